This design comes from an exercise in tuning for small area and few clock cycles per item on the open sky130 flow, not from production work.
Function was checked by simulation only, so behaviour that the tests miss may differ from the original.
Order is by start time. A run may have started before the one above it ended, and the first run may already hold edits.
Not every run is shown, and edits may drop behaviour that the tests do not exercise.

==> design.v <==
module ctl_pid (
    input  wire        clk,
    input  wire        rst,
    input  wire        in_valid,
    output wire        in_ready,
    input  wire        restart,
    input  wire [31:0] y,
    input  wire [31:0] ri,
    input  wire [31:0] u0,
    input  wire        slew_en,
    input  wire [30:0] slew,
    input  wire [23:0] kp,
    input  wire [23:0] ki,
    input  wire [23:0] kd,
    input  wire [23:0] kn,
    input  wire [31:0] lo,
    input  wire [31:0] hi,
    input  wire [31:0] rp_in,
    input  wire [31:0] yp_in,
    input  wire [47:0] d_in,
    input  wire [47:0] i_in,
    input  wire [31:0] u_prev_in,
    input  wire        reinit_in,
    output reg         out_valid,
    output reg  [31:0] u,
    output reg  [31:0] r_out,
    output reg  [47:0] d_out,
    output reg  [47:0] i_out
);
    assign in_ready = 1'b1;
    function signed [31:0] sat32_34;
        input signed [33:0] v;
        begin
            if (v > 34'sd2147483647)       sat32_34 = 32'sh7FFFFFFF;
            else if (v < -34'sd2147483648) sat32_34 = 32'sh80000000;
            else                           sat32_34 = v[31:0];
        end
    endfunction
    function signed [31:0] sat32_40;
        input signed [39:0] v;
        begin
            if (v > 40'sd2147483647)       sat32_40 = 32'sh7FFFFFFF;
            else if (v < -40'sd2147483648) sat32_40 = 32'sh80000000;
            else                           sat32_40 = v[31:0];
        end
    endfunction
    localparam signed [59:0] MAX48 = 60'sd140737488355327;     
    localparam signed [59:0] MIN48 = -60'sd140737488355328;    
    function signed [47:0] sat48;
        input signed [59:0] v;
        begin
            if (v > MAX48)      sat48 = 48'sh7FFFFFFFFFFF;
            else if (v < MIN48) sat48 = 48'sh800000000000;
            else                sat48 = v[47:0];
        end
    endfunction
    reg               v0;
    reg               restart0, slew_en0, reinit0;
    reg signed [31:0] y0, ri0, u00, lo0, hi0, rp0, yp0, up0;
    reg        [30:0] slew0;
    reg signed [23:0] kp0, ki0, kd0, kn0;
    reg signed [47:0] d0, i0;
    always @(posedge clk) begin
        if (rst) v0 <= 1'b0;
        else     v0 <= in_valid;
        restart0 <= restart;   slew_en0 <= slew_en; reinit0 <= reinit_in;
        y0  <= y;   ri0 <= ri;  u00 <= u0;  lo0 <= lo;  hi0 <= hi;
        rp0 <= rp_in; yp0 <= yp_in; up0 <= u_prev_in;
        slew0 <= slew;
        kp0 <= kp;  ki0 <= ki;  kd0 <= kd;  kn0 <= kn;
        d0  <= d_in; i0 <= i_in;
    end
    reg signed [31:0] s1_rp, s1_yp, s1_up, s1_r, s1_e, s1_dy, s1_step;
    reg signed [47:0] s1_d;
    reg               s1_reinit;
    reg        [16:0] s1_kn;
    reg signed [31:0] s1_slew;
    always @* begin
        if (restart0) begin
            s1_rp     = y0;
            s1_yp     = y0;
            s1_d      = 48'sd0;
            if (u00 < lo0)      s1_up = lo0;
            else if (u00 > hi0) s1_up = hi0;
            else                s1_up = u00;
            s1_reinit = 1'b1;
        end else begin
            s1_rp     = rp0;
            s1_yp     = yp0;
            s1_d      = d0;
            s1_up     = up0;
            s1_reinit = reinit0;
        end
        s1_slew = {1'b0, slew0};
        s1_step = sat32_34({{2{ri0[31]}}, ri0} - {{2{s1_rp[31]}}, s1_rp});
        if (s1_step > s1_slew)       s1_step = s1_slew;
        else if (s1_step < -s1_slew) s1_step = -s1_slew;
        s1_r = slew_en0 ? s1_rp + s1_step : ri0;
        s1_e  = sat32_34({{2{s1_r[31]}}, s1_r} - {{2{y0[31]}}, y0});
        s1_dy = sat32_34({{2{y0[31]}}, y0} - {{2{s1_yp[31]}}, s1_yp});
        if (kn0 < 0)                     s1_kn = 17'd0;
        else if (kn0 > 24'sh010000)      s1_kn = 17'h10000;
        else                             s1_kn = kn0[16:0];
    end
    reg               v1, reinit1;
    reg signed [31:0] r1, e1, dy1, up1, lo1, hi1;
    reg signed [47:0] d1, i1;
    reg        [16:0] kn1;
    reg signed [23:0] kp1, ki1, kd1;
    always @(posedge clk) begin
        if (rst) v1 <= 1'b0;
        else     v1 <= v0;
        reinit1 <= s1_reinit;
        r1 <= s1_r;  e1 <= s1_e;  dy1 <= s1_dy;  up1 <= s1_up;
        lo1 <= lo0;  hi1 <= hi0;  d1 <= s1_d;    i1 <= i0;
        kn1 <= s1_kn; kp1 <= kp0; ki1 <= ki0;    kd1 <= kd0;
    end
    wire signed [55:0] kpe  = kp1 * e1;
    wire signed [55:0] kie  = ki1 * e1;
    wire signed [55:0] kddy = kd1 * dy1;
    reg               v2, reinit2;
    reg signed [55:0] kpe2, kie2, kddy2;
    reg signed [31:0] r2, up2, lo2, hi2;
    reg signed [47:0] d2, i2;
    reg        [16:0] kn2;
    always @(posedge clk) begin
        if (rst) v2 <= 1'b0;
        else     v2 <= v1;
        reinit2 <= reinit1;
        kpe2 <= kpe;  kie2 <= kie;  kddy2 <= kddy;
        r2 <= r1;  up2 <= up1;  lo2 <= lo1;  hi2 <= hi1;
        d2 <= d1;  i2 <= i1;    kn2 <= kn1;
    end
    reg signed [47:0] s3_g, s3_d;
    reg signed [48:0] s3_gd;
    reg signed [66:0] s3_prod;
    reg signed [50:0] s3_step;
    reg signed [39:0] s3_pr;
    reg signed [31:0] s3_p;
    always @* begin
        s3_g    = sat48(-{{4{kddy2[55]}}, kddy2});
        s3_gd   = {s3_g[47], s3_g} - {d2[47], d2};
        s3_prod = $signed({1'b0, kn2}) * s3_gd;
        s3_step = (s3_prod + 67'sd32768 - (s3_prod < 0 ? 67'sd1 : 67'sd0)) >>> 16;
        s3_d    = sat48({{12{d2[47]}}, d2} + {{9{s3_step[50]}}, s3_step});
        s3_pr   = (kpe2 + 56'sd32768 - (kpe2 < 0 ? 56'sd1 : 56'sd0)) >>> 16;
        s3_p    = sat32_40(s3_pr);
    end
    reg               v3, reinit3;
    reg signed [31:0] p3, r3, up3, lo3, hi3;
    reg signed [47:0] d3, i3;
    reg signed [55:0] kie3;
    always @(posedge clk) begin
        if (rst) v3 <= 1'b0;
        else     v3 <= v2;
        reinit3 <= reinit2;
        p3 <= s3_p;  r3 <= r2;  up3 <= up2;  lo3 <= lo2;  hi3 <= hi2;
        d3 <= s3_d;  i3 <= i2;  kie3 <= kie2;
    end
    reg signed [47:0] s4_i, s4_ic;
    reg signed [48:0] s4_icd;
    reg signed [33:0] s4_q;
    reg signed [31:0] s4_v, s4_u;
    always @* begin
        if (reinit3)
            s4_i = sat48({{12{up3[31]}}, up3, 16'd0} - {{12{p3[31]}}, p3, 16'd0}
                         - {{12{d3[47]}}, d3});
        else
            s4_i = i3;
        s4_ic  = sat48({{12{s4_i[47]}}, s4_i} + {{4{kie3[55]}}, kie3});
        s4_icd = {s4_ic[47], s4_ic} + {d3[47], d3};
        s4_q   = ($signed({s4_icd[48], s4_icd}) + 50'sd32768 - (s4_icd < 0 ? 50'sd1 : 50'sd0)) >>> 16;
        s4_v   = sat32_40({{8{p3[31]}}, p3} + {{6{s4_q[33]}}, s4_q});
        if (s4_v > lo3 && s4_v < hi3) s4_i = s4_ic;
        if (s4_v < lo3)      s4_u = lo3;
        else if (s4_v > hi3) s4_u = hi3;
        else                 s4_u = s4_v;
    end
    always @(posedge clk) begin
        if (rst) out_valid <= 1'b0;
        else     out_valid <= v3;
        u     <= s4_u;
        r_out <= r3;
        d_out <= d3;
        i_out <= s4_i;
    end
endmodule
==> run.sh <==
#!/bin/bash
# synth_recipe.tcl (not shown) runs the flow's synth.tcl, then flattens the netlist and writes it again
# the make line also repeats each setting of config.mk as NAME=value (left out here)
make -C /OpenROAD-flow-scripts/flow DESIGN_CONFIG=/design/flow/config.mk WORK_HOME=/design/flow/orfs CLKGATE_MAP_FILE= SYNTH_SCRIPT=/design/flow/synth_recipe.tcl finish
==> config.mk <==
export PLATFORM = sky130hd
export DESIGN_NAME = ctl_pid
export DESIGN_NICKNAME = ctl_pid
export VERILOG_FILES = /design/flow/design.v
export SDC_FILE = /design/flow/constraint.sdc
export NUM_CORES = 4
export LEC_CHECK = 0
export CAP_MARGIN = 20
export CORE_MARGIN = 2
export CORE_UTILIZATION = 40
export SLEW_MARGIN = 20
==> constraint.sdc <==
create_clock -name core_clock -period 20.0 [get_ports {clk}]
set_input_delay 4.0000 -clock core_clock [delete_from_list [all_inputs] [get_ports {clk}]]
set_output_delay 4.0000 -clock core_clock [all_outputs]
set_load 0.01 [all_outputs]
==> results.sh, run 1 <==
export IMPL_met1_usage=0.346
export IMPL_floorplan_die_height_microns=682
export IMPL_route_detailed_drc=0
export IMPL_clockRootBuffer="sky130_fd_sc_hd__clkbuf_16"
export IMPL_ant_nets=0
export IMPL_syn_cell_area_sq_mm=0.184
export IMPL_final_max_slew_viol_count=0
export IMPL_routed_wl_microns=598000
export IMPL_final_util=0.458
export IMPL_timing_worst_setup_path_type="register to register"
export IMPL_wl_per_cell_microns=22.2
export IMPL_grt_busiest_layer="met2"
export IMPL_die_area_sq_mm=0.465
export IMPL_timing_critical_path_fanout_max=45
export IMPL_dr_pass1_iters=7
export IMPL_postSynthRegisterBits=1748
export IMPL_synth_cell_type_count=90
export IMPL_clock_sinks=1748
export IMPL_critPathArrivalTime_ns=19.77
export IMPL_first_global_vias=144247
export IMPL_dr_first_iter_drc_count=9027
export IMPL_cp_data_required_time_ns=20.92
export IMPL_synthArstFlopShare=0
export IMPL_tightestPinTransition_ns=1.38
export IMPL_place_port_buffers=645
export IMPL_ys_top_cells_by_area="sky130_fd_sc_hd__fa_1 (34%), sky130_fd_sc_hd__dfxtp_1 (19%), sky130_fd_sc_hd__ha_1 (9.4%), sky130_fd_sc_hd__inv_1 (7.6%), sky130_fd_sc_hd__nand2_1 (5.3%)"
export IMPL_use_met3=0.0417
export IMPL_critical_path_top_cell_by_count="sky130_fd_sc_hd__buf_4"
export IMPL_fill_cell_total_of_the_finished_layout=43979
export IMPL_worstHoldPathType="register to register"
export IMPL_finClkSkew_ns=0.142
export IMPL_route_detailed_vias_per_inst=5.13
export IMPL_place_hpwl_microns=479000
export IMPL_drive_above_1_share=0.0717
export IMPL_syn_area_per_cell_sq_um=9.32
export IMPL_grt_max_degree=62
export IMPL_gate_count_post_synth=19724
export IMPL_row_count=248
export IMPL_groute_usage_overall=0.257
export IMPL_max_cap_viols=0
export IMPL_synthFlopType="sky130_fd_sc_hd__dfxtp_1"
export IMPL_crit_path_launch_type="register"
export IMPL_num_vias=138350
export IMPL_area_growth_syn_to_layout_pct=14.0
export IMPL_netlist_area_leader_share=0.345
export IMPL_overflow=0
export IMPL_stdcell_count=26969
export IMPL_setup_worst_path_end_class="register"
export IMPL_clk_latency_ns=0.99
export IMPL_cpMaxStageDelayCell="sky130_fd_sc_hd__o21ai_1"
export IMPL_timing_hold_violations_final=0
export IMPL_top_cell_type_by_total_area_after_synthesis="sky130_fd_sc_hd__fa_1"
export IMPL_first_pass_grt_wire_length_microns=901000
export IMPL_cts_buffers_inserted=201
export IMPL_critPathMaxStageDelay_ns=0.71
export IMPL_cts_hold_fix_buffers=0
export IMPL_globalplace_congestion=0.966
export IMPL_grt_use_met2=0.408
export IMPL_synth_enable_flop_cells=0
export IMPL_path_clk_slew_ns=0.07
export IMPL_timing_hold_ws_ns=0.277
export IMPL_reg2reg_slack_ns=1.15
export IMPL_timing_max_slew_rel_slack=0.0731
export IMPL_initial_utilization=0.402
export IMPL_nets=25673
export IMPL_maximum_achievable_frequency_mhz=53.1
export IMPL_cts_tree="done"
export IMPL_final_design_area_no_fill_sq_mm=0.209
export IMPL_setup_viol_count_final=0
export IMPL_antenna_violations_before_repair=62
export IMPL_boundaryPins=647
export IMPL_proportion_of_synthesized_chip_area_in_sequential_cells=0.190
export IMPL_yosysWarnings=1
export IMPL_outcome="complete, no violations"
export IMPL_cts_htree_levels=4
export IMPL_numPlacedInstances=26552
export IMPL_postPlaceCellArea_sq_mm=0.202
export IMPL_mappedNetlistNets=24752
export IMPL_period_needed_ns=18.85
export IMPL_die_x_microns=682
export IMPL_coreArea_sq_mm=0.457
export IMPL_final_min_period_over_clock_period=0.942
export IMPL_max_clock_path_buffers=4
-- stage by stage --
step,setup TNS (ns),setup slack [ns]
after floorplan,0,1.43
after global placement,-26.47,-0.428
after detailed placement,-28.24,-0.521
after CTS,0,0.0399
after global routing,-0.176,-0.0477
final,0,1.15
-- layout by cell type, fill, tap and decap left out, types with 71 or more instances in the layout --
cell type                         instances
sky130_fd_sc_hd__inv_1                 3710
sky130_fd_sc_hd__fa_1                  3166
sky130_fd_sc_hd__nand2_1               2580
sky130_fd_sc_hd__dfxtp_1               1658
sky130_fd_sc_hd__ha_1                  1377
sky130_fd_sc_hd__and2_1                1034
sky130_fd_sc_hd__buf_4                  820
sky130_fd_sc_hd__a21oi_1                798
sky130_fd_sc_hd__clkdlybuf4s50_1        645
sky130_fd_sc_hd__o21ai_0                597
sky130_fd_sc_hd__xnor2_1                526
sky130_fd_sc_hd__a21o_1                 512
sky130_fd_sc_hd__nor2_1                 378
sky130_fd_sc_hd__nand2b_1               264
sky130_fd_sc_hd__xor2_1                 263
sky130_fd_sc_hd__nor2b_1                234
sky130_fd_sc_hd__clkbuf_16              201
sky130_fd_sc_hd__nand3_1                188
sky130_fd_sc_hd__o21bai_1               143
sky130_fd_sc_hd__nand4_1                133
sky130_fd_sc_hd__nor3_1                 113
sky130_fd_sc_hd__o21a_1                  96
sky130_fd_sc_hd__dfxtp_2                 87
sky130_fd_sc_hd__and3_1                  78
sky130_fd_sc_hd__a31oi_1                 71
-- worst paths after layout --
kind	start	to	cells after the start
setup / recovery	kddy2[9]	d3[39]	83
hold / removal	i2[26]	i3[26]	0
hold reg to reg	i2[26]	i3[26]	0
setup reg to reg	kddy2[9]	d3[39]	83
-- synth_stat cells (all sizes together) (18+ instances only) --
cell type,instances
xor2,263
inv,3712
nand2b,264
nor4,36
maj3,18
nand3,189
o211ai,24
nor3,118
o31ai,51
mux2i,70
nor2,385
a22oi,60
a221oi,21
ha,1377
nor2b,234
a32oi,37
o21bai,143
a21o,513
a211o,19
a211oi,60
a31oi,75
nand4,133
a21oi,817
a21boi,40
or3,42
buf,51
and3,78
o21ai,629
xnor2,533
clkbuf,726
fa,3166
o21a,96
a221o,45
mux2,62
nand2,2582
dfxtp,1748
and2,1037
or2,31
and4,35
-- metal layers --
metal | part of all wire | vias to the layer above
met4 | 0.054 | 26
li1 | - | 63058
met2 | 0.45 | 4554
met1 | 0.43 | 69727
met5 | 0.00030 | -
met3 | 0.068 | 985
-- critical path: cells and delay by family (launching register included) --
kind	cells	cell delay [ns]
buffers and inverters	15	2.26
DFF	1	0.32
adders and majority gates	9	4.23
xor gates and xnor gates	3	0.47
AOI/OAI and AO/OA	33	7.13
and+or+nand+nor	23	4.35
-- area by class of cell --
cell class	count	area, sq um	share of cell area
Antenna cell	35	87.6	0.000418
Clock buffer	239	5350	0.0256
Clock inverter	128	1740	0.00829
Inverter	3714	13900	0.0666
Multi-Input combinational cell	13489	132000	0.632
Sequential cell	1748	35100	0.168
Tap cell	6125	7660	0.0366
Timing Repair Buffer	1491	13100	0.0625
-- logic make-up (layout without fill, tap and decap cells) --
kind of cell | after synthesis | after routing | share of synthesized area
AO/OA/AOI/OAI | 2784 | 2784 | 0.0962
XOR/XNOR | 796 | 796 | 0.0379
adder cells (fa/ha/maj) | 4561 | 4561 | 0.440
buffers and inverters | 4491 | 5572 | 0.0920
flip-flops | 1748 | 1748 | 0.190
multiplexers | 132 | 132 | 0.00761
other | 1 | 36 | 0.0000204
AND/OR/NAND/NOR | 5211 | 5215 | 0.136
-- sequential cells by signal (all words and copies together) (netlist names), 56 cells and up --
register	count
kddy2	56
kie3	56
kie2	56
kpe2	56
-- repair_timing --
item | 4_1_cts | 5_1_grt
hold endpoints to repair | 0 | 0
cloned | 2 | 2
pin swaps | 1 | 14
setup buffers | 0 | 10
gates resized for setup | 9 | 81
setup endpoints to repair | 80 | 128
Testbench counts, summed over its fixed seeds: cycles 32,040, items 32,000.
Power of run 1 is left out: the tool's default activity adds up to more than one toggle a clock period on the data nets, which glitch-free logic cannot reach.
==> run 2: changes to the inputs <==
==> design.v (replaced) <==
module ctl_pid (
    input  wire        clk,
    input  wire        rst,
    input  wire        in_valid,
    output wire        in_ready,
    input  wire        restart,
    input  wire [31:0] y,
    input  wire [31:0] ri,
    input  wire [31:0] u0,
    input  wire        slew_en,
    input  wire [30:0] slew,
    input  wire [23:0] kp,
    input  wire [23:0] ki,
    input  wire [23:0] kd,
    input  wire [23:0] kn,
    input  wire [31:0] lo,
    input  wire [31:0] hi,
    input  wire [31:0] rp_in,
    input  wire [31:0] yp_in,
    input  wire [47:0] d_in,
    input  wire [47:0] i_in,
    input  wire [31:0] u_prev_in,
    input  wire        reinit_in,
    output reg         out_valid,
    output reg  [31:0] u,
    output reg  [31:0] r_out,
    output reg  [47:0] d_out,
    output reg  [47:0] i_out
);
    assign in_ready = 1'b1;
    wire signed [31:0] ys  = y;
    wire signed [31:0] ris = ri;
    wire signed [31:0] los = lo;
    wire signed [31:0] his = hi;
    wire signed [31:0] rp = restart ? ys : $signed(rp_in);
    wire signed [47:0] d0 = restart ? 48'sd0 : $signed(d_in);
    wire signed [31:0] u0s = u0;
    wire signed [31:0] u0c = (u0s < los) ? los : (u0s > his) ? his : u0s;
    wire signed [31:0] up  = restart ? u0c : $signed(u_prev_in);
    wire signed [32:0] rhi = rp + $signed({2'b00, slew});
    wire signed [32:0] rlo = rp - $signed({2'b00, slew});
    wire signed [31:0] r = !slew_en ? ris :
                           (ris > rhi) ? rhi[31:0] :
                           (ris < rlo) ? rlo[31:0] : ris;
    wire signed [32:0] ew  = r - ys;
    wire signed [31:0] e   = (ew > 33'sd2147483647) ? 32'sh7FFFFFFF :
                             (ew < -33'sd2147483648) ? 32'sh80000000 : ew[31:0];
    wire signed [32:0] dyw = restart ? 33'sd0 : ys - $signed(yp_in);
    wire signed [31:0] dy  = (dyw > 33'sd2147483647) ? 32'sh7FFFFFFF :
                             (dyw < -33'sd2147483648) ? 32'sh80000000 : dyw[31:0];
    wire signed [23:0] kns = kn;
    wire        [16:0] knc = kns[23] ? 17'd0 : (kns > 24'sh010000) ? 17'h10000 : kn[16:0];
    wire [24:0] kdx = {kd, 1'b0};
    wire [32:0] dyx = {dy[31], dy};
    reg  [55:0] kdy_s, rowd, negd;
    reg  [32:0] seld;
    reg  [2:0]  td;
    integer     j;
    always @* begin
        negd = 56'd0;
        kdy_s = 56'd0;
        for (j = 0; j < 12; j = j + 1) begin
            td = kdx[2*j +: 3];
            seld = ({33{td[0] ^ td[1]}} & dyx) | ({33{(td == 3'b011) | (td == 3'b100)}} & {dyx[31:0], 1'b0});
            seld = seld ^ {33{~td[2]}};
            negd[2*j] = ~td[2];
            rowd = {23'd0, ~seld[32], seld[31:0]} << (2*j);
            kdy_s = kdy_s + rowd;
        end
    end
    localparam [55:0] BOFF = -(56'h555555 << 32);
    wire signed [55:0] gw   = kdy_s + negd + BOFF;
    wire               g_hi = (gw > 56'sd140737488355327);
    wire               g_lo = (gw < -56'sd140737488355328);
    wire        [55:0] gdw  = kdy_s + negd + BOFF - {{8{d0[47]}}, d0};
    wire signed [48:0] gd_n = gdw[48:0];
    wire signed [48:0] gd_h = 49'sd140737488355327 - d0;
    wire signed [48:0] gd_l = -49'sd140737488355328 - d0;
    wire signed [48:0] gd   = g_hi ? gd_h : g_lo ? gd_l : gd_n;
    reg               vb, reinitb;
    reg signed [31:0] eb, rb, upb, lob, hib;
    reg        [23:0] kpb, kib;
    reg signed [48:0] gdb;
    reg signed [47:0] d0b, ib;
    reg        [16:0] knb;
    always @(posedge clk) begin
        if (rst) vb <= 1'b0;
        else     vb <= in_valid;
        reinitb <= restart | reinit_in;
        eb <= e;   rb <= r;   upb <= up;  lob <= los;  hib <= his;
        kpb <= kp; kib <= ki; gdb <= gd;  d0b <= d0;   ib <= i_in;
        knb <= knc;
    end
    wire [24:0] kpx = {kpb, 1'b0};
    wire [24:0] kix = {kib, 1'b0};
    wire [32:0] ex  = {eb[31], eb};
    reg  [55:0] kpe_s, kie_s, rowp, rowi, negp, negi;
    reg  [32:0] selp, seli;
    reg  [2:0]  tp, ti;
    integer     k;
    always @* begin
        negp = 56'd0; negi = 56'd0;
        kpe_s = 56'd0; kie_s = 56'd0;
        for (k = 0; k < 12; k = k + 1) begin
            tp = kpx[2*k +: 3];
            ti = kix[2*k +: 3];
            selp = ({33{tp[0] ^ tp[1]}} & ex) | ({33{(tp == 3'b011) | (tp == 3'b100)}} & {ex[31:0], 1'b0});
            seli = ({33{ti[0] ^ ti[1]}} & ex) | ({33{(ti == 3'b011) | (ti == 3'b100)}} & {ex[31:0], 1'b0});
            selp = selp ^ {33{tp[2]}};
            seli = seli ^ {33{ti[2]}};
            negp[2*k] = tp[2];
            negi[2*k] = ti[2];
            rowp = {23'd0, ~selp[32], selp[31:0]} << (2*k);
            rowi = {23'd0, ~seli[32], seli[31:0]} << (2*k);
            kpe_s = kpe_s + rowp;
            kie_s = kie_s + rowi;
        end
    end
    wire        kpe_neg = (|kpb) & (|eb) & (kpb[23] ^ eb[31]);
    wire [55:0] kpr = kpe_s + negp + BOFF + 56'h7FFF + {55'd0, ~kpe_neg};
    wire signed [55:0] kie = kie_s + negi + BOFF;
    wire signed [39:0] pr = kpr[55:16];
    wire signed [31:0] p  = (pr > 40'sd2147483647) ? 32'sh7FFFFFFF :
                            (pr < -40'sd2147483648) ? 32'sh80000000 : pr[31:0];
    wire [17:0] knx = {knb, 1'b0};
    wire [49:0] gdx = {gdb[48], gdb};
    wire        fneg = (|knb) & gdb[48];
    reg  [63:0] f_s, f_neg, rowf;
    reg  [49:0] self;
    reg  [2:0]  tf;
    integer     m;
    always @* begin
        f_s = 64'd0; f_neg = 64'd0;
        for (m = 0; m < 9; m = m + 1) begin
            tf = (m == 8) ? {1'b0, knx[17:16]} : knx[2*m +: 3];
            self = ({50{tf[0] ^ tf[1]}} & gdx) | ({50{(tf == 3'b011) | (tf == 3'b100)}} & {gdx[48:0], 1'b0});
            self = self ^ {50{tf[2]}};
            f_neg[2*m] = tf[2];
            rowf = {13'd0, ~self[49], self[48:0]} << (2*m);
            f_s = f_s + rowf;
        end
    end
    localparam [63:0] FOFF = -(64'h15555 << 49);
    wire [63:0] fsum = f_s + f_neg + FOFF + {d0b, 16'd0} + 64'h7FFF + {63'd0, ~fneg};
    wire signed [47:0] dn = fsum[63:16];
    wire signed [49:0] iw = $signed({upb, 16'd0}) - $signed({p, 16'd0}) - dn;
    wire signed [47:0] ir = (iw > 50'sd140737488355327) ? 48'sh7FFFFFFFFFFF :
                            (iw < -50'sd140737488355328) ? 48'sh800000000000 : iw[47:0];
    wire signed [47:0] i1 = reinitb ? ir : ib;
    wire signed [56:0] icw = i1 + kie;
    wire signed [47:0] ic  = (icw > 57'sd140737488355327) ? 48'sh7FFFFFFFFFFF :
                             (icw < -57'sd140737488355328) ? 48'sh800000000000 : icw[47:0];
    reg               vc;
    reg signed [47:0] icc, i1c, dnc;
    reg signed [31:0] pc, rc, loc, hic;
    always @(posedge clk) begin
        if (rst) vc <= 1'b0;
        else     vc <= vb;
        icc <= ic;  i1c <= i1;  dnc <= dn;
        pc <= p;    rc <= rb;   loc <= lob;  hic <= hib;
    end
    wire signed [48:0] icd = icc + dnc;
    wire               qc  = icd[15] & ((|icd[14:0]) | ~icd[48]);
    wire signed [33:0] vw  = pc + $signed(icd[48:16]) + $signed({1'b0, qc});
    wire signed [31:0] v   = (vw > 34'sd2147483647) ? 32'sh7FFFFFFF :
                             (vw < -34'sd2147483648) ? 32'sh80000000 : vw[31:0];
    wire               inlim = (v > loc) && (v < hic);
    always @* begin
        out_valid = vc;
        u     = (v < loc) ? loc : (v > hic) ? hic : v;
        r_out = rc;
        d_out = dnc;
        i_out = inlim ? icc : i1c;
    end
endmodule
==> results.sh, run 2 <==
export IMPL_clock_sinks=645
export IMPL_timing_hold_violations_final=0
export IMPL_cts_htree_levels=3
export IMPL_cpMaxStageDelayCell="sky130_fd_sc_hd__clkdlybuf4s50_1"
export IMPL_critPathTopFamily="compound AO/OA/AOI/OAI gates"
export IMPL_routed_wl_microns=483000
export IMPL_die_x_microns=556
export IMPL_netlist_area_leader_share=0.213
export IMPL_timing_max_slew_rel_slack=0.256
export IMPL_timing_critical_path_fanout_max=17
export IMPL_ant_nets=0
export IMPL_num_vias=108684
export IMPL_yosysWarnings=1
export IMPL_worst_hold_startpoint="lob[30]"
export IMPL_maximum_achievable_frequency_mhz=52.9
export IMPL_drive_above_1_share=0.0653
export IMPL_min_to="loc[30]"
export IMPL_first_global_vias=104347
export IMPL_nets=17268
export IMPL_synthFlopType="sky130_fd_sc_hd__dfxtp_1"
export IMPL_ys_top_cells_by_area="sky130_fd_sc_hd__fa_1 (21%), sky130_fd_sc_hd__ha_1 (13%), sky130_fd_sc_hd__xnor2_1 (11%), sky130_fd_sc_hd__dfxtp_1 (11%), sky130_fd_sc_hd__a22oi_1 (8.0%)"
export IMPL_rsz0062_at_grt="no"
export IMPL_worst_r2r_cell_count=65
export IMPL_gate_count_post_synth=14187
export IMPL_final_cell_mix="sky130_fd_sc_hd__inv_1 (1741), sky130_fd_sc_hd__xnor2_1 (1545), sky130_fd_sc_hd__a22oi_1 (1298)"
export IMPL_globalplace_congestion=0.986
export IMPL_cts_tree="done"
export IMPL_fin_tns_setup_ns=0
export IMPL_cts_buffers_inserted=90
export IMPL_route_detailed_drc=0
export IMPL_dr_pass1_iters=7
export IMPL_final_min_period_over_clock_period=0.946
export IMPL_finClkSkew_ns=0.0909
export IMPL_place_port_buffers=645
export IMPL_crit_path_launch_type="register"
export IMPL_regMostFlops="gdb"
export IMPL_max_reg_flops=49
export IMPL_groute_usage_overall=0.303
export IMPL_crit_reg2reg_launch="knb[3]"
export IMPL_route_detailed_vias_per_inst=5.95
export IMPL_initial_utilization=0.402
export IMPL_mappedNetlistNets=17268
export IMPL_postSynthRegisterBits=645
export IMPL_proportion_of_synthesized_chip_area_in_sequential_cells=0.106
export IMPL_row_count=202
export IMPL_setup_viol_count_final=0
export IMPL_final_max_slew_viol_count=0
export IMPL_clk_latency_ns=0.87
export IMPL_grt_max_degree=51
export IMPL_die_area_sq_mm=0.309
export IMPL_yosys_cell_count_top_type="sky130_fd_sc_hd__inv_1"
export IMPL_clockRootBuffer="sky130_fd_sc_hd__clkbuf_16"
export IMPL_synthArstFlopShare=0
export IMPL_max_cap_viols=0
export IMPL_synth_enable_flop_cells=0
export IMPL_max_clock_path_buffers=4
export IMPL_timing_worst_setup_path_type="register to output pin"
export IMPL_synth_cell_type_count=106
export IMPL_mostFrequentLayoutCell="sky130_fd_sc_hd__inv_1"
export IMPL_number_of_instances_on_the_worst_hold_path=0
export IMPL_floorplan_die_height_microns=556
export IMPL_top_cell_type_by_total_area_after_synthesis="sky130_fd_sc_hd__fa_1"
export IMPL_antenna_violations_before_repair=51
export IMPL_boundaryPins=647
export IMPL_critPathMaxStageDelay_ns=0.63
export IMPL_tightestPinTransition_ns=1.11
export IMPL_r2r_end="icc[28]"
export IMPL_syn_cell_area_sq_mm=0.122
export IMPL_period_needed_ns=18.91
export IMPL_reg2reg_slack_ns=1.10
export IMPL_fill_cell_total_of_the_finished_layout=29797
export IMPL_syn_area_per_cell_sq_um=8.59
export IMPL_setup_worst_path_end_class="output pin"
export IMPL_cp_data_required_time_ns=16.00
export IMPL_overflow=0
export IMPL_critPathArrivalTime_ns=14.91
export IMPL_cp_num_buf_inv=5
export IMPL_synth_cells_most_frequent="sky130_fd_sc_hd__inv_1 (1743), sky130_fd_sc_hd__xnor2_1 (1547), sky130_fd_sc_hd__ha_1 (1299)"
export IMPL_path_clk_slew_ns=0.06
export IMPL_area_growth_syn_to_layout_pct=11.1
export IMPL_wl_per_cell_microns=26.5
export IMPL_outcome="complete, no violations"
export IMPL_worstHoldPathType="register to register"
export IMPL_dr_first_iter_drc_count=11780
export IMPL_coreArea_sq_mm=0.303
export IMPL_place_hpwl_microns=375000
export IMPL_first_pass_grt_wire_length_microns=706000
[run 2: cell families (layout without fill, tap and decap cells)]
family | count (synthesis) | in the layout | share of synthesized area
AOI/OAI and AO/OA | 3954 | 3954 | 0.224
xor gates and xnor gates | 1856 | 1856 | 0.133
adders and majority gates | 2599 | 2599 | 0.347
buffers and inverters | 2880 | 2948 | 0.0895
DFF | 645 | 645 | 0.106
muxes | 199 | 199 | 0.0181
other | 1 | 24 | 0.0000308
and+or+nand+nor | 2053 | 2054 | 0.0826
[run 2: worst max-delay path by stage]
stage          cells past startpoint  endpoint     from  slack (ns)
3_5_place_dp                      69     u[19]   dnc[0]        0.92
2_1_floorplan                     68    eb[10]  restart        2.56
5_1_grt                           70     u[22]   dnc[0]        0.03
3_3_place_gp                      69     u[19]   dnc[0]        1.11
4_1_cts                           69     u[19]   dnc[0]        0.07
6_report                          69     u[28]   dnc[0]        1.09
[run 2: final cells by class]
type,count,area (sq um),area share
clock buffers,106,2400,0.0177
inverters,1770,6640,0.0491
repair buffers,1017,9310,0.0688
flip-flops and latches,645,13000,0.0961
clock inverters,55,673,0.00497
well taps,3978,4980,0.0368
diodes,23,57.6,0.000425
multi-input cells,10663,98300,0.726
[run 2: repair_timing]
item,in CTS,in global routing
gates cloned,0,1
pin swaps,0,6
gates resized for setup,1,22
setup buffers,0,6
hold buffers,0,0
endpoints found under the setup margin,2,80
[run 2: per-layer routing]
layer	GRT usage	routed length, microns
met5	0	269
met2	0.470	212000
met3	0.0544	46500
met1	0.417	203000
met4	0.116	20800
[run 2: stage by stage]
| step | hold WS, ns | util | std cells | cell area, sq um | setup WS [ns] |
|---|---|---|---|---|---|
| after floorplan | 0.310 | - | 14187 | 122000 | 2.56 |
| final | 0.300 | 0.447 | 18257 | 135000 | 1.09 |
| after detailed placement | 0.312 | 0.436 | 18066 | 132000 | 0.920 |
| after CTS | 0.286 | 0.446 | 18227 | 135000 | 0.0718 |
| after global placement | 0.310 | 0.436 | 18066 | 132000 | 1.11 |
| after global routing | 0.293 | 0.447 | 18238 | 135000 | 0.0314 |
Testbench counts for the RTL of run 2, summed over its fixed seeds: cycles 32,016, items 32,000.
Power of run 2 is left out for the same reason.
==> run 3: changes to the inputs <==
--- a/design.v
+++ b/design.v
@@ -73,6 +73,6 @@
     wire               g_hi = (gw > 56'sd140737488355327);
     wire               g_lo = (gw < -56'sd140737488355328);
-    wire        [55:0] gdw  = kdy_s + negd + BOFF - {{8{d0[47]}}, d0};
-    wire signed [48:0] gd_n = gdw[48:0];
+    wire        [48:0] gdw  = gw[48:0] - {d0[47], d0};
+    wire signed [48:0] gd_n = gdw;
     wire signed [48:0] gd_h = 49'sd140737488355327 - d0;
     wire signed [48:0] gd_l = -49'sd140737488355328 - d0;
@@ -148,7 +148,8 @@
                             (iw < -50'sd140737488355328) ? 48'sh800000000000 : iw[47:0];
     wire signed [47:0] i1 = reinitb ? ir : ib;
-    wire signed [56:0] icw = i1 + kie;
-    wire signed [47:0] ic  = (icw > 57'sd140737488355327) ? 48'sh7FFFFFFFFFFF :
-                             (icw < -57'sd140737488355328) ? 48'sh800000000000 : icw[47:0];
+    wire               kie_big = (kie[55:48] != {8{kie[48]}});
+    wire signed [49:0] icw = i1 + $signed(kie[48:0]);
+    wire signed [47:0] ic  = (kie_big ? !kie[55] : (icw > 50'sd140737488355327)) ? 48'sh7FFFFFFFFFFF :
+                             (kie_big ?  kie[55] : (icw < -50'sd140737488355328)) ? 48'sh800000000000 : icw[47:0];
     reg               vc;
     reg signed [47:0] icc, i1c, dnc;
@@ -165,8 +166,10 @@
     wire signed [31:0] v   = (vw > 34'sd2147483647) ? 32'sh7FFFFFFF :
                              (vw < -34'sd2147483648) ? 32'sh80000000 : vw[31:0];
-    wire               inlim = (v > loc) && (v < hic);
+    wire               v_lt_lo = (v < loc);
+    wire               v_gt_hi = (v > hic);
+    wire               inlim = !v_lt_lo && (v != loc) && !v_gt_hi && (v != hic);
     always @* begin
         out_valid = vc;
-        u     = (v < loc) ? loc : (v > hic) ? hic : v;
+        u     = v_lt_lo ? loc : v_gt_hi ? hic : v;
         r_out = rc;
         d_out = dnc;
--- a/config.mk
+++ b/config.mk
@@ -8,4 +8,5 @@
 export CAP_MARGIN = 20
 export CORE_MARGIN = 2
-export CORE_UTILIZATION = 40
+export CORE_UTILIZATION = 55
+export CTS_BUF_LIST = sky130_fd_sc_hd__clkbuf_4 sky130_fd_sc_hd__clkbuf_8
 export SLEW_MARGIN = 20
==> results.sh, run 3 <==
export IMPL_outcome="complete, no violations"
export IMPL_clockRootBuffer="sky130_fd_sc_hd__clkbuf_8"
export IMPL_yosysWarnings=1
export IMPL_first_pass_grt_wire_length_microns=683000
export IMPL_final_max_slew_viol_count=0
export IMPL_area_growth_syn_to_layout_pct=10.2
export IMPL_timing_hold_ws_ns=0.293
export IMPL_timing_max_slew_rel_slack=0.189
export IMPL_mostFrequentLayoutCell="sky130_fd_sc_hd__inv_1"
export IMPL_synthMuxAreaShare=0.0201
export IMPL_boundaryPins=647
export IMPL_period_needed_ns=18.99
export IMPL_route_detailed_vias_per_inst=6.48
export IMPL_num_vias=108679
export IMPL_synth_cell_type_count=103
export IMPL_mappedNetlistNets=16811
export IMPL_final_cell_mix="sky130_fd_sc_hd__inv_1 (1695), sky130_fd_sc_hd__xnor2_1 (1667), sky130_fd_sc_hd__a22oi_1 (1428)"
export IMPL_synth_cells_most_frequent="sky130_fd_sc_hd__inv_1 (1696), sky130_fd_sc_hd__xnor2_1 (1668), sky130_fd_sc_hd__a22oi_1 (1428)"
export IMPL_max_clock_path_buffers=3
export IMPL_clock_sinks=645
export IMPL_worst_r2r_cell_count=68
export IMPL_place_port_buffers=645
export IMPL_worst_hold_startpoint="rb[18]"
export IMPL_antenna_violations_before_repair=31
export IMPL_synth_compound_gate_area_share=0.213
export IMPL_syn_area_per_cell_sq_um=8.72
export IMPL_nets=16885
export IMPL_dr_first_iter_drc_count=11733
export IMPL_min_to="rc[18]"
export IMPL_setup_worst_path_end_class="register"
export IMPL_grt_max_degree=87
export IMPL_proportion_of_synthesized_chip_area_in_sequential_cells=0.108
export IMPL_setup_viol_count_final=0
export IMPL_post_synth_fa_ha_maj_area_fraction=0.352
export IMPL_critPathMaxStageDelay_ns=0.89
export IMPL_yosys_cell_count_top_type="sky130_fd_sc_hd__inv_1"
export IMPL_route_detailed_drc=0
export IMPL_cp_num_buf_inv=5
export IMPL_cts_buffers_inserted=116
export IMPL_wl_per_cell_microns=27.3
export IMPL_critPathTopFamily="compound AO/OA/AOI/OAI gates"
export IMPL_netlist_area_leader_share=0.217
export IMPL_drive_above_1_share=0.0703
export IMPL_cp_data_required_time_ns=20.77
export IMPL_gate_count_post_synth=13738
export IMPL_synth_enable_flop_cells=0
export IMPL_place_hpwl_microns=351000
export IMPL_groute_usage_overall=0.401
export IMPL_final_min_period_over_clock_period=0.950
export IMPL_globalplace_congestion=0.993
export IMPL_crit_path_launch_type="input pin"
export IMPL_max_cap_viols=0
export IMPL_synthFlopType="sky130_fd_sc_hd__dfxtp_1"
export IMPL_ys_top_cells_by_area="sky130_fd_sc_hd__fa_1 (22%), sky130_fd_sc_hd__ha_1 (13%), sky130_fd_sc_hd__xnor2_1 (12%), sky130_fd_sc_hd__dfxtp_1 (11%), sky130_fd_sc_hd__a22oi_1 (9.0%)"
export IMPL_timing_hold_violations_final=0
export IMPL_tightestPinTransition_ns=1.21
export IMPL_timing_critical_path_fanout_max=23
export IMPL_top_cell_type_by_total_area_after_synthesis="sky130_fd_sc_hd__fa_1"
export IMPL_overflow=0
export IMPL_finClkSkew_ns=0.133
export IMPL_timing_worst_setup_path_type="input pin to register"
export IMPL_regMostFlops="gdb"
export IMPL_critical_path_top_cell_by_count="sky130_fd_sc_hd__o21ai_0"
export IMPL_clk_latency_ns=0.98
export IMPL_dr_pass1_iters=7
export IMPL_post_synth_xor_area_fraction=0.146
export IMPL_first_global_vias=109964
export IMPL_maximum_achievable_frequency_mhz=52.7
export IMPL_die_area_sq_mm=0.221
export IMPL_path_clk_slew_ns=0.07
export IMPL_max_reg_flops=49
export IMPL_ant_nets=0
export IMPL_cts_htree_levels=3
export IMPL_floorplan_die_height_microns=471
export IMPL_synthArstFlopShare=0
export IMPL_die_x_microns=471
export IMPL_coreArea_sq_mm=0.217
export IMPL_number_of_instances_on_the_worst_hold_path=0
export IMPL_critPathArrivalTime_ns=19.76
export IMPL_cpMaxStageDelayCell="sky130_fd_sc_hd__o311ai_0"
export IMPL_routed_wl_microns=459000
export IMPL_worstHoldPathType="register to register"
export IMPL_row_count=171
export IMPL_syn_cell_area_sq_mm=0.120
export IMPL_initial_utilization=0.552
export IMPL_r2r_end="icc[26]"
export IMPL_reg2reg_slack_ns=1.24
export IMPL_synth_simple_area_share=0.0731
export IMPL_largest_family_of_logic_cells_by_synthesized_area="adder cells"
export IMPL_cts_hold_fix_buffers=0
export IMPL_postSynthRegisterBits=645
export IMPL_crit_reg2reg_launch="kpb[7]"
export IMPL_worst_setup_path_startpoint="y[1]"
export IMPL_cts_tree="done"
==> run 3: cell count changes in the layout (fill, tap and decap cells not counted), sizes merged, moves of 58 or more <==
cell,before,now
a21oi,821,612
nor2,531,436
a22oi,1298,1428
a221oi,142,17
clkbuf,106,167
a22o,149,55
xnor2,1547,1668
inv,1779,1721
==> run 3: per-stage QoR <==
| step | setup slack (ns) | instance area (sq um) | std cells | TNS [ns] | util |
|---|---|---|---|---|---|
| detailed placement | 0.536 | 129000 | 16547 | 0 | 0.595 |
| global placement | 0.964 | 129000 | 16547 | 0 | 0.595 |
| global route | -0.0297 | 132000 | 16766 | -0.152 | 0.609 |
| finish | 1.01 | 132000 | 16780 | 0 | 0.609 |
| CTS | 0.00777 | 132000 | 16760 | 0 | 0.609 |
| floorplan | 3.73 | 120000 | 13738 | 0 | - |
==> run 3: worst max-delay path by stage <==
stage	end	depth (start not counted)
floorplan	gdb[48]	57
global placement	gdb[29]	53
detailed placement	gdb[29]	53
CTS	i_out[17]	66
global route	i_out[17]	67
finish	gdb[46]	58
==> run 3: per-layer routing <==
| layer | global-route usage | share of wire |
|---|---|---|
| met3 | 0.0879 | 0.11 |
| met1 | 0.511 | 0.38 |
| met5 | 0.00151 | 0.00024 |
| met2 | 0.632 | 0.45 |
| met4 | 0.220 | 0.063 |
==> run 3: cell families (layout without fill, tap and decap cells) <==
family                     after synthesis  after routing
and+or+nand+nor                       1800           1800
other                                    1             20
buffers and inverters                 2800           2969
xor gates and xnor gates              1996           1996
adders and majority gates             2590           2590
muxes                                  220            220
AOI/OAI and AO/OA                     3686           3686
DFF                                    645            645
==> run 3: layout make-up <==
type                            instances  area [sq um]
Multi-Input combinational cell      10293         96500
Tap cell                             2854          3570
Clock buffer                          167          2140
Sequential cell                       645         13000
Timing Repair Buffer                 1027          9420
Fill cell                           18924         84800
Antenna cell                           19          47.5
Inverter                             1729          6500
Clock inverter                         46           845
==> run 3: timing repair <==
action	4_1_cts	5_1_grt
setup buffers	0	1
setup endpoints to repair	0	80
gates resized for setup	0	13
Testbench counts for the RTL of run 3, summed over its fixed seeds: cycles 32,016, items 32,000.
Power of run 3 is left out for the same reason.
==> run 4: changes to the inputs <==
==> flow/run.sh (new file) <==
#!/bin/bash
# Own layout flow: the standard synthesis and layout, with two changes
# between them and in them:
#  - after synthesis, flow/polopt.py re-picks the polarity of full adders and
#    XOR gates so that fewer inverters are needed (same registers, same
#    function; see the script);
#  - port buffering uses the smallest buffer, sky130_fd_sc_hd__buf_1.
# Each step's full output goes to a log file of its own in this folder.
set -euo pipefail
R=orfs/results/${FLOW_PLATFORM}/ctl_pid/base

bash standard.sh synth > std_synth.log 2>&1

cp "$R/1_2_yosys.v" 1_2_yosys.std.v
python3 flow/polopt.py 1_2_yosys.std.v 1_2_yosys.polopt.v > polopt.log 2>&1
cp 1_2_yosys.polopt.v "$R/1_2_yosys.v"
rm -f "$R/1_synth.odb" "$R/1_synth.sdc"

export BUFFER_PORTS_ARGS="-buffer_cell sky130_fd_sc_hd__buf_1"
bash standard.sh finish > std_finish.log 2>&1
rm -f 1_2_yosys.std.v 1_2_yosys.polopt.v
==> flow/polopt.py (new file) <==
#!/usr/bin/env python3
"""Inverter polarity optimisation of a flat sky130hd gate netlist written by Yosys.

Full adders are self-dual (complementing all three inputs complements both
outputs) and XOR/XNOR gates only change type when an input or the output is
complemented. This pass removes the netlist's inverters, picks for each full
adder and XOR gate the polarity that needs the fewest inverters, and puts back
one inverter per net that still needs its complement. Registers, ports and all
other cells are untouched.

usage: polopt.py IN.v OUT.v
"""
import re
import sys
from collections import defaultdict

INV = re.compile(r"^sky130_fd_sc_hd__(inv|clkinv)_\d+$")
FA = re.compile(r"^sky130_fd_sc_hd__fa_\d+$")
XOR = re.compile(r"^sky130_fd_sc_hd__(xor2|xnor2)_(\d+)$")
OUT_PINS = {"X", "Y", "Q", "Q_N", "SUM", "COUT", "HI", "LO", "GCLK"}

CELL = re.compile(r"^\s*(sky130_fd_sc_hd__\w+)\s+(\S+)\s*\((.*?)\);", re.S | re.M)
PIN = re.compile(r"\.(\w+)\(\s*([^()]*?)\s*\)")


def main(src, dst):
    text = open(src).read()
    mstart = text.index("module ")
    body_start = text.index(";", mstart) + 1
    end = text.rindex("endmodule")
    header = text[:body_start]
    body = text[body_start:end]
    if re.search(r"^\s*assign\b", body, re.M):
        raise SystemExit("netlist has assign statements; not handled")

    # declarations (input/output/wire lines) are kept as they are
    decls = []
    for line in body.splitlines():
        s = line.strip()
        if s.startswith(("input ", "output ", "wire ", "inout ")):
            decls.append(line)
    outputs = set()
    for line in decls:
        m = re.match(r"\s*output\s+(\[(\d+):(\d+)\]\s+)?(\S+);", line)
        if m:
            name = m.group(4)
            if m.group(1):
                hi, lo = int(m.group(2)), int(m.group(3))
                for i in range(min(hi, lo), max(hi, lo) + 1):
                    outputs.add(f"{name}[{i}]")
            else:
                outputs.add(name)

    cells = []
    for m in CELL.finditer(body):
        typ, name, pins = m.group(1), m.group(2), m.group(3)
        pm = [(p, n) for p, n in PIN.findall(pins)]
        cells.append([typ, name, pm])
    ncell_text = len(re.findall(r"^\s*sky130_fd_sc_hd__", body, re.M))
    if ncell_text != len(cells):
        raise SystemExit(f"parsed {len(cells)} cells of {ncell_text}")

    def norm(n):
        return n.replace(" ", "")

    driver = {}
    for ci, (typ, name, pm) in enumerate(cells):
        for p, n in pm:
            if p in OUT_PINS:
                driver[norm(n)] = (ci, p)

    # inverters whose output is a port stay as ordinary cells
    is_inv = [bool(INV.match(c[0])) and norm(dict(c[2])["Y"]) not in outputs for c in cells]

    def resolve(n):
        par = 0
        seen = 0
        while True:
            d = driver.get(n)
            if d is None or not is_inv[d[0]]:
                return n, par
            n = norm(dict(cells[d[0]][2])["A"])
            par ^= 1
            seen += 1
            if seen > 1000:
                raise SystemExit("inverter loop")

    # variables: FA polarity and XOR output polarity, one per cell
    var_of_cell = {}
    nvar = 0
    kind = []
    for ci, c in enumerate(cells):
        if FA.match(c[0]) or XOR.match(c[0]):
            var_of_cell[ci] = nvar
            kind.append("fa" if FA.match(c[0]) else "xor")
            nvar += 1

    # per root: availability variable (or None), and consumers
    # consumer entry: (q, var) needs physical polarity q ^ p[var] (var None -> q);
    # XOR inputs are flexible and need nothing.
    cons = defaultdict(list)
    root_var = {}
    pin_root = {}  # (ci, pin) -> (root, parity)
    for ci, (typ, name, pm) in enumerate(cells):
        if is_inv[ci]:
            continue
        v = var_of_cell.get(ci)
        for p, n in pm:
            n = norm(n)
            if p in OUT_PINS:
                if v is not None:
                    root_var[n] = v
                continue
            if n.startswith("1'") or n == "":
                pin_root[(ci, p)] = (n, 0)
                continue
            r, par = resolve(n)
            pin_root[(ci, p)] = (r, par)
            if v is not None and kind[v] == "xor":
                cons[r].append((par, None, True))
            elif v is not None:
                cons[r].append((par, v, False))
            else:
                cons[r].append((par, None, False))
    # output ports read their net directly
    for o in outputs:
        r, par = resolve(o)
        if r != o:
            raise SystemExit(f"port {o} driven through removable inverter")
        cons[r].append((0, None, False))

    forced = set()
    for r in root_var:
        if r in outputs:
            forced.add(root_var[r])

    p = [0] * nvar
    roots_of_var = defaultdict(set)
    for r, lst in cons.items():
        for q, v, flex in lst:
            if v is not None:
                roots_of_var[v].add(r)
    for r, v in root_var.items():
        roots_of_var[v].add(r)

    def cost(r):
        a = p[root_var[r]] if r in root_var else 0
        for q, v, flex in cons.get(r, ()):
            if flex:
                continue
            need = q ^ (p[v] if v is not None else 0)
            if need != a:
                return 1
        return 0

    total = sum(cost(r) for r in cons)
    orig_inv = sum(1 for x in is_inv if x)
    print(f"cells {len(cells)}, removable inverters {orig_inv}, vars {nvar}, start cost {total}")
    for it in range(20):
        improved = 0
        for v in range(nvar):
            if v in forced:
                continue
            rs = roots_of_var[v]
            before = sum(cost(r) for r in rs)
            p[v] ^= 1
            after = sum(cost(r) for r in rs)
            if after < before or (after == before and it % 2 == 1 and False):
                total += after - before
                improved += 1
            else:
                p[v] ^= 1
        print(f"pass {it}: cost {total}, flips {improved}")
        if not improved:
            break

    # rewrite
    new_cells = []
    inv_net = {}
    inv_cells = []
    counter = [0]

    def phys(r, need):
        a = p[root_var[r]] if r in root_var else 0
        if need == a:
            return r
        if r not in inv_net:
            counter[0] += 1
            nn = f"_polinv_{counter[0]}_"
            inv_net[r] = nn
            inv_cells.append((f"_polinvc_{counter[0]}_", r, nn))
        return inv_net[r]

    for ci, (typ, name, pm) in enumerate(cells):
        if is_inv[ci]:
            continue
        v = var_of_cell.get(ci)
        newpm = []
        xflip = 0
        for pn, n in pm:
            nn = norm(n)
            if pn in OUT_PINS:
                newpm.append((pn, nn))
                continue
            r, par = pin_root[(ci, pn)]
            if nn.startswith("1'") or nn == "":
                newpm.append((pn, n))
                continue
            if v is not None and kind[v] == "xor":
                a = p[root_var[r]] if r in root_var else 0
                # use what is there; remember the complement it adds
                if r in inv_net and False:
                    pass
                newpm.append((pn, r))
                xflip ^= par ^ a
            elif v is not None:
                newpm.append((pn, phys(r, par ^ p[v])))
            else:
                newpm.append((pn, phys(r, par)))
        if v is not None and kind[v] == "xor":
            # the output must carry true ^ p[v]
            xflip ^= p[v]
            if xflip:
                m = XOR.match(typ)
                to_xnor = m.group(1) == 'xor2'
                typ = f"sky130_fd_sc_hd__{'xnor2' if to_xnor else 'xor2'}_{m.group(2)}"
                newpm = [(("Y" if to_xnor else "X") if pn in ("X", "Y") else pn, n) for pn, n in newpm]
        new_cells.append((typ, name, newpm))

    def esc(n):
        return n + " " if n.startswith("\\") else n

    out = [header]
    declared = set()
    for line in decls:
        out.append(line)
    for cname, a, y in inv_cells:
        out.append(f"  wire {y};")
    for typ, name, pm in new_cells:
        pins = ",\n".join(f"    .{pn}({esc(n)})" for pn, n in pm)
        out.append(f"  {typ} {name} (\n{pins}\n  );")
    for cname, a, y in inv_cells:
        out.append(f"  sky130_fd_sc_hd__inv_1 {cname} (\n    .A({esc(a)}),\n    .Y({y})\n  );")
    out.append("endmodule\n")
    open(dst, "w").write("\n".join(out))
    print(f"inverters: {orig_inv} -> {len(inv_cells)}")


if __name__ == "__main__":
    main(sys.argv[1], sys.argv[2])
==> standard.sh (new file) <==
#!/bin/bash
# synth_recipe.tcl (not shown) runs the flow's synth.tcl, then flattens the netlist and writes it again
# the make line also repeats each setting of config.mk as NAME=value (left out here)
make -C /OpenROAD-flow-scripts/flow DESIGN_CONFIG=/design/flow/config.mk WORK_HOME=/design/flow/orfs CLKGATE_MAP_FILE= SYNTH_SCRIPT=/design/flow/synth_recipe.tcl "${@:-finish}"
removed: run.sh
==> results.sh, run 4 <==
export IMPL_outcome="complete, no violations"
export IMPL_setup_slack_ns=0.686
export IMPL_critPathArrivalTime_ns=20.14
export IMPL_yosysWarnings=1
export IMPL_pre_cts_slack_ns=0.865
export IMPL_first_global_vias=106176
export IMPL_endpoint="icc[28]"
export IMPL_row_count=169
export IMPL_coreArea_sq_mm=0.213
export IMPL_clock_sinks=645
export IMPL_maximum_achievable_frequency_mhz=51.8
export IMPL_route_detailed_drc=0
export IMPL_cts_htree_levels=3
export IMPL_reg2reg_slack_ns=0.69
export IMPL_grt_max_degree=87
export IMPL_timing_max_slew_rel_slack=0.191
export IMPL_timing_hold_violations_final=0
export IMPL_rsz0062_at_grt="no"
export IMPL_crit_path_launch_type="register"
export IMPL_worst_r2r_cell_count=64
export IMPL_dr_first_iter_drc_count=12518
export IMPL_mostFrequentLayoutCell="sky130_fd_sc_hd__xnor2_1"
export IMPL_cts_buffers_inserted=115
export IMPL_cp_data_required_time_ns=20.83
export IMPL_seqCellArea_sq_mm=0.0130
export IMPL_final_max_slew_viol_count=0
export IMPL_gate_count_post_synth=13233
export IMPL_die_area_sq_mm=0.218
export IMPL_crit_reg2reg_launch="knb[9]"
export IMPL_worst_setup_path_startpoint="knb[9]"
export IMPL_nets=16284
export IMPL_globalplace_congestion=1.02
export IMPL_syn_cell_area_sq_mm=0.118
export IMPL_r2r_end="icc[28]"
export IMPL_routed_wl_microns=452000
export IMPL_stdcell_count=16154
export IMPL_timing_worst_setup_path_type="register to register"
export IMPL_final_cell_mix="sky130_fd_sc_hd__xnor2_1 (1485), sky130_fd_sc_hd__a22oi_1 (1428), sky130_fd_sc_hd__fa_1 (1297)"
export IMPL_antenna_violations_before_repair=38
export IMPL_mappedNetlistNets=16306
export IMPL_boundaryPins=647
export IMPL_cpMaxStageDelayCell="sky130_fd_sc_hd__dfxtp_1"
export IMPL_max_cap_viols=0
export IMPL_worstHoldPathType="register to register"
export IMPL_place_hpwl_microns=345000
export IMPL_area_growth_syn_to_layout_pct=6.29
export IMPL_period_needed_ns=19.31
export IMPL_timing_critical_path_fanout_max=47
export IMPL_fin_tns_setup_ns=0
export IMPL_multi_input_area_sq_mm=0.0966
export IMPL_clk_latency_ns=0.97
export IMPL_regMostFlops="gdb"
export IMPL_clockRootBuffer="sky130_fd_sc_hd__clkbuf_8"
export IMPL_ant_nets=0
export IMPL_critPathMaxStageDelay_ns=0.77
export IMPL_num_vias=106234
export IMPL_max_reg_flops=49
export IMPL_place_port_buffers=645
export IMPL_path_clk_slew_ns=0.07
export IMPL_syn_area_per_cell_sq_um=8.91
export IMPL_finClkSkew_ns=0.145
export IMPL_route_detailed_vias_per_inst=6.58
export IMPL_initial_utilization=0.555
export IMPL_wl_per_cell_microns=28.0
export IMPL_floorplan_die_height_microns=467
export IMPL_setup_viol_count_final=0
export IMPL_first_pass_grt_wire_length_microns=670000
export IMPL_fill_cell_total_of_the_finished_layout=19125
export IMPL_groute_usage_overall=0.403
export IMPL_dr_pass1_iters=9
export IMPL_setup_worst_path_end_class="register"
export IMPL_cts_hold_fix_buffers=0
export IMPL_numPlacedInstances=15912
export IMPL_drive_above_1_share=0.0653
export IMPL_die_x_microns=467
export IMPL_overflow=0
export IMPL_tightestPinTransition_ns=1.20
export IMPL_cts_tree="done"
export IMPL_max_clock_path_buffers=3
export IMPL_final_min_period_over_clock_period=0.966
==> run 4: repair_timing <==
item | 4_1_cts | 5_1_grt
setup buffers | 0 | 2
cloned | 1 | 0
resized for setup | 4 | 16
pin swaps | 1 | 1
endpoints found under the setup margin | 73 | 80
==> run 4: layout make-up <==
| cell class | count | share of cell area |
|---|---|---|
| timing repair buffer | 931 | 0.0370 |
| clock inverter | 48 | 0.00613 |
| inverter | 1224 | 0.0367 |
| antenna | 28 | 0.000559 |
| sequential | 645 | 0.104 |
| tap | 2821 | 0.0282 |
| multi-input combinational | 10294 | 0.771 |
| clock buffer | 163 | 0.0167 |
==> run 4: worst min-delay path by stage <==
stage / slack [ns] / depth (start not counted) / end / startpoint
6_report: 0.32 / 0 / hic[24] / hib[24]
5_1_grt: 0.32 / 0 / rc[18] / rb[18]
4_1_cts: 0.32 / 0 / hic[26] / hib[26]
3_5_place_dp: 0.31 / 0 / hic[8] / hib[8]
3_3_place_gp: 0.31 / 0 / loc[0] / lob[0]
2_1_floorplan: 0.31 / 0 / hic[0] / hib[0]
==> run 4: stage by stage <==
stage               cell area, sq um  utilization  hold slack (ns)
floorplan                     118000            -            0.310
finish                        125000        0.589            0.321
CTS                           125000        0.589            0.322
detailed placement            122000        0.575            0.312
global placement              122000        0.575            0.310
global route                  125000        0.589            0.323
==> run 4: layer usage <==
metal  GRT usage  part of all wire
met2       0.632              0.45
met1       0.515              0.39
met5           0           0.00019
met4       0.230             0.064
met3      0.0839              0.10
==> run 4: critical path: cells and delay by family, from the launching register on <==
family	cells	cell delay [ns]
buffers and inverters	6	1.34
AO/OA/AOI/OAI	29	8.48
multiplexers	1	0.48
XOR/XNOR	3	0.47
adder cells (fa/ha/maj)	10	4.15
AND/OR/NAND/NOR	15	3.40
flip-flops	1	0.77
Power of run 4 is left out for the same reason.
==> run 5: changes to the inputs <==
--- a/design.v
+++ b/design.v
@@ -79,8 +79,9 @@
     wire signed [48:0] gd   = g_hi ? gd_h : g_lo ? gd_l : gd_n;
     reg               vb, reinitb;
-    reg signed [31:0] eb, rb, upb, lob, hib;
+    reg signed [31:0] eb, rb, lob, hib;
     reg        [23:0] kpb, kib;
     reg signed [48:0] gdb;
-    reg signed [47:0] d0b, ib;
+    reg signed [47:0] d0b;
+    reg signed [47:0] zb;         
     reg        [16:0] knb;
     always @(posedge clk) begin
@@ -88,6 +89,7 @@
         else     vb <= in_valid;
         reinitb <= restart | reinit_in;
-        eb <= e;   rb <= r;   upb <= up;  lob <= los;  hib <= his;
-        kpb <= kp; kib <= ki; gdb <= gd;  d0b <= d0;   ib <= i_in;
+        eb <= e;   rb <= r;   lob <= los;  hib <= his;
+        kpb <= kp; kib <= ki; gdb <= gd;  d0b <= d0;
+        zb <= (restart | reinit_in) ? {up, 16'd0} : i_in;
         knb <= knc;
     end
@@ -144,8 +146,8 @@
     wire [63:0] fsum = f_s + f_neg + FOFF + {d0b, 16'd0} + 64'h7FFF + {63'd0, ~fneg};
     wire signed [47:0] dn = fsum[63:16];
-    wire signed [49:0] iw = $signed({upb, 16'd0}) - $signed({p, 16'd0}) - dn;
+    wire signed [49:0] iw = zb - $signed({p, 16'd0}) - dn;
     wire signed [47:0] ir = (iw > 50'sd140737488355327) ? 48'sh7FFFFFFFFFFF :
                             (iw < -50'sd140737488355328) ? 48'sh800000000000 : iw[47:0];
-    wire signed [47:0] i1 = reinitb ? ir : ib;
+    wire signed [47:0] i1 = reinitb ? ir : zb;
     wire               kie_big = (kie[55:48] != {8{kie[48]}});
     wire signed [49:0] icw = i1 + $signed(kie[48:0]);
@@ -164,12 +166,12 @@
     wire               qc  = icd[15] & ((|icd[14:0]) | ~icd[48]);
     wire signed [33:0] vw  = pc + $signed(icd[48:16]) + $signed({1'b0, qc});
-    wire signed [31:0] v   = (vw > 34'sd2147483647) ? 32'sh7FFFFFFF :
-                             (vw < -34'sd2147483648) ? 32'sh80000000 : vw[31:0];
-    wire               v_lt_lo = (v < loc);
-    wire               v_gt_hi = (v > hic);
-    wire               inlim = !v_lt_lo && (v != loc) && !v_gt_hi && (v != hic);
+    wire signed [33:0] lox = loc;
+    wire signed [33:0] hix = hic;
+    wire               v_lt_lo = (vw < lox);
+    wire               v_gt_hi = (vw > hix);
+    wire               inlim = !v_lt_lo && (vw != lox) && !v_gt_hi && (vw != hix);
     always @* begin
         out_valid = vc;
-        u     = v_lt_lo ? loc : v_gt_hi ? hic : v;
+        u     = v_lt_lo ? loc : v_gt_hi ? hic : vw[31:0];
         r_out = rc;
         d_out = dnc;
==> flow/run.sh (replaced) <==
#!/bin/bash
# Own layout flow: the standard synthesis and layout, with these changes:
#  - after synthesis, flow/polopt.py re-picks the polarity of full adders and
#    XOR gates so that fewer inverters are needed (same registers, same
#    function; see the script);
#  - port buffering uses the smallest buffer, sky130_fd_sc_hd__buf_1;
#  - clock tree synthesis inserts no dummy loads.
# Each step's full output goes to a log file of its own in this folder.
set -euo pipefail
R=orfs/results/${FLOW_PLATFORM}/ctl_pid/base

bash standard.sh synth > std_synth.log 2>&1

cp "$R/1_2_yosys.v" 1_2_yosys.std.v
python3 flow/polopt.py 1_2_yosys.std.v 1_2_yosys.polopt.v > polopt.log 2>&1
cp 1_2_yosys.polopt.v "$R/1_2_yosys.v"
rm -f "$R/1_synth.odb" "$R/1_synth.sdc" 1_2_yosys.std.v 1_2_yosys.polopt.v

export BUFFER_PORTS_ARGS="-buffer_cell sky130_fd_sc_hd__buf_1"
export CTS_ARGS="-sink_clustering_enable -repair_clock_nets -dont_use_dummy_load -buf_list {sky130_fd_sc_hd__clkbuf_4 sky130_fd_sc_hd__clkbuf_8}"
bash standard.sh finish > std_finish.log 2>&1
==> results.sh, run 5 <==
export IMPL_floorplan_die_height_microns=467
export IMPL_cpMaxStageDelayCell="sky130_fd_sc_hd__a211oi_1"
export IMPL_drive_above_1_share=0.0537
export IMPL_cp_data_required_time_ns=20.71
export IMPL_final_cell_mix="sky130_fd_sc_hd__xnor2_1 (1486), sky130_fd_sc_hd__a22oi_1 (1441), sky130_fd_sc_hd__ha_1 (1303)"
export IMPL_min_to="loc[12]"
export IMPL_ant_nets=0
export IMPL_wl_per_cell_microns=27.5
export IMPL_clock_sinks=613
export IMPL_cts_tree="done"
export IMPL_final_min_period_over_clock_period=0.960
export IMPL_boundaryPins=647
export IMPL_timing_hold_violations_final=0
export IMPL_place_port_buffers=645
export IMPL_reg2reg_slack_ns=0.80
export IMPL_outcome="complete, no violations"
export IMPL_worst_hold_startpoint="lob[12]"
export IMPL_first_pass_grt_wire_length_microns=664000
export IMPL_worstHoldPathType="register to register"
export IMPL_cts_htree_levels=3
export IMPL_crit_reg2reg_launch="kpb[5]"
export IMPL_tightestPinTransition_ns=1.34
export IMPL_cts_buffers_inserted=108
export IMPL_grt_max_degree=80
export IMPL_initial_utilization=0.555
export IMPL_globalplace_congestion=1.01
export IMPL_setup_viol_count_final=0
export IMPL_final_util=0.581
export IMPL_antenna_violations_before_repair=16
export IMPL_timing_max_slew_rel_slack=0.102
export IMPL_die_area_sq_mm=0.218
export IMPL_area_growth_syn_to_layout_pct=4.83
export IMPL_timing_critical_path_fanout_max=47
export IMPL_row_count=169
export IMPL_overflow=0
export IMPL_first_global_vias=107513
export IMPL_maximum_achievable_frequency_mhz=52.1
export IMPL_stdcell_count=16156
export IMPL_critPathArrivalTime_ns=19.91
export IMPL_yosysWarnings=1
export IMPL_syn_area_per_cell_sq_um=8.82
export IMPL_coreArea_sq_mm=0.213
export IMPL_route_detailed_vias_per_inst=6.53
export IMPL_timing_worst_setup_path_type="register to register"
export IMPL_final_max_slew_viol_count=0
export IMPL_num_vias=105429
export IMPL_clk_latency_ns=0.91
export IMPL_setup_worst_path_end_class="register"
export IMPL_dr_pass1_iters=8
export IMPL_die_x_microns=467
export IMPL_route_detailed_drc=0
export IMPL_groute_usage_overall=0.397
export IMPL_critical_path_top_cell_by_count="sky130_fd_sc_hd__a21oi_1"
export IMPL_syn_cell_area_sq_mm=0.118
export IMPL_period_needed_ns=19.20
export IMPL_r2r_end="icc[23]"
export IMPL_dr_first_iter_drc_count=10956
export IMPL_max_clock_path_buffers=3
export IMPL_crit_path_launch_type="register"
export IMPL_max_cap_viols=0
export IMPL_routed_wl_microns=444000
export IMPL_finClkSkew_ns=0.167
export IMPL_numPlacedInstances=16041
export IMPL_fill_cell_total_of_the_finished_layout=19234
export IMPL_mappedNetlistNets=16462
export IMPL_critPathMaxStageDelay_ns=0.75
export IMPL_worst_r2r_cell_count=57
export IMPL_path_clk_slew_ns=0.06
export IMPL_number_of_instances_on_the_worst_hold_path=0
export IMPL_postCtsSetupBuffers=0
export IMPL_max_reg_flops=49
export IMPL_regMostFlops="gdb"
export IMPL_fin_tns_setup_ns=0
export IMPL_mostFrequentLayoutCell="sky130_fd_sc_hd__xnor2_1"
export IMPL_nets=16422
export IMPL_clockRootBuffer="sky130_fd_sc_hd__clkbuf_8"
export IMPL_place_hpwl_microns=334000
export IMPL_gate_count_post_synth=13370
export IMPL_cts_hold_fix_buffers=0
export IMPL_rsz0062_at_grt="no"
## run 5: metal layers
layer,part of all wire,global-route usage,up-vias
met5,0,0,-
met4,0.064,0.228,0
met3,0.095,0.0749,1430
met2,0.45,0.621,6203
met1,0.39,0.513,51800
li1,-,-,45996
## run 5: worst max path at each step
stage	startpoint	to	cells past startpoint
finish	kpb[5]	icc[23]	57
global route	kpb[5]	icc[23]	57
floorplan	yp_in[1]	gdb[47]	52
global placement	kpb[5]	icc[14]	56
detailed placement	kpb[5]	icc[45]	57
CTS	kpb[5]	icc[45]	57
## run 5: stage by stage
step / hold WS, ns / setup WS [ns] / area [sq um]
after CTS: 0.296 / 0.666 / 124000
after detailed placement: 0.312 / 0.642 / 122000
after floorplan: 0.310 / 4.37 / 118000
final: 0.302 / 0.801 / 124000
after global placement: 0.312 / 0.704 / 122000
after global routing: 0.303 / 0.00551 / 124000
## run 5: critical path: cells and delay by family (launching register included)
kind / cells / cell delay [ns]
AOI/OAI and AO/OA: 30 / 9.02
xor gates and xnor gates: 2 / 0.59
adders and majority gates: 12 / 4.71
buffers and inverters: 6 / 2.01
DFF: 1 / 0.30
muxes: 1 / 0.59
and+or+nand+nor: 6 / 1.82
## run 5: what timing repair did
action / CTS / global route
endpoints found under the setup margin: 0 / 47
resized for setup: 0 / 2
endpoints found under the hold margin: 0 / 0
## run 5: final cells by class
class	instances	area, sq um	area share
Antenna cell	7	17.5	0.000142
Clock buffer	108	1490	0.0120
Inverter	1290	4850	0.0392
Multi-Input combinational cell	10432	97100	0.786
Sequential cell	613	12300	0.0998
Tap cell	2821	3530	0.0286
Timing Repair Buffer	885	4230	0.0343
Testbench counts for the RTL of run 5, summed over its fixed seeds: cycles 32,016, items 32,000.
Power of run 5 is left out for the same reason.
==> run 6: changes to the inputs <==
--- a/flow/run.sh
+++ b/flow/run.sh
@@ -1,4 +1,8 @@
 #!/bin/bash
 # Own layout flow: the standard synthesis and layout, with these changes:
+#  - synthesis maps the logic left after the full and half adders with an
+#    area-oriented ABC script (flow/abc_area.script, through ABC_AREA=1 and a
+#    copy of ORFS's scripts folder); registers are mapped before ABC runs, so
+#    they are the standard synthesis's;
 #  - after synthesis, flow/polopt.py re-picks the polarity of full adders and
 #    XOR gates so that fewer inverters are needed (same registers, same
@@ -10,5 +14,8 @@
 R=orfs/results/${FLOW_PLATFORM}/ctl_pid/base
 
-bash standard.sh synth > std_synth.log 2>&1
+rm -rf scripts_abc
+cp -r "$FLOW_HOME/scripts" scripts_abc
+cp flow/abc_area.script scripts_abc/abc_area.script
+SCRIPTS_DIR="$PWD/scripts_abc" ABC_AREA=1 bash standard.sh synth > std_synth.log 2>&1
 
 cp "$R/1_2_yosys.v" 1_2_yosys.std.v
@@ -20,2 +27,3 @@
 export CTS_ARGS="-sink_clustering_enable -repair_clock_nets -dont_use_dummy_load -buf_list {sky130_fd_sc_hd__clkbuf_4 sky130_fd_sc_hd__clkbuf_8}"
 bash standard.sh finish > std_finish.log 2>&1
+rm -rf scripts_abc
==> flow/abc_area.script (new file) <==
&get -n
&st
&dch
&nf -R 1000 -p
&put
topo
stime -c
dnsize -c
==> results.sh, run 6 <==
export IMPL_outcome="complete, no violations"
export IMPL_mappedNetlistNets=15119
export IMPL_max_clock_path_buffers=3
export IMPL_cts_tree="done"
export IMPL_final_util=0.601
export IMPL_final_min_period_over_clock_period=0.947
export IMPL_route_detailed_vias_per_inst=6.60
export IMPL_path_clk_slew_ns=0.06
export IMPL_mostFrequentLayoutCell="sky130_fd_sc_hd__a22oi_1"
export IMPL_overflow=0
export IMPL_boundaryPins=647
export IMPL_groute_usage_overall=0.422
export IMPL_clockRootBuffer="sky130_fd_sc_hd__clkbuf_8"
export IMPL_die_x_microns=452
export IMPL_critPathArrivalTime_ns=19.68
export IMPL_max_reg_flops=49
export IMPL_timing_hold_violations_final=0
export IMPL_number_of_instances_on_the_worst_hold_path=0
export IMPL_clock_sinks=613
export IMPL_ant_nets=0
export IMPL_initial_utilization=0.553
export IMPL_cpMaxStageDelayCell="sky130_fd_sc_hd__dfxtp_2"
export IMPL_grt_max_degree=98
export IMPL_worst_r2r_cell_count=67
export IMPL_routed_wl_microns=442000
export IMPL_setup_worst_path_end_class="register"
export IMPL_dr_pass1_iters=10
export IMPL_clk_latency_ns=0.91
export IMPL_floorplan_die_height_microns=452
export IMPL_syn_cell_area_sq_mm=0.110
export IMPL_fill_cell_total_of_the_finished_layout=17711
export IMPL_finClkSkew_ns=0.176
export IMPL_crit_path_launch_type="register"
export IMPL_syn_area_per_cell_sq_um=9.18
export IMPL_critical_path_top_cell_by_count="sky130_fd_sc_hd__fa_1"
export IMPL_regMostFlops="gdb"
export IMPL_critPathMaxStageDelay_ns=0.62
export IMPL_max_cap_viols=0
export IMPL_setup_viol_count_final=0
export IMPL_timing_critical_path_fanout_max=46
export IMPL_place_hpwl_microns=335000
export IMPL_cp_num_buf_inv=7
export IMPL_antenna_violations_before_repair=34
export IMPL_timing_max_slew_rel_slack=0.178
export IMPL_final_max_slew_viol_count=0
export IMPL_die_area_sq_mm=0.204
export IMPL_cts_htree_levels=3
export IMPL_first_global_vias=106514
export IMPL_dr_first_iter_drc_count=11720
export IMPL_drive_above_1_share=0.0392
export IMPL_cp_data_required_time_ns=20.75
export IMPL_area_growth_syn_to_layout_pct=8.76
export IMPL_globalplace_congestion=1.03
export IMPL_final_cell_mix="sky130_fd_sc_hd__a22oi_1 (1542), sky130_fd_sc_hd__ha_1 (1306), sky130_fd_sc_hd__xor2_1 (1302)"
export IMPL_coreArea_sq_mm=0.200
export IMPL_num_vias=103828
export IMPL_tightestPinTransition_ns=1.22
export IMPL_row_count=164
export IMPL_critPathTopFamily="compound AO/OA/AOI/OAI gates"
export IMPL_first_pass_grt_wire_length_microns=659000
export IMPL_timing_worst_setup_path_type="register to register"
export IMPL_gate_count_post_synth=12027
export IMPL_route_detailed_drc=0
export IMPL_period_needed_ns=18.94
export IMPL_place_port_buffers=645
export IMPL_cts_buffers_inserted=109
export IMPL_wl_per_cell_microns=28.1
export IMPL_yosysWarnings=1
export IMPL_maximum_achievable_frequency_mhz=52.8
export IMPL_cp_num_cells=67
export IMPL_nets=16143
export IMPL_worstHoldPathType="register to register"
## run 6: cell count changes in the layout (fill, tap and decap cells not counted), moves of 100 or more
cell                       delta
sky130_fd_sc_hd__a21o_1     -119
sky130_fd_sc_hd__inv_1      -139
sky130_fd_sc_hd__mux2_2     -166
sky130_fd_sc_hd__xnor2_1    -612
sky130_fd_sc_hd__o211ai_1   +100
sky130_fd_sc_hd__mux2_1     +116
sky130_fd_sc_hd__o21ai_0    +161
sky130_fd_sc_hd__a22oi_1    +101
sky130_fd_sc_hd__xor2_1     +783
sky130_fd_sc_hd__nand2_1    +339
## run 6: metal layers
metal	vias to the layer above	share of wire	track usage	wire length, microns
met5	-	0.00036	0	157
met4	22	0.086	0.298	37900
met3	1872	0.11	0.104	47600
met2	6887	0.45	0.670	198000
met1	50341	0.36	0.502	158000
li1	44706	-	-	-
## run 6: metrics by stage
stage	area [sq um]	setup TNS [ns]	cells	worst slack [ns]	hold slack (ns)
2_1_floorplan	110000	0	12027	0.343	0.310
3_3_place_gp	118000	-0.733	15590	-0.311	0.311
3_5_place_dp	118000	0	15590	0.0167	0.312
4_1_cts	120000	0	15699	0.111	0.322
5_1_grt	120000	-0.0105	15713	-0.0105	0.324
6_report	120000	0	15721	1.06	0.321
## run 6: path summary, 6_finish.rpt
check	startpoint	to	slack, ns
max reg2reg	kpb[11]	icc[3]	1.06
min	lob[4]	loc[4]	0.32
min reg2reg	lob[4]	loc[4]	0.32
max	kpb[11]	icc[3]	1.06
## run 6: cell type report
class | instances | area, sq um | share of cell area
antenna | 16 | 40.0 | 0.000333
clock buffer | 109 | 1500 | 0.0125
inverter | 1145 | 4300 | 0.0358
multi-input combinational | 10270 | 94100 | 0.784
sequential | 613 | 12400 | 0.103
tap | 2656 | 3320 | 0.0277
timing repair buffer | 912 | 4450 | 0.0371
## run 6: timing repair
action / 4_1_cts / 5_1_grt
setup endpoints to repair: 0 / 90
hold buffers: 0 / 0
resized for setup: 0 / 8
setup buffers: 0 / 4
Power of run 6 is left out for the same reason.
--- run 7: outline of the changes from run 6 ---
design.v: 180 -> 7845 lines; modules unchanged: 0
  ctl_pid: edited, 180 -> 7845 lines, shown in part
==> module ctl_pid, changes in run 7, first 36 of 7814 lines <==
@@ -51,24 +51,1841 @@
     wire signed [23:0] kns = kn;
     wire        [16:0] knc = kns[23] ? 17'd0 : (kns > 24'sh010000) ? 17'h10000 : kn[16:0];
-    wire [24:0] kdx = {kd, 1'b0};
-    wire [32:0] dyx = {dy[31], dy};
-    reg  [55:0] kdy_s, rowd, negd;
-    reg  [32:0] seld;
-    reg  [2:0]  td;
-    integer     j;
-    always @* begin
-        negd = 56'd0;
-        kdy_s = 56'd0;
-        for (j = 0; j < 12; j = j + 1) begin
-            td = kdx[2*j +: 3];
-            seld = ({33{td[0] ^ td[1]}} & dyx) | ({33{(td == 3'b011) | (td == 3'b100)}} & {dyx[31:0], 1'b0});
-            seld = seld ^ {33{~td[2]}};
-            negd[2*j] = ~td[2];
-            rowd = {23'd0, ~seld[32], seld[31:0]} << (2*j);
-            kdy_s = kdy_s + rowd;
-        end
-    end
-    localparam [55:0] BOFF = -(56'h555555 << 32);
-    wire signed [55:0] gw   = kdy_s + negd + BOFF;
+    wire bkd_one0 = 1'b0 ^ kd[0];
+    wire bkd_two0 = (kd[1] & ~kd[0] & ~1'b0) | (~kd[1] & kd[0] & 1'b0);
+    wire bkd_neg0 = ~kd[1];
+    wire bkd_r0_0 = (((bkd_one0 & dy[0]) | (bkd_two0 & 1'b0)) ^ bkd_neg0);
+    wire bkd_r0_1 = (((bkd_one0 & dy[1]) | (bkd_two0 & dy[0])) ^ bkd_neg0);
+    wire bkd_r0_2 = (((bkd_one0 & dy[2]) | (bkd_two0 & dy[1])) ^ bkd_neg0);
+    wire bkd_r0_3 = (((bkd_one0 & dy[3]) | (bkd_two0 & dy[2])) ^ bkd_neg0);
+    wire bkd_r0_4 = (((bkd_one0 & dy[4]) | (bkd_two0 & dy[3])) ^ bkd_neg0);
+    wire bkd_r0_5 = (((bkd_one0 & dy[5]) | (bkd_two0 & dy[4])) ^ bkd_neg0);
+    wire bkd_r0_6 = (((bkd_one0 & dy[6]) | (bkd_two0 & dy[5])) ^ bkd_neg0);
+    wire bkd_r0_7 = (((bkd_one0 & dy[7]) | (bkd_two0 & dy[6])) ^ bkd_neg0);
+    wire bkd_r0_8 = (((bkd_one0 & dy[8]) | (bkd_two0 & dy[7])) ^ bkd_neg0);
+    wire bkd_r0_9 = (((bkd_one0 & dy[9]) | (bkd_two0 & dy[8])) ^ bkd_neg0);
==> results.sh, run 7 <==
export IMPL_floorplan_die_height_microns=447
export IMPL_outcome="complete, no violations"
export IMPL_clockRootBuffer="sky130_fd_sc_hd__clkbuf_8"
export IMPL_row_count=162
export IMPL_routed_wl_microns=464000
export IMPL_route_detailed_drc=0
export IMPL_gate_count_post_synth=12261
export IMPL_stdcell_count=15938
export IMPL_finClkSkew_ns=0.149
export IMPL_cpMaxStageDelayCell="sky130_fd_sc_hd__nor3_2"
export IMPL_mappedNetlistNets=15029
export IMPL_critPathArrivalTime_ns=14.98
export IMPL_syn_area_per_cell_sq_um=8.82
export IMPL_fin_tns_setup_ns=0
export IMPL_final_min_period_over_clock_period=0.949
export IMPL_timing_critical_path_fanout_max=65
export IMPL_max_reg_flops=49
export IMPL_critPathMaxStageDelay_ns=0.49
export IMPL_cts_htree_levels=3
export IMPL_area_growth_syn_to_layout_pct=9.65
export IMPL_route_detailed_vias_per_inst=6.61
export IMPL_final_max_slew_viol_count=0
export IMPL_timing_hold_ws_ns=0.234
export IMPL_crit_path_launch_type="register"
export IMPL_timing_max_slew_rel_slack=0.138
export IMPL_coreArea_sq_mm=0.195
export IMPL_mostFrequentLayoutCell="sky130_fd_sc_hd__xor2_1"
export IMPL_first_global_vias=106720
export IMPL_maximum_achievable_frequency_mhz=52.7
export IMPL_drive_above_1_share=0.0446
export IMPL_dr_first_iter_drc_count=12870
export IMPL_antenna_violations_before_repair=42
export IMPL_die_area_sq_mm=0.200
export IMPL_groute_usage_overall=0.454
export IMPL_final_cell_mix="sky130_fd_sc_hd__xor2_1 (1342), sky130_fd_sc_hd__fa_1 (1309), sky130_fd_sc_hd__inv_1 (1184)"
export IMPL_cts_buffers_inserted=115
export IMPL_period_needed_ns=18.98
export IMPL_overflow=0
export IMPL_postCtsSetupBuffers=0
export IMPL_grt_max_degree=98
export IMPL_critical_path_top_cell_by_count="sky130_fd_sc_hd__nand2_1"
export IMPL_path_clk_slew_ns=0.06
export IMPL_nets=16055
export IMPL_dr_pass1_iters=9
export IMPL_syn_cell_area_sq_mm=0.108
export IMPL_clock_sinks=613
export IMPL_tightestPinTransition_ns=1.29
export IMPL_worstHoldPathType="register to register"
export IMPL_place_port_buffers=645
export IMPL_num_vias=105418
export IMPL_die_x_microns=447
export IMPL_setup_viol_count_final=0
export IMPL_regMostFlops="gdb"
export IMPL_wl_per_cell_microns=29.1
export IMPL_max_clock_path_buffers=3
export IMPL_cp_data_required_time_ns=16.00
export IMPL_timing_hold_violations_final=0
export IMPL_globalplace_congestion=1.06
export IMPL_ant_nets=0
export IMPL_yosysWarnings=1
export IMPL_initial_utilization=0.554
export IMPL_max_cap_viols=0
export IMPL_cts_tree="done"
export IMPL_first_pass_grt_wire_length_microns=681000
export IMPL_boundaryPins=647
export IMPL_clk_latency_ns=0.97
export IMPL_numPlacedInstances=15793
export IMPL_setup_worst_path_end_class="output pin"
export IMPL_timing_worst_setup_path_type="register to output pin"
export IMPL_place_hpwl_microns=349000
[run 7: routing by layer]
layer | vias to the layer above | wire length, microns | track usage
li1 | 45268 | - | -
met1 | 50667 | 164000 | 0.536
met2 | 7519 | 195000 | 0.675
met3 | 1934 | 57700 | 0.144
met4 | 30 | 47100 | 0.375
met5 | - | 307 | 0.00342
[run 7: path summary, 6_finish.rpt]
check | from | endpoint | slack (ns) | depth (start not counted)
worst min register to register | lob[18] | loc[18] | 0.23 | 0
worst max register to register | kpb[5] | icc[23] | 1.61 | 63
worst max-delay path | dnc[0] | i_out[1] | 1.02 | 73
worst min-delay path | lob[18] | loc[18] | 0.23 | 0
[run 7: stage by stage]
step	cell area, sq um	setup WS [ns]	utilization
final	119000	1.02	0.608
after global routing	119000	-0.0502	0.607
after floorplan	108000	0.581	-
after global placement	117000	2.06	0.599
after detailed placement	117000	1.71	0.599
after CTS	118000	0.564	0.607
[run 7: critical path, delay by kind of cell, from the launching register on]
| kind | cells | cell delay (ns) |
|---|---|---|
| DFF | 1 | 0.34 |
| adders and majority gates | 4 | 1.41 |
| AOI/OAI and AO/OA | 31 | 7.08 |
| and+or+nand+nor | 32 | 3.58 |
| xor gates and xnor gates | 2 | 0.55 |
| buffers and inverters | 4 | 0.97 |
[run 7: what timing repair did]
| item | 4_1_cts | 5_1_grt |
|---|---|---|
| setup endpoints to repair | 0 | 68 |
| hold buffers | 0 | 0 |
| resized for setup | 0 | 7 |
[run 7: area by class of cell]
type / instances / area (sq um)
well taps: 2624 / 3280
diodes: 29 / 72.6
fillers: 17677 / 76600
multi-input cells: 10462 / 92400
inverters: 1185 / 4450
clock buffers: 115 / 1580
flip-flops and latches: 613 / 12400
repair buffers: 910 / 4460
Testbench counts for the RTL of run 7, summed over its fixed seeds: cycles 32,016, items 32,000.
Power of run 7 is left out for the same reason.
==> run 8: changes to the inputs <==
==> flow/abc_area.script (replaced) <==
&get -n
&st
&dch
&nf -R 20 -p
&put
topo
stime -c
dnsize -c
==> results.sh, run 8 <==
export IMPL_timing_max_slew_rel_slack=0.186
export IMPL_cts_resized_gates=0
export IMPL_ant_nets=0
export IMPL_final_min_period_over_clock_period=0.904
export IMPL_num_vias=107232
export IMPL_boundaryPins=647
export IMPL_area_growth_syn_to_layout_pct=9.26
export IMPL_dr_first_iter_drc_count=13550
export IMPL_die_area_sq_mm=0.202
export IMPL_first_global_vias=108696
export IMPL_worstHoldPathType="register to register"
export IMPL_setup_viol_count_final=0
export IMPL_cts_buffers_inserted=115
export IMPL_first_pass_grt_wire_length_microns=694000
export IMPL_postCtsSetupBuffers=0
export IMPL_max_cap_viols=0
export IMPL_worst_hold_startpoint="lob[10]"
export IMPL_antenna_violations_before_repair=34
export IMPL_crit_path_launch_type="register"
export IMPL_max_reg_flops=49
export IMPL_timing_hold_violations_final=0
export IMPL_grt_max_degree=108
export IMPL_critPathArrivalTime_ns=14.08
export IMPL_floorplan_die_height_microns=450
export IMPL_critPathMaxStageDelay_ns=0.62
export IMPL_cts_htree_levels=3
export IMPL_period_needed_ns=18.08
export IMPL_rsz0062_at_grt="no"
export IMPL_overflow=0
export IMPL_endpoint="i_out[1]"
export IMPL_cts_tree="done"
export IMPL_coreArea_sq_mm=0.197
export IMPL_fin_tns_setup_ns=0
export IMPL_reg2reg_slack_ns=2.20
export IMPL_critical_path_top_cell_by_count="sky130_fd_sc_hd__o21ai_0"
export IMPL_drive_above_1_share=0.0408
export IMPL_route_detailed_vias_per_inst=6.73
export IMPL_dr_pass1_iters=9
export IMPL_path_clk_slew_ns=0.06
export IMPL_syn_area_per_cell_sq_um=8.90
export IMPL_mostFrequentLayoutCell="sky130_fd_sc_hd__xor2_1"
export IMPL_place_hpwl_microns=354000
export IMPL_setup_worst_path_end_class="output pin"
export IMPL_finClkSkew_ns=0.171
export IMPL_yosysWarnings=1
export IMPL_nets=16045
export IMPL_timing_critical_path_fanout_max=49
export IMPL_route_detailed_drc=0
export IMPL_tightestPinTransition_ns=1.22
export IMPL_maximum_achievable_frequency_mhz=55.3
export IMPL_wl_per_cell_microns=29.6
export IMPL_cpMaxStageDelayCell="sky130_fd_sc_hd__buf_4"
export IMPL_clock_sinks=613
export IMPL_routed_wl_microns=471000
export IMPL_timing_hold_ws_ns=0.262
export IMPL_syn_cell_area_sq_mm=0.109
export IMPL_place_port_buffers=645
export IMPL_gate_count_post_synth=12281
export IMPL_cp_data_required_time_ns=16.00
export IMPL_die_x_microns=450
export IMPL_row_count=163
export IMPL_crit_reg2reg_launch="eb[4]"
export IMPL_timing_worst_setup_path_type="register to output pin"
export IMPL_initial_utilization=0.553
export IMPL_groute_usage_overall=0.454
export IMPL_clockRootBuffer="sky130_fd_sc_hd__clkbuf_8"
export IMPL_clk_latency_ns=0.98
export IMPL_cts_hold_fix_buffers=0
export IMPL_outcome="complete, no violations"
export IMPL_max_clock_path_buffers=3
export IMPL_r2r_end="icc[32]"
export IMPL_final_max_slew_viol_count=0
export IMPL_worst_setup_path_startpoint="dnc[0]"
export IMPL_final_cell_mix="sky130_fd_sc_hd__xor2_1 (1336), sky130_fd_sc_hd__fa_1 (1309), sky130_fd_sc_hd__inv_1 (1195)"
export IMPL_mappedNetlistNets=15049
export IMPL_regMostFlops="gdb"
export IMPL_globalplace_congestion=1.07
export IMPL_worst_r2r_cell_count=54
-- run 8: metrics by stage --
| stage | setup WS [ns] | instances | utilization | cell area (sq um) |
|---|---|---|---|---|
| 2_1_floorplan | 0.787 | 12281 | - | 109000 |
| 3_3_place_gp | 3.18 | 15798 | 0.596 | 118000 |
| 3_5_place_dp | 2.84 | 15799 | 0.596 | 118000 |
| 4_1_cts | 2.22 | 15914 | 0.604 | 119000 |
| 5_1_grt | 1.28 | 15926 | 0.604 | 119000 |
| 6_report | 1.92 | 15936 | 0.605 | 119000 |
-- run 8: critical path, delay by kind of cell (launching register included) --
| family | cells | cell delay (ns) |
|---|---|---|
| flip-flops | 1 | 0.34 |
| adder cells (fa/ha/maj) | 5 | 1.76 |
| AO/OA/AOI/OAI | 31 | 7.62 |
| AND/OR/NAND/NOR | 13 | 1.68 |
| buffers and inverters | 3 | 0.90 |
| XOR/XNOR | 3 | 0.71 |
-- run 8: cell type report --
| class | count | area [sq um] |
|---|---|---|
| clock buffer | 115 | 1580 |
| inverter | 1196 | 4490 |
| fill | 17792 | 78100 |
| multi-input combinational | 10471 | 93300 |
| tap | 2640 | 3300 |
| antenna | 21 | 52.6 |
| timing repair buffer | 880 | 4250 |
| sequential | 613 | 12400 |
-- run 8: how the worst min path moves through the flow --
stage / end / slack (ns) / depth (start not counted)
final: loc[10] / 0.26 / 0
after global routing: loc[6] / 0.27 / 0
after CTS: loc[6] / 0.26 / 0
after detailed placement: rc[19] / 0.31 / 0
after global placement: loc[5] / 0.31 / 0
after floorplan: hic[0] / 0.31 / 0
-- run 8: metal layers --
layer / GRT usage / wire length (microns) / vias to the layer above
li1: - / - / 45454
met2: 0.681 / 200000 / 7874
met5: 0.00473 / 285 / -
met1: 0.540 / 167000 / 51771
met3: 0.140 / 58400 / 2107
met4: 0.357 / 46200 / 26
Power of run 8 is left out for the same reason.
==> run 9: changes to the inputs <==
--- a/flow/run.sh
+++ b/flow/run.sh
@@ -9,5 +9,7 @@
 #    function; see the script);
 #  - port buffering uses the smallest buffer, sky130_fd_sc_hd__buf_1;
-#  - clock tree synthesis inserts no dummy loads.
+#  - clock tree synthesis inserts no dummy loads;
+#  - after global routing, cells on paths with slack to spare are downsized
+#    (ORFS's power recovery, RECOVER_POWER).
 # Each step's full output goes to a log file of its own in this folder.
 set -euo pipefail
@@ -26,4 +28,5 @@
 export BUFFER_PORTS_ARGS="-buffer_cell sky130_fd_sc_hd__buf_1"
 export CTS_ARGS="-sink_clustering_enable -repair_clock_nets -dont_use_dummy_load -buf_list {sky130_fd_sc_hd__clkbuf_4 sky130_fd_sc_hd__clkbuf_8}"
+export RECOVER_POWER=100
 bash standard.sh finish > std_finish.log 2>&1
 rm -rf scripts_abc
==> flow/abc_area.script (replaced) <==
&get -n
&st
&dch
&nf -R 1000 -p
&put
topo
stime -c
dnsize -c
==> results.sh, run 9 <==
export IMPL_outcome="complete, but fails checks"
export IMPL_so_faults="max-capacitance violations, max-slew violations"
export IMPL_timing_max_slew_rel_slack=-1.02
export IMPL_clockRootBuffer="sky130_fd_sc_hd__clkbuf_8"
export IMPL_row_count=162
export IMPL_syn_area_per_cell_sq_um=8.82
export IMPL_postCtsSetupBuffers=0
export IMPL_max_clock_path_buffers=3
export IMPL_drive_above_1_share=0.0435
export IMPL_yosysWarnings=1
export IMPL_regMostFlops="gdb"
export IMPL_syn_cell_area_sq_mm=0.108
export IMPL_tightestPinTransition_ns=3.03
export IMPL_path_clk_slew_ns=0.07
export IMPL_timing_worst_setup_path_type="register to register"
export IMPL_grt_max_degree=98
export IMPL_reg2reg_slack_ns=0.94
export IMPL_clk_latency_ns=0.97
export IMPL_boundaryPins=647
export IMPL_cts_hold_fix_buffers=0
export IMPL_routed_wl_microns=464000
export IMPL_seqCellArea_sq_mm=0.0124
export IMPL_globalplace_congestion=1.06
export IMPL_cts_buffers_inserted=115
export IMPL_ant_nets=0
export IMPL_num_vias=105403
export IMPL_multi_input_area_sq_mm=0.0924
export IMPL_critPathMaxStageDelay_ns=1.13
export IMPL_timing_hold_violations_final=0
export IMPL_place_hpwl_microns=349000
export IMPL_mappedNetlistNets=15029
export IMPL_critPathArrivalTime_ns=19.84
export IMPL_gate_count_post_synth=12261
export IMPL_first_pass_grt_wire_length_microns=681000
export IMPL_dr_first_iter_drc_count=13116
export IMPL_cp_data_required_time_ns=20.78
export IMPL_final_max_slew_viol_count=240
export IMPL_worstHoldPathType="register to register"
export IMPL_clock_sinks=613
export IMPL_max_reg_flops=49
export IMPL_cpMaxStageDelayCell="sky130_fd_sc_hd__clkbuf_1"
export IMPL_nets=16055
export IMPL_coreArea_sq_mm=0.195
export IMPL_worst_hold_startpoint="lob[18]"
export IMPL_cts_tree="done"
export IMPL_setup_worst_path_end_class="register"
export IMPL_die_area_sq_mm=0.200
export IMPL_maximum_achievable_frequency_mhz=52.5
export IMPL_setup_viol_count_final=0
export IMPL_floorplan_die_height_microns=447
export IMPL_crit_reg2reg_launch="knb[7]"
export IMPL_stdcell_count=15941
export IMPL_min_to="loc[18]"
export IMPL_dr_pass1_iters=7
export IMPL_r2r_end="icc[1]"
export IMPL_antenna_violations_before_repair=42
export IMPL_final_cell_mix="sky130_fd_sc_hd__xor2_1 (1342), sky130_fd_sc_hd__fa_1 (1309), sky130_fd_sc_hd__inv_1 (1184)"
export IMPL_die_x_microns=447
export IMPL_initial_utilization=0.554
export IMPL_max_cap_viols=5
export IMPL_crit_path_launch_type="register"
export IMPL_overflow=0
export IMPL_cts_htree_levels=3
export IMPL_period_needed_ns=19.06
export IMPL_place_port_buffers=645
export IMPL_worst_r2r_cell_count=51
export IMPL_numPlacedInstances=15793
export IMPL_timing_critical_path_fanout_max=54
export IMPL_final_min_period_over_clock_period=0.953
export IMPL_route_detailed_vias_per_inst=6.61
export IMPL_finClkSkew_ns=0.144
export IMPL_route_detailed_drc=0
export IMPL_mostFrequentLayoutCell="sky130_fd_sc_hd__xor2_1"
export IMPL_area_growth_syn_to_layout_pct=9.60
export IMPL_groute_usage_overall=0.454
export IMPL_wl_per_cell_microns=29.1
export IMPL_first_global_vias=106720
export IMPL_number_of_instances_on_the_worst_hold_path=0
export IMPL_fill_cell_total_of_the_finished_layout=17688
[run 9: area by class of cell]
cell class	instances	share of cell area
inverter	1185	0.0375
timing repair buffer	910	0.0373
sequential	613	0.104
antenna	32	0.000675
tap	2624	0.0277
clock buffer	115	0.0134
multi-input combinational	10462	0.779
[run 9: stage by stage]
step / setup WS, ns / instance area [sq um] / utilization / hold slack [ns] / setup TNS, ns
after floorplan: 0.581 / 108000 / - / 0.310 / 0
after global placement: 2.06 / 117000 / 0.599 / 0.310 / 0
after detailed placement: 1.71 / 117000 / 0.599 / 0.312 / 0
after CTS: 0.564 / 118000 / 0.607 / 0.234 / 0
after global routing: -0.0406 / 119000 / 0.607 / 0.237 / -0.0522
final: 0.938 / 119000 / 0.607 / 0.232 / 0
[run 9: what timing repair did]
item                                   4_1_cts  5_1_grt
endpoints found under the hold margin        0        0
resized for setup                            0        7
setup endpoints to repair                    0       68
[run 9: worst max-delay path by stage]
stage          slack, ns  endpoint  depth (start not counted)  startpoint
2_1_floorplan       0.58    icc[1]                         61      kpb[3]
3_3_place_gp        2.06  i_out[1]                         71      dnc[0]
3_5_place_dp        1.71  i_out[1]                         73      icc[0]
4_1_cts             0.56  i_out[1]                         71      dnc[0]
5_1_grt            -0.04  i_out[1]                         73      dnc[0]
6_report            0.94    icc[1]                         51      knb[7]
[run 9: metal layers]
layer | vias up | track usage | share of wire
li1 | 45249 | - | -
met1 | 50686 | 0.536 | 0.35
met2 | 7538 | 0.675 | 0.42
met3 | 1900 | 0.144 | 0.12
met4 | 30 | 0.375 | 0.10
met5 | - | 0.00342 | 0.00062
[run 9: critical path: cells and delay by family, from the launching register on]
kind / cells / cell delay (ns)
AOI/OAI and AO/OA: 20 / 6.74
xor gates and xnor gates: 4 / 1.24
adders and majority gates: 8 / 3.64
buffers and inverters: 6 / 3.19
DFF: 1 / 0.33
and+or+nand+nor: 13 / 3.78
Power of run 9 is left out for the same reason.
==> run 10: changes to the inputs <==
--- a/flow/run.sh
+++ b/flow/run.sh
@@ -9,7 +9,5 @@
 #    function; see the script);
 #  - port buffering uses the smallest buffer, sky130_fd_sc_hd__buf_1;
-#  - clock tree synthesis inserts no dummy loads;
-#  - after global routing, cells on paths with slack to spare are downsized
-#    (ORFS's power recovery, RECOVER_POWER).
+#  - clock tree synthesis inserts no dummy loads.
 # Each step's full output goes to a log file of its own in this folder.
 set -euo pipefail
@@ -28,5 +26,4 @@
 export BUFFER_PORTS_ARGS="-buffer_cell sky130_fd_sc_hd__buf_1"
 export CTS_ARGS="-sink_clustering_enable -repair_clock_nets -dont_use_dummy_load -buf_list {sky130_fd_sc_hd__clkbuf_4 sky130_fd_sc_hd__clkbuf_8}"
-export RECOVER_POWER=100
 bash standard.sh finish > std_finish.log 2>&1
 rm -rf scripts_abc
--- a/config.mk
+++ b/config.mk
@@ -6,7 +6,7 @@
 export NUM_CORES = 4
 export LEC_CHECK = 0
-export CAP_MARGIN = 20
+export CAP_MARGIN = 5
 export CORE_MARGIN = 2
 export CORE_UTILIZATION = 55
 export CTS_BUF_LIST = sky130_fd_sc_hd__clkbuf_4 sky130_fd_sc_hd__clkbuf_8
-export SLEW_MARGIN = 20
+export SLEW_MARGIN = 5
==> results.sh, run 10 <==
export IMPL_outcome="complete, no violations"
export IMPL_routed_wl_microns=464000
export IMPL_grt_busiest_layer="met2"
export IMPL_syn_cell_area_sq_mm=0.108
export IMPL_clk_latency_ns=0.97
export IMPL_worstHoldPathType="register to register"
export IMPL_antenna_violations_before_repair=43
export IMPL_final_min_period_over_clock_period=0.949
export IMPL_final_max_slew_viol_count=0
export IMPL_area_growth_syn_to_layout_pct=9.62
export IMPL_cts_htree_levels=3
export IMPL_reg2reg_slack_ns=1.64
export IMPL_met1_usage=0.536
export IMPL_place_port_buffers=645
export IMPL_grt_max_degree=98
export IMPL_finClkSkew_ns=0.139
export IMPL_nets=16054
export IMPL_drive_above_1_share=0.0441
export IMPL_cpMaxStageDelayCell="sky130_fd_sc_hd__nor3_2"
export IMPL_setup_viol_count_final=0
export IMPL_groute_usage_overall=0.454
export IMPL_use_met3=0.144
export IMPL_path_clk_slew_ns=0.06
export IMPL_max_reg_flops=49
export IMPL_tightestPinTransition_ns=1.32
export IMPL_timing_worst_setup_path_type="register to output pin"
export IMPL_crit_path_launch_type="register"
export IMPL_syn_area_per_cell_sq_um=8.82
export IMPL_dr_first_iter_drc_count=13261
export IMPL_mappedNetlistNets=15029
export IMPL_critPathArrivalTime_ns=14.98
export IMPL_globalplace_congestion=1.06
export IMPL_grt_use_met2=0.675
export IMPL_clockRootBuffer="sky130_fd_sc_hd__clkbuf_8"
export IMPL_setup_worst_path_end_class="output pin"
export IMPL_floorplan_die_height_microns=447
export IMPL_route_detailed_vias_per_inst=6.61
export IMPL_coreArea_sq_mm=0.195
export IMPL_critical_path_top_cell_by_count="sky130_fd_sc_hd__nand2_1"
export IMPL_boundaryPins=647
export IMPL_overflow=0
export IMPL_numPlacedInstances=15793
export IMPL_timing_critical_path_fanout_max=65
export IMPL_critPathMaxStageDelay_ns=0.47
export IMPL_clock_sinks=613
export IMPL_mostFrequentLayoutCell="sky130_fd_sc_hd__xor2_1"
export IMPL_final_cell_mix="sky130_fd_sc_hd__xor2_1 (1343), sky130_fd_sc_hd__fa_1 (1309), sky130_fd_sc_hd__inv_1 (1184)"
export IMPL_wl_per_cell_microns=29.1
export IMPL_die_area_sq_mm=0.200
export IMPL_route_detailed_drc=0
export IMPL_first_pass_grt_wire_length_microns=681000
export IMPL_row_count=162
export IMPL_die_x_microns=447
export IMPL_maximum_achievable_frequency_mhz=52.7
export IMPL_initial_utilization=0.554
export IMPL_stdcell_count=15943
export IMPL_first_global_vias=106720
export IMPL_dr_pass1_iters=10
export IMPL_fill_cell_total_of_the_finished_layout=17681
export IMPL_timing_max_slew_rel_slack=0.111
export IMPL_timing_hold_violations_final=0
export IMPL_period_needed_ns=18.98
export IMPL_yosysWarnings=1
export IMPL_regMostFlops="gdb"
export IMPL_cts_buffers_inserted=115
export IMPL_gate_count_post_synth=12261
export IMPL_cts_tree="done"
export IMPL_cp_data_required_time_ns=16.00
export IMPL_max_clock_path_buffers=3
export IMPL_ant_nets=0
export IMPL_cts_hold_fix_buffers=0
export IMPL_max_cap_viols=0
export IMPL_num_vias=105413
export IMPL_place_hpwl_microns=349000
## run 10: layout make-up
| cell class | count | area [sq um] | area share |
|---|---|---|---|
| inverter | 1185 | 4450 | 0.0375 |
| multi-input combinational | 10462 | 92300 | 0.779 |
| tap | 2624 | 3280 | 0.0277 |
| antenna | 35 | 87.6 | 0.000739 |
| timing repair buffer | 909 | 4450 | 0.0375 |
| clock buffer | 115 | 1580 | 0.0133 |
| sequential | 613 | 12400 | 0.104 |
## run 10: worst paths after layout
kind                               from        to  cells past startpoint
worst min register to register  lob[18]   loc[18]                      0
worst max register to register   kpb[5]   icc[18]                     63
worst min-delay path            lob[18]   loc[18]                      0
worst max-delay path             dnc[0]  i_out[1]                     73
## run 10: timing repair
item | in CTS | in global routing
gates resized for setup | 0 | 7
endpoints found under the setup margin | 0 | 68
setup buffers | 0 | 0
## run 10: critical path, delay by kind of cell, from the launching register on
family	cells	cell delay, ns
fa+ha+maj	4	1.41
flops	1	0.34
buf+inv	4	0.97
compound gates	31	7.06
simple gates	32	3.58
xor+xnor	2	0.56
## run 10: layer usage
layer / part of all wire / wire length (microns) / up-vias
met4: 0.10 / 46600 / 30
li1: - / - / 45271
met2: 0.42 / 196000 / 7544
met3: 0.12 / 57300 / 1922
met1: 0.35 / 165000 / 50646
met5: 0.00061 / 281 / -
## run 10: per-stage QoR
step	TNS (ns)	area [sq um]	setup slack [ns]	util	hold slack, ns
detailed placement	0	117000	1.71	0.599	0.312
finish	0	119000	1.02	0.607	0.227
floorplan	0	108000	0.581	-	0.310
CTS	0	118000	0.564	0.607	0.234
global route	-0.0714	119000	-0.0502	0.607	0.237
global placement	0	117000	2.06	0.599	0.310
Power of run 10 is left out for the same reason.
==> run 11: changes to the inputs <==
--- a/flow/run.sh
+++ b/flow/run.sh
@@ -25,5 +25,5 @@
 
 export BUFFER_PORTS_ARGS="-buffer_cell sky130_fd_sc_hd__buf_1"
-export CTS_ARGS="-sink_clustering_enable -repair_clock_nets -dont_use_dummy_load -buf_list {sky130_fd_sc_hd__clkbuf_4 sky130_fd_sc_hd__clkbuf_8}"
+export CTS_ARGS="-sink_clustering_enable -repair_clock_nets -dont_use_dummy_load -buf_list {sky130_fd_sc_hd__clkbuf_4}"
 bash standard.sh finish > std_finish.log 2>&1
 rm -rf scripts_abc
--- a/config.mk
+++ b/config.mk
@@ -6,7 +6,7 @@
 export NUM_CORES = 4
 export LEC_CHECK = 0
-export CAP_MARGIN = 5
+export CAP_MARGIN = 20
 export CORE_MARGIN = 2
 export CORE_UTILIZATION = 55
-export CTS_BUF_LIST = sky130_fd_sc_hd__clkbuf_4 sky130_fd_sc_hd__clkbuf_8
-export SLEW_MARGIN = 5
+export CTS_BUF_LIST = sky130_fd_sc_hd__clkbuf_4
+export SLEW_MARGIN = 20
==> results.sh, run 11 <==
export IMPL_cts_buffers_inserted=175
export IMPL_reg2reg_slack_ns=1.65
export IMPL_mappedNetlistNets=15029
export IMPL_cpMaxStageDelayCell="sky130_fd_sc_hd__mux2_1"
export IMPL_place_hpwl_microns=349000
export IMPL_endpoint="i_out[2]"
export IMPL_die_x_microns=447
export IMPL_route_detailed_drc=0
export IMPL_regMostFlops="gdb"
export IMPL_worst_r2r_cell_count=62
export IMPL_antenna_violations_before_repair=46
export IMPL_setup_worst_path_end_class="output pin"
export IMPL_fill_cell_total_of_the_finished_layout=17731
export IMPL_crit_reg2reg_launch="kpb[5]"
export IMPL_clockRootBuffer="sky130_fd_sc_hd__clkbuf_4"
export IMPL_overflow=0
export IMPL_place_port_buffers=645
export IMPL_drive_above_1_share=0.0492
export IMPL_critPathMaxStageDelay_ns=0.52
export IMPL_max_clock_path_buffers=3
export IMPL_clk_latency_ns=1.35
export IMPL_final_min_period_over_clock_period=0.945
export IMPL_fin_tns_setup_ns=0
export IMPL_routed_wl_microns=464000
export IMPL_multi_input_area_sq_mm=0.0924
export IMPL_period_needed_ns=18.91
export IMPL_r2r_end="icc[20]"
export IMPL_wl_per_cell_microns=29.0
export IMPL_coreArea_sq_mm=0.195
export IMPL_cp_data_required_time_ns=16.00
export IMPL_num_vias=105699
export IMPL_ant_nets=0
export IMPL_maximum_achievable_frequency_mhz=52.9
export IMPL_row_count=162
export IMPL_timing_hold_violations_final=0
export IMPL_final_max_slew_viol_count=0
export IMPL_dr_pass1_iters=10
export IMPL_grt_max_degree=98
export IMPL_max_reg_flops=49
export IMPL_die_area_sq_mm=0.200
export IMPL_cts_hold_fix_buffers=0
export IMPL_max_cap_viols=0
export IMPL_groute_usage_overall=0.455
export IMPL_path_clk_slew_ns=0.06
export IMPL_dr_first_iter_drc_count=13053
export IMPL_worst_setup_path_startpoint="dnc[0]"
export IMPL_floorplan_die_height_microns=447
export IMPL_cts_htree_levels=4
export IMPL_setup_viol_count_final=0
export IMPL_first_global_vias=107221
export IMPL_clock_sinks=613
export IMPL_first_pass_grt_wire_length_microns=682000
export IMPL_nets=16117
export IMPL_cts_tree="done"
export IMPL_route_detailed_vias_per_inst=6.60
export IMPL_timing_critical_path_fanout_max=65
export IMPL_final_cell_mix="sky130_fd_sc_hd__xor2_1 (1341), sky130_fd_sc_hd__fa_1 (1309), sky130_fd_sc_hd__inv_1 (1184)"
export IMPL_mostFrequentLayoutCell="sky130_fd_sc_hd__xor2_1"
export IMPL_yosysWarnings=1
export IMPL_area_growth_syn_to_layout_pct=9.46
export IMPL_tightestPinTransition_ns=1.26
export IMPL_outcome="complete, no violations"
export IMPL_crit_path_launch_type="register"
export IMPL_finClkSkew_ns=0.206
export IMPL_gate_count_post_synth=12261
export IMPL_boundaryPins=647
export IMPL_worstHoldPathType="register to register"
export IMPL_rsz0062_at_grt="no"
export IMPL_critical_path_top_cell_by_count="sky130_fd_sc_hd__nand2_1"
export IMPL_critPathArrivalTime_ns=14.91
export IMPL_globalplace_congestion=1.06
export IMPL_syn_area_per_cell_sq_um=8.82
export IMPL_initial_utilization=0.554
export IMPL_seqCellArea_sq_mm=0.0124
export IMPL_timing_worst_setup_path_type="register to output pin"
export IMPL_timing_max_slew_rel_slack=0.157
export IMPL_syn_cell_area_sq_mm=0.108
-- run 11: cell type report --
| type | count | area share |
|---|---|---|
| clock buffer | 175 | 0.0111 |
| tap | 2624 | 0.0277 |
| antenna | 36 | 0.000761 |
| sequential | 613 | 0.105 |
| inverter | 1185 | 0.0376 |
| multi-input combinational | 10462 | 0.780 |
| timing repair buffer | 912 | 0.0378 |
-- run 11: through the flow --
stage | std cells | setup WS (ns) | util | hold slack, ns | instance area, sq um
after CTS | 15968 | 0.164 | 0.605 | 0.247 | 118000
after floorplan | 12261 | 0.581 | - | 0.310 | 108000
final | 16007 | 1.09 | 0.607 | 0.240 | 118000
after global routing | 15996 | 0.0796 | 0.606 | 0.248 | 118000
after detailed placement | 15793 | 1.71 | 0.599 | 0.312 | 117000
after global placement | 15793 | 2.06 | 0.599 | 0.310 | 117000
-- run 11: how the worst min path moves through the flow --
| stage | start | endpoint | slack, ns | depth (start not counted) |
|---|---|---|---|---|
| after floorplan | hib[0] | hic[0] | 0.31 | 0 |
| after global placement | lob[8] | loc[8] | 0.31 | 0 |
| after detailed placement | lob[14] | loc[14] | 0.31 | 0 |
| after CTS | hib[25] | hic[25] | 0.25 | 0 |
| after global routing | hib[25] | hic[25] | 0.25 | 0 |
| final | hib[25] | hic[25] | 0.24 | 0 |
-- run 11: layer usage --
metal	wire [microns]	global-route usage	up-vias
met5	231	0.000244	-
met4	47000	0.374	36
met3	56500	0.148	1923
met2	195000	0.676	7392
met1	165000	0.534	50897
li1	-	-	45451
-- run 11: repair_timing --
item                                    CTS  global route
setup buffers                             0             1
gates resized for setup                   0            11
endpoints found under the setup margin    0            80
-- run 11: worst max-delay path, delay by kind of cell, from the launching register on --
kind            cells  cell delay [ns]
simple gates       31             3.36
mux                 1             0.52
compound gates     30             6.33
buf+inv             5             1.04
xor+xnor            2             0.34
flops               1             0.34
fa+ha+maj           4             1.41
Power of run 11 is left out for the same reason.
==> run 12: changes to the inputs <==
--- a/config.mk
+++ b/config.mk
@@ -6,7 +6,7 @@
 export NUM_CORES = 4
 export LEC_CHECK = 0
-export CAP_MARGIN = 20
+export CAP_MARGIN = 5
 export CORE_MARGIN = 2
 export CORE_UTILIZATION = 55
 export CTS_BUF_LIST = sky130_fd_sc_hd__clkbuf_4
-export SLEW_MARGIN = 20
+export SLEW_MARGIN = 5
==> results.sh, run 12 <==
export IMPL_outcome="complete, no violations"
export IMPL_path_clk_slew_ns=0.06
export IMPL_cts_buffers_inserted=175
export IMPL_regMostFlops="gdb"
export IMPL_dr_first_iter_drc_count=13541
export IMPL_antenna_violations_before_repair=47
export IMPL_final_max_slew_viol_count=0
export IMPL_rsz0062_at_grt="no"
export IMPL_nets=16115
export IMPL_syn_area_per_cell_sq_um=8.82
export IMPL_coreArea_sq_mm=0.195
export IMPL_area_growth_syn_to_layout_pct=9.40
export IMPL_fin_tns_setup_ns=0
export IMPL_grt_max_degree=98
export IMPL_worst_setup_path_startpoint="dnc[7]"
export IMPL_timing_hold_violations_final=0
export IMPL_max_reg_flops=49
export IMPL_final_design_area_no_fill_sq_mm=0.118
export IMPL_crit_reg2reg_launch="kpb[5]"
export IMPL_setup_worst_path_end_class="output pin"
export IMPL_max_cap_viols=0
export IMPL_overflow=0
export IMPL_cts_htree_levels=4
export IMPL_fill_cell_total_of_the_finished_layout=17740
export IMPL_clock_sinks=613
export IMPL_wl_per_cell_microns=29.0
export IMPL_worstHoldPathType="register to register"
export IMPL_setup_viol_count_final=0
export IMPL_critPathTopFamily="compound AO/OA/AOI/OAI gates"
export IMPL_boundaryPins=647
export IMPL_ant_nets=0
export IMPL_tightestPinTransition_ns=1.42
export IMPL_cts_hold_fix_buffers=0
export IMPL_die_area_sq_mm=0.200
export IMPL_timing_worst_setup_path_type="register to output pin"
export IMPL_place_hpwl_microns=349000
export IMPL_yosysWarnings=1
export IMPL_route_detailed_drc=0
export IMPL_cp_data_required_time_ns=16.00
export IMPL_clockRootBuffer="sky130_fd_sc_hd__clkbuf_4"
export IMPL_syn_cell_area_sq_mm=0.108
export IMPL_mappedNetlistNets=15029
export IMPL_routed_wl_microns=464000
export IMPL_first_pass_grt_wire_length_microns=682000
export IMPL_place_port_buffers=645
export IMPL_num_vias=105414
export IMPL_groute_usage_overall=0.455
export IMPL_globalplace_congestion=1.06
export IMPL_critical_path_top_cell_by_count="sky130_fd_sc_hd__nand2_1"
export IMPL_cpMaxStageDelayCell="sky130_fd_sc_hd__dfxtp_1"
export IMPL_final_min_period_over_clock_period=0.945
export IMPL_timing_critical_path_fanout_max=65
export IMPL_die_x_microns=447
export IMPL_row_count=162
export IMPL_dr_pass1_iters=11
export IMPL_final_cell_mix="sky130_fd_sc_hd__xor2_1 (1343), sky130_fd_sc_hd__fa_1 (1309), sky130_fd_sc_hd__inv_1 (1184)"
export IMPL_cts_tree="done"
export IMPL_first_global_vias=107221
export IMPL_drive_above_1_share=0.0486
export IMPL_critPathMaxStageDelay_ns=0.78
export IMPL_cp_num_buf_inv=4
export IMPL_postPlaceCellArea_sq_mm=0.117
export IMPL_timing_max_slew_rel_slack=0.0430
export IMPL_finClkSkew_ns=0.199
export IMPL_mostFrequentLayoutCell="sky130_fd_sc_hd__xor2_1"
export IMPL_worst_hold_startpoint="hib[25]"
export IMPL_timing_hold_ws_ns=0.244
export IMPL_max_clock_path_buffers=3
export IMPL_initial_utilization=0.554
export IMPL_floorplan_die_height_microns=447
export IMPL_critPathArrivalTime_ns=14.89
export IMPL_route_detailed_vias_per_inst=6.59
export IMPL_period_needed_ns=18.89
export IMPL_crit_path_launch_type="register"
export IMPL_maximum_achievable_frequency_mhz=52.9
export IMPL_clk_latency_ns=1.35
export IMPL_gate_count_post_synth=12261
[run 12: final timing paths]
| kind | end | cells past startpoint | slack, ns |
|---|---|---|---|
| setup / recovery | i_out[2] | 68 | 1.11 |
| hold / removal | hic[25] | 0 | 0.24 |
| setup reg to reg | icc[20] | 62 | 1.62 |
| hold reg to reg | hic[25] | 0 | 0.24 |
[run 12: metrics by stage]
step                setup slack, ns   util  instances
floorplan                     0.581      -      12261
global placement               2.06  0.599      15793
detailed placement             1.71  0.599      15793
CTS                           0.164  0.605      15968
global route                 0.0774  0.606      15994
finish                         1.11  0.606      16006
[run 12: repair_timing]
item | CTS | global route
resized for setup | 0 | 11
setup buffers | 0 | 1
endpoints found under the hold margin | 0 | 0
endpoints found under the setup margin | 0 | 80
[run 12: final cells by class]
type                            instances  area, sq um  share of cell area
Sequential cell                       613        12400               0.105
Tap cell                             2624         3280              0.0277
Multi-Input combinational cell      10462        92300               0.780
Clock buffer                          175         1310              0.0111
Inverter                             1185         4450              0.0376
Timing Repair Buffer                  910         4460              0.0377
Antenna cell                           37         92.6            0.000782
[run 12: layer usage]
layer  vias up  part of all wire  global-route usage
met5         -           0.00054            0.000244
met4        38              0.10               0.374
met3      1878              0.13               0.148
met2      7437              0.42               0.676
met1     50627              0.35               0.534
li1      45434                 -                   -
Power of run 12 is left out for the same reason.

## separate check: timing with driven ports
The results above use ideal ports. As a check the final layouts listed here were re-extracted and re-timed, cells and wires unchanged.
Step 1: set_driving_cell puts a clkbuf_16 on clk and a buf_2 on each other input, an assumption about the parent block.
Step 2, shift: input delay + t, output delay - t, t = (earliest + latest rising clock arrival at the registers) / 2. This alone moves slack from input paths to output paths.
Slacks: ideal ports / drivers / drivers and shift; pairs: ideal ports / drivers.
| run | shift t [ns] | setup WS [ns] | hold WS [ns] | worst setup path after step 2 | latest minus earliest clock arrival (ns) |
|---|---|---|---|---|---|
| run 1 | 1.031 | 1.153 / 1.153 / 1.153 | 0.277 / 0.277 / 0.277 | register to register | 0.156 / 0.156 |
| run 2 | 0.935 | 1.087 / 0.973 / 0.994 | 0.300 / 0.300 / 0.300 | input to register | 0.092 / 0.092 |
| run 3 | 1.010 | 1.009 / 0.952 / 0.038 | 0.293 / 0.293 / 0.293 | input to register | 0.153 / 0.153 |
| run 4 | 0.996 | 0.686 / 0.686 / 0.347 | 0.321 / 0.321 / 0.321 | input to register | 0.173 / 0.173 |
| run 5 | 0.917 | 0.801 / 0.801 / 0.801 | 0.302 / 0.302 / 0.302 | register to register | 0.175 / 0.175 |
| run 6 | 0.926 | 1.065 / 1.065 / 0.736 | 0.321 / 0.321 / 0.321 | input to register | 0.193 / 0.194 |
| run 7 | 0.994 | 1.018 / 0.918 / 1.605 | 0.234 / 0.234 / 0.234 | register to register | 0.153 / 0.153 |
| run 8 | 1.002 | 1.917 / 1.814 / 2.204 | 0.262 / 0.262 / 0.262 | register to register | 0.183 / 0.183 |
| run 9 | 0.993 | 0.938 / 0.890 / 0.025 | 0.232 / 0.232 / 0.232 | input to register | 0.150 / 0.150 |
| run 10 | 1.004 | 1.024 / 0.923 / 1.642 | 0.227 / 0.227 / 0.227 | register to register | 0.144 / 0.144 |
| run 11 | 1.348 | 1.090 / 0.991 / 1.649 | 0.240 / 0.240 / 0.240 | register to register | 0.206 / 0.206 |
| run 12 | 1.346 | 1.109 / 1.009 / 1.620 | 0.244 / 0.244 / 0.244 | register to register | 0.199 / 0.198 |
For run 3, which loses most, drivers alone change the setup slack by -0.057 ns; drivers and shift together by -0.971 ns.
